Source: an optimization exercise on an open RTL-to-GDS flow (aim: small area, a short achievable clock period and few clock cycles per item). Production flows keep margins and buffers that such runs may drop.
In this exercise RTL edits were held to simulation tests only and were not proved equivalent to the original.
Order is by start time. A run may have started before the one above it ended, and the first run may already hold edits.
Not every run is shown, and edits may drop behaviour that the tests do not exercise.

## flow/design.v

```verilog
module sha384_engine (
    input  wire          clk,
    input  wire          rst,           
    input  wire          msg_valid,
    output wire          msg_ready,
    input  wire          msg_first,     
    input  wire          msg_last,      
    input  wire [1023:0] msg_block,     
    output reg           digest_valid,
    output wire [383:0]  digest         
);
    localparam [511:0] IV = {64'hcbbb9d5dc1059ed8, 64'h629a292a367cd507, 64'h9159015a3070dd17, 64'h152fecd8f70e5939, 64'h67332667ffc00b31, 64'h8eb44a8768581511, 64'hdb0c2e0d64f98fa7, 64'h47b5481dbefa4fa4};
    function [63:0] rotr(input [63:0] x, input integer n);
        rotr = (x >> n) | (x << (64 - n));
    endfunction
    reg [511:0]  hv;
    reg [63:0]   a, b, c, d, e, f, g, h;
    reg [1023:0] w;
    reg [6:0]    t;
    reg          busy;
    reg          in_final;
    reg          last_q;
    reg [63:0] k_t;
    always @(*) begin
        case (t)
            7'd0: k_t = 64'h428a2f98d728ae22;
            7'd1: k_t = 64'h7137449123ef65cd;
            7'd2: k_t = 64'hb5c0fbcfec4d3b2f;
            7'd3: k_t = 64'he9b5dba58189dbbc;
            7'd4: k_t = 64'h3956c25bf348b538;
            7'd5: k_t = 64'h59f111f1b605d019;
            7'd6: k_t = 64'h923f82a4af194f9b;
            7'd7: k_t = 64'hab1c5ed5da6d8118;
            7'd8: k_t = 64'hd807aa98a3030242;
            7'd9: k_t = 64'h12835b0145706fbe;
            7'd10: k_t = 64'h243185be4ee4b28c;
            7'd11: k_t = 64'h550c7dc3d5ffb4e2;
            7'd12: k_t = 64'h72be5d74f27b896f;
            7'd13: k_t = 64'h80deb1fe3b1696b1;
            7'd14: k_t = 64'h9bdc06a725c71235;
            7'd15: k_t = 64'hc19bf174cf692694;
            7'd16: k_t = 64'he49b69c19ef14ad2;
            7'd17: k_t = 64'hefbe4786384f25e3;
            7'd18: k_t = 64'h0fc19dc68b8cd5b5;
            7'd19: k_t = 64'h240ca1cc77ac9c65;
            7'd20: k_t = 64'h2de92c6f592b0275;
            7'd21: k_t = 64'h4a7484aa6ea6e483;
            7'd22: k_t = 64'h5cb0a9dcbd41fbd4;
            7'd23: k_t = 64'h76f988da831153b5;
            7'd24: k_t = 64'h983e5152ee66dfab;
            7'd25: k_t = 64'ha831c66d2db43210;
            7'd26: k_t = 64'hb00327c898fb213f;
            7'd27: k_t = 64'hbf597fc7beef0ee4;
            7'd28: k_t = 64'hc6e00bf33da88fc2;
            7'd29: k_t = 64'hd5a79147930aa725;
            7'd30: k_t = 64'h06ca6351e003826f;
            7'd31: k_t = 64'h142929670a0e6e70;
            7'd32: k_t = 64'h27b70a8546d22ffc;
            7'd33: k_t = 64'h2e1b21385c26c926;
            7'd34: k_t = 64'h4d2c6dfc5ac42aed;
            7'd35: k_t = 64'h53380d139d95b3df;
            7'd36: k_t = 64'h650a73548baf63de;
            7'd37: k_t = 64'h766a0abb3c77b2a8;
            7'd38: k_t = 64'h81c2c92e47edaee6;
            7'd39: k_t = 64'h92722c851482353b;
            7'd40: k_t = 64'ha2bfe8a14cf10364;
            7'd41: k_t = 64'ha81a664bbc423001;
            7'd42: k_t = 64'hc24b8b70d0f89791;
            7'd43: k_t = 64'hc76c51a30654be30;
            7'd44: k_t = 64'hd192e819d6ef5218;
            7'd45: k_t = 64'hd69906245565a910;
            7'd46: k_t = 64'hf40e35855771202a;
            7'd47: k_t = 64'h106aa07032bbd1b8;
            7'd48: k_t = 64'h19a4c116b8d2d0c8;
            7'd49: k_t = 64'h1e376c085141ab53;
            7'd50: k_t = 64'h2748774cdf8eeb99;
            7'd51: k_t = 64'h34b0bcb5e19b48a8;
            7'd52: k_t = 64'h391c0cb3c5c95a63;
            7'd53: k_t = 64'h4ed8aa4ae3418acb;
            7'd54: k_t = 64'h5b9cca4f7763e373;
            7'd55: k_t = 64'h682e6ff3d6b2b8a3;
            7'd56: k_t = 64'h748f82ee5defb2fc;
            7'd57: k_t = 64'h78a5636f43172f60;
            7'd58: k_t = 64'h84c87814a1f0ab72;
            7'd59: k_t = 64'h8cc702081a6439ec;
            7'd60: k_t = 64'h90befffa23631e28;
            7'd61: k_t = 64'ha4506cebde82bde9;
            7'd62: k_t = 64'hbef9a3f7b2c67915;
            7'd63: k_t = 64'hc67178f2e372532b;
            7'd64: k_t = 64'hca273eceea26619c;
            7'd65: k_t = 64'hd186b8c721c0c207;
            7'd66: k_t = 64'heada7dd6cde0eb1e;
            7'd67: k_t = 64'hf57d4f7fee6ed178;
            7'd68: k_t = 64'h06f067aa72176fba;
            7'd69: k_t = 64'h0a637dc5a2c898a6;
            7'd70: k_t = 64'h113f9804bef90dae;
            7'd71: k_t = 64'h1b710b35131c471b;
            7'd72: k_t = 64'h28db77f523047d84;
            7'd73: k_t = 64'h32caab7b40c72493;
            7'd74: k_t = 64'h3c9ebe0a15c9bebc;
            7'd75: k_t = 64'h431d67c49c100d4c;
            7'd76: k_t = 64'h4cc5d4becb3e42b6;
            7'd77: k_t = 64'h597f299cfc657e2a;
            7'd78: k_t = 64'h5fcb6fab3ad6faec;
            7'd79: k_t = 64'h6c44198c4a475817;
            default: k_t = 64'd0;
        endcase
    end
    assign msg_ready = !busy;
    assign digest    = hv[511:128];
    wire accept = msg_valid && !busy;
    wire [63:0] s1e  = rotr(e, 14) ^ rotr(e, 18) ^ rotr(e, 41);
    wire [63:0] che  = (e & f) ^ (~e & g);
    wire [63:0] s0a  = rotr(a, 28) ^ rotr(a, 34) ^ rotr(a, 39);
    wire [63:0] maja = (a & b) ^ (a & c) ^ (b & c);
    wire [63:0] wt   = w[1023:960];
    wire [63:0] t1   = h + s1e + che + k_t + wt;
    wire [63:0] t2   = s0a + maja;
    wire [63:0] w1   = w[959:896];
    wire [63:0] w9   = w[447:384];
    wire [63:0] w14  = w[127:64];
    wire [63:0] ss0  = rotr(w1, 1) ^ rotr(w1, 8) ^ (w1 >> 7);
    wire [63:0] ss1  = rotr(w14, 19) ^ rotr(w14, 61) ^ (w14 >> 6);
    wire [63:0] wnew = ss1 + w9 + ss0 + wt;
    wire [511:0] base = msg_first ? IV : hv;
    always @(posedge clk) begin
        if (rst) begin
            busy         <= 1'b0;
            in_final     <= 1'b0;
            digest_valid <= 1'b0;
            t            <= 7'd0;
        end else begin
            digest_valid <= 1'b0;
            if (accept) begin
                hv     <= base;
                {a, b, c, d, e, f, g, h} <= base;
                w      <= msg_block;
                t      <= 7'd0;
                last_q <= msg_last;
                busy   <= 1'b1;
            end else if (busy && !in_final) begin
                h <= g;
                g <= f;
                f <= e;
                e <= d + t1;
                d <= c;
                c <= b;
                b <= a;
                a <= t1 + t2;
                w <= {w[959:0], wnew};
                t <= t + 7'd1;
                if (t == 7'd79)
                    in_final <= 1'b1;
            end else if (busy) begin
                hv <= {hv[511:448] + a, hv[447:384] + b, hv[383:320] + c, hv[319:256] + d,
                       hv[255:192] + e, hv[191:128] + f, hv[127:64]  + g, hv[63:0]    + h};
                digest_valid <= last_q;
                in_final     <= 1'b0;
                busy         <= 1'b0;
            end
        end
    end
endmodule
```

## flow/constraint.sdc

```tcl
create_clock -name core_clock -period 12.0 [get_ports {clk}]
set_input_delay 2.4000 -clock core_clock [delete_from_list [all_inputs] [get_ports {clk}]]
set_output_delay 2.4000 -clock core_clock [all_outputs]
set_load 0.01 [all_outputs]
```

## flow/config.mk

```make
export PLATFORM = sky130hd
export DESIGN_NAME = sha384_engine
export DESIGN_NICKNAME = sha384_engine
export VERILOG_FILES = /design/flow/design.v
export SDC_FILE = /design/flow/constraint.sdc
export NUM_CORES = 4
export LEC_CHECK = 0
export CAP_MARGIN = 20
export CORE_MARGIN = 2
export CORE_UTILIZATION = 40
export PLACE_DENSITY = 0.6
export SLEW_MARGIN = 20
export SYNTH_MEMORY_MAX_BITS = 8192
```

## flow/run.sh

```bash
#!/bin/bash
# synth_recipe.tcl (not shown) runs the flow's synth.tcl, then flattens the netlist and writes it again
# the make line also repeats each setting of config.mk as NAME=value (left out here)
make -C /OpenROAD-flow-scripts/flow DESIGN_CONFIG=/design/flow/config.mk WORK_HOME=/design/flow/orfs CLKGATE_MAP_FILE= SYNTH_SCRIPT=/design/flow/synth_recipe.tcl finish
```

==> flow_metrics.tcl, run 1 <==
set metrics [dict create \
    clk_pin_slew_ns 0.06 \
    relSlewSlack_pct 10.28 \
    num_rows 226 \
    cpLargestDelayFamily "compound AO/OA/AOI/OAI gates" \
    clock_skew_ns 0.08877 \
    antenna_found_initial 162 \
    critPathMaxStageDelay_ns 0.83 \
    grt.overflow.total 0 \
    h-tree-depth 5 \
    tns_ns 0 \
    drv_cap 0 \
    crit_path_end_kind "flop" \
    cts-buffers-inserted 272 \
    arrival_ns 10.19 \
    die_w_um 620.0 \
    syn-num-nets 19030 \
    area_growth_pct 16.48 \
    cp-start-kind "flop" \
    startpoint "e[18]$_DFFE_PP_" \
    route.vias.total 137700 \
    postCtsResizedCells 0 \
    async_reset_ff_share_pct 0 \
    largest_register "w" \
    crit_required_ns 12.68 \
    syn_area_per_cell_sq_um 9.017 \
    die_h_um 620.0 \
    wire_per_inst_um 35.64 \
    period_needed_ns 9.509 \
    dpl_cell_area_sq_um 168000 \
    layout_common_cells "nand2_1 (4223), edfxtp_1 (2049), clkdlybuf4s50_1 (1413)" \
    dp_hpwl_um 650700 \
    hold_ws_ns 0.4527 \
    cts.hold.buffers_added 0 \
    tightest_slew_ns 1.346 \
    nets 19670 \
    start_util_pct 40.12 \
    clk_latency_ns 1.00 \
    wl_um 812300 \
    cts_setup_buffers 0 \
    postRouteAntennaNets 0 \
    synth.distinct_cells 121 \
    dieArea_sq_um 384400 \
    min_path_type "reg2reg" \
    first_pass_iters 6 \
    period_share_pct 79.25 \
    drc 0 \
    cts_tree "done" \
    syn_inst 16840 \
    port_buffers 1414 \
    finalMaxSlewViolations 0 \
    rrSetupSlack_ns 2.49 \
    fmax_mhz 105.2 \
    cts-root-buf "clkbuf_16" \
    crit_fanout 6 \
    slowest_stage "xor2_1" \
    fill_cells 37040 \
    grt_max_degree 203 \
    gp_congestion 1.056 \
    hold_viol 0 \
    ys_seq_area_share_pct 41.51 \
    grt_pass1_vias 126400 \
    final_common_cell "nand2_1" \
    io_pins 1415 \
    path_buf_inv 2 \
    final_area_sq_um 176800 \
    worstReg2RegEnd "a[63]$_DFFE_PP_" \
    clock_path_buffers 4 \
    clkSinkCount 2123 \
    syn_area_sq_um 151800 \
    synth_seq_cells 2123 \
    status "complete, no violations" \
    finalSetupViolCount 0 \
    endpoint "a[63]$_DFFE_PP_" \
    core_area_sq_um 378300 \
    timing.rr.start "e[18]$_DFFE_PP_" \
    grt_pass1_wl_um 1074000 \
    drive_above_1_share_pct 4.488 \
    largest_reg_flops 1024 \
    drt_iter0_markers 20310 \
    worst_r2r_path_depth 30 \
    viasPerCell 6.042 \
    grtUsageTotal_pct 40.62 \
    synth_edf_count 2049 \
    crit_type "reg2reg" \
    rsz0062_at_grt "no" \
    top_regs "w x1024, hv x512" \
    yosys_warnings 1 \
    synthFlopType "edfxtp_1" \
    cp.depth 30 \
]
==> worst min path at each step <==
stage                     start                      end  cells after the start  slack, ns
2_1_floorplan  last_q$_DFFE_PP_  digest_valid$_SDFF_PP0_                      1       0.48
3_3_place_gp   w[814]$_DFFE_PP_         w[878]$_DFFE_PP_                      2       0.49
3_5_place_dp   w[748]$_DFFE_PP_         w[812]$_DFFE_PP_                      2       0.50
4_1_cts        w[149]$_DFFE_PP_         w[213]$_DFFE_PP_                      2       0.42
5_1_grt        w[148]$_DFFE_PP_         w[212]$_DFFE_PP_                      2       0.45
6_report       w[147]$_DFFE_PP_         w[211]$_DFFE_PP_                      2       0.45
==> tightest hold or removal path: stages (launching register included) <==
cell and delay, ns:
edfxtp_1 0.32, nand2_1 0.04, nand2_1 0.05
==> layout make-up <==
cell class / instances / area, sq um / share of cell area [%]
Timing Repair Buffer: 1635 / 16030 / 9.064
Sequential cell: 2123 / 63010 / 35.64
Tap cell: 5016 / 6276 / 3.550
Multi-Input combinational cell: 12550 / 79330 / 44.87
Inverter: 897 / 3369 / 1.906
Antenna cell: 86 / 215.2 / 0.1217
Clock buffer: 337 / 7325 / 4.143
Clock inverter: 152 / 1254 / 0.7091
==> cells by family (layout without fill, tap and decap cells) <==
kind of cell / count (synthesis) / in the layout / synth area share, %
adder cells (fa/ha/maj): 1211 / 1211 / 11.84
AO/OA/AOI/OAI: 4020 / 4020 / 16.40
flip-flops: 2123 / 2123 / 41.51
buffers and inverters: 2166 / 3021 / 6.349
AND/OR/NAND/NOR: 6029 / 6029 / 16.39
XOR/XNOR: 1212 / 1212 / 6.993
other: 0 / 86 / 0
multiplexers: 74 / 74 / 0.5094
==> synth_stat cells (24+ instances only) <==
library cell     n  area (sq um)
nand2_1       4228         15870
edfxtp_1      2049         61530
o21ai_0       1271          6361
a21oi_1       1090          5455
inv_1          891          3344
clkbuf_1       798          2995
nor2_1         791          2969
ha_1           776          9709
xnor2_1        725          6350
a21o_1         491          3686
xor2_1         487          4265
fa_1           391          7828
buf_4          385          2890
nand3_1        192         960.9
nor3_1         163         815.8
a31oi_1        133         832.1
nand4_1        132         825.8
o21bai_1       120         900.9
nand2b_1       107         669.4
a211oi_1       105         788.3
nor2b_1        105         656.9
and3_1          83         519.3
o211ai_1        79         593.1
o21a_1          77         578.1
dfxtp_1         74          1481
and2_1          59         369.1
a221oi_1        54         473.0
mux2i_1         51         510.5
o22ai_1         51         319.1
o31ai_1         47         352.8
maj3_1          44         440.4
o21ai_1         42         210.2
buf_1           41         153.9
buf_2           41         205.2
or2_2           34         212.7
a211o_1         32         280.3
a21boi_0        30         225.2
or3_1           30         187.7
a22o_1          29         254.0
o2111ai_1       29         254.0
o22a_1          27         236.5
nor4_1          26         162.7
o221ai_1        26         227.7
a311oi_1        24         210.2
==> per-layer routing <==
metal	GRT usage (%)	vias up	share of wire, %
met3	13.67	1493	12
met5	0	-	0.054
met2	57.27	8365	41
li1	-	59570	-
met1	55.33	68210	41
met4	19.93	66	5.6
==> per-stage QoR <==
step / setup WS, ns / util (%) / instances
after floorplan: -14.57 / - / 16840
after global placement: 2.612 / 44.39 / 22220
after detailed placement: 2.665 / 44.40 / 22220
after CTS: 2.613 / 46.67 / 22710
after global routing: 1.928 / 46.70 / 22740
final: 2.491 / 46.73 / 22790
Testbench counts, summed over its fixed seeds: cycles 135,300, blocks 1,650.
Power of run 1 is not shown: default switching activity piles up to over one toggle a cycle in this logic, so the estimate is an artifact.
==> run 2, diff against run 1 <==
==> flow/design.v (replaced) <==
module sha384_engine (
    input  wire          clk,
    input  wire          rst,           
    input  wire          msg_valid,
    output wire          msg_ready,
    input  wire          msg_first,     
    input  wire          msg_last,      
    input  wire [1023:0] msg_block,     
    output reg           digest_valid,
    output wire [383:0]  digest         
);
    localparam [63:0] IV0 = 64'hcbbb9d5dc1059ed8, IV1 = 64'h629a292a367cd507,
                      IV2 = 64'h9159015a3070dd17, IV3 = 64'h152fecd8f70e5939,
                      IV4 = 64'h67332667ffc00b31, IV5 = 64'h8eb44a8768581511,
                      IV6 = 64'hdb0c2e0d64f98fa7, IV7 = 64'h47b5481dbefa4fa4;
    localparam [63:0] K0  = 64'h428a2f98d728ae22;
    localparam [63:0] K1  = 64'h7137449123ef65cd;
    function [63:0] rotr(input [63:0] x, input integer n);
        rotr = (x >> n) | (x << (64 - n));
    endfunction
    function [127:0] csa(input [63:0] x, input [63:0] y, input [63:0] z);
        csa = {((x & y) | (z & (x | y))) << 1, x ^ y ^ z};
    endfunction
    function [63:0] bk_add(input [63:0] x, input [63:0] y);
        reg [63:0] gg, pp, p0;
        integer l, i;
        begin
            gg = x & y;
            pp = x ^ y;
            p0 = pp;
            for (l = 0; l < 6; l = l + 1)
                for (i = 0; i < 64; i = i + 1)
                    if (((i + 1) % (1 << (l + 1))) == 0) begin
                        gg[i] = gg[i] | (pp[i] & gg[i - (1 << l)]);
                        pp[i] = pp[i] & pp[i - (1 << l)];
                    end
            for (l = 4; l >= 0; l = l - 1)
                for (i = 0; i < 64; i = i + 1)
                    if (((i + 1) % (1 << (l + 1))) == (1 << l) && i >= (1 << (l + 1))) begin
                        gg[i] = gg[i] | (pp[i] & gg[i - (1 << l)]);
                        pp[i] = pp[i] & pp[i - (1 << l)];
                    end
            bk_add = p0 ^ {gg[62:0], 1'b0};
        end
    endfunction
    reg [63:0]   ra0, ra1, ra2, ra3, re0, re1, re2, re3;
    reg [63:0]   a, b, c, d, e, f, g, h;
    reg [1023:0] w;
    reg [63:0]   p;
    reg [6:0]    t;
    reg [1:0]    ph;                    
    reg          busy;
    reg          first_q;
    reg          last_q;
    reg          r0, r77, r78, r79, run;
    reg          r79h, r79i;
    reg [63:0] kn;
    reg [63:0] kn2;
    always @(*) begin
        case (t)
            7'd0: kn2 = 64'hb5c0fbcfec4d3b2f;
            7'd1: kn2 = 64'he9b5dba58189dbbc;
            7'd2: kn2 = 64'h3956c25bf348b538;
            7'd3: kn2 = 64'h59f111f1b605d019;
            7'd4: kn2 = 64'h923f82a4af194f9b;
            7'd5: kn2 = 64'hab1c5ed5da6d8118;
            7'd6: kn2 = 64'hd807aa98a3030242;
            7'd7: kn2 = 64'h12835b0145706fbe;
            7'd8: kn2 = 64'h243185be4ee4b28c;
            7'd9: kn2 = 64'h550c7dc3d5ffb4e2;
            7'd10: kn2 = 64'h72be5d74f27b896f;
            7'd11: kn2 = 64'h80deb1fe3b1696b1;
            7'd12: kn2 = 64'h9bdc06a725c71235;
            7'd13: kn2 = 64'hc19bf174cf692694;
            7'd14: kn2 = 64'he49b69c19ef14ad2;
            7'd15: kn2 = 64'hefbe4786384f25e3;
            7'd16: kn2 = 64'h0fc19dc68b8cd5b5;
            7'd17: kn2 = 64'h240ca1cc77ac9c65;
            7'd18: kn2 = 64'h2de92c6f592b0275;
            7'd19: kn2 = 64'h4a7484aa6ea6e483;
            7'd20: kn2 = 64'h5cb0a9dcbd41fbd4;
            7'd21: kn2 = 64'h76f988da831153b5;
            7'd22: kn2 = 64'h983e5152ee66dfab;
            7'd23: kn2 = 64'ha831c66d2db43210;
            7'd24: kn2 = 64'hb00327c898fb213f;
            7'd25: kn2 = 64'hbf597fc7beef0ee4;
            7'd26: kn2 = 64'hc6e00bf33da88fc2;
            7'd27: kn2 = 64'hd5a79147930aa725;
            7'd28: kn2 = 64'h06ca6351e003826f;
            7'd29: kn2 = 64'h142929670a0e6e70;
            7'd30: kn2 = 64'h27b70a8546d22ffc;
            7'd31: kn2 = 64'h2e1b21385c26c926;
            7'd32: kn2 = 64'h4d2c6dfc5ac42aed;
            7'd33: kn2 = 64'h53380d139d95b3df;
            7'd34: kn2 = 64'h650a73548baf63de;
            7'd35: kn2 = 64'h766a0abb3c77b2a8;
            7'd36: kn2 = 64'h81c2c92e47edaee6;
            7'd37: kn2 = 64'h92722c851482353b;
            7'd38: kn2 = 64'ha2bfe8a14cf10364;
            7'd39: kn2 = 64'ha81a664bbc423001;
            7'd40: kn2 = 64'hc24b8b70d0f89791;
            7'd41: kn2 = 64'hc76c51a30654be30;
            7'd42: kn2 = 64'hd192e819d6ef5218;
            7'd43: kn2 = 64'hd69906245565a910;
            7'd44: kn2 = 64'hf40e35855771202a;
            7'd45: kn2 = 64'h106aa07032bbd1b8;
            7'd46: kn2 = 64'h19a4c116b8d2d0c8;
            7'd47: kn2 = 64'h1e376c085141ab53;
            7'd48: kn2 = 64'h2748774cdf8eeb99;
            7'd49: kn2 = 64'h34b0bcb5e19b48a8;
            7'd50: kn2 = 64'h391c0cb3c5c95a63;
            7'd51: kn2 = 64'h4ed8aa4ae3418acb;
            7'd52: kn2 = 64'h5b9cca4f7763e373;
            7'd53: kn2 = 64'h682e6ff3d6b2b8a3;
            7'd54: kn2 = 64'h748f82ee5defb2fc;
            7'd55: kn2 = 64'h78a5636f43172f60;
            7'd56: kn2 = 64'h84c87814a1f0ab72;
            7'd57: kn2 = 64'h8cc702081a6439ec;
            7'd58: kn2 = 64'h90befffa23631e28;
            7'd59: kn2 = 64'ha4506cebde82bde9;
            7'd60: kn2 = 64'hbef9a3f7b2c67915;
            7'd61: kn2 = 64'hc67178f2e372532b;
            7'd62: kn2 = 64'hca273eceea26619c;
            7'd63: kn2 = 64'hd186b8c721c0c207;
            7'd64: kn2 = 64'heada7dd6cde0eb1e;
            7'd65: kn2 = 64'hf57d4f7fee6ed178;
            7'd66: kn2 = 64'h06f067aa72176fba;
            7'd67: kn2 = 64'h0a637dc5a2c898a6;
            7'd68: kn2 = 64'h113f9804bef90dae;
            7'd69: kn2 = 64'h1b710b35131c471b;
            7'd70: kn2 = 64'h28db77f523047d84;
            7'd71: kn2 = 64'h32caab7b40c72493;
            7'd72: kn2 = 64'h3c9ebe0a15c9bebc;
            7'd73: kn2 = 64'h431d67c49c100d4c;
            7'd74: kn2 = 64'h4cc5d4becb3e42b6;
            7'd75: kn2 = 64'h597f299cfc657e2a;
            7'd76: kn2 = 64'h5fcb6fab3ad6faec;
            7'd77: kn2 = 64'h6c44198c4a475817;
            7'd78: kn2 = 64'h428a2f98d728ae22;
            7'd79: kn2 = 64'h7137449123ef65cd;
            default: kn2 = K0;
        endcase
    end
    assign msg_ready = (ph == 2'd3) && (!busy || r79);
    wire accept = msg_valid && msg_ready;
    wire fl     = accept && msg_first;  
    assign digest = {ra0, ra3, ra2, ra1, re0, re3};
    wire ivsel = busy && first_q;
    wire [63:0] ffa  = ivsel ? (r77 ? IV3 : (r78 ? IV2 : IV1)) : ra0;
    wire [63:0] ffe  = ivsel ? (r77 ? IV7 : (r78 ? IV6 : IV5)) : re0;
    wire [63:0] adda = bk_add(ffa, busy ? a : 64'd0);    
    wire [63:0] adde = bk_add(ffe, busy ? e : 64'd0);    
    wire [63:0] w0  = w[1023:960];
    wire [63:0] xa  = (w0 & {64{r0}}) | (ra1 & {64{r79h}}) | (IV0 & {64{r79i}});
    wire [63:0] xe  = (w0 & {64{r0}}) | (re1 & {64{r79h}}) | (IV4 & {64{r79i}});
    wire [63:0] s1e  = rotr(e, 14) ^ rotr(e, 18) ^ rotr(e, 41);
    wire [63:0] che  = (e & f) ^ (~e & g);
    wire [63:0] s0a  = rotr(a, 28) ^ rotr(a, 34) ^ rotr(a, 39);
    wire [63:0] maja = (a & b) | (c & (a | b));
    wire [127:0] t1  = csa(p, s1e, che);           
    wire [127:0] ta  = csa(s0a, maja, xa);
    wire [127:0] ua  = csa(t1[63:0], t1[127:64], ta[63:0]);
    wire [127:0] va  = csa(ua[63:0], ua[127:64], ta[127:64]);
    wire [63:0] anew = va[63:0] + va[127:64];
    wire [127:0] ue  = csa(d, xe, t1[63:0]);
    wire [127:0] ve  = csa(ue[63:0], ue[127:64], t1[127:64]);
    wire [63:0] enew = ve[63:0] + ve[127:64];
    wire [63:0] w1   = w[959:896];
    wire [63:0] w9   = w[447:384];
    wire [63:0] w14  = w[127:64];
    wire [63:0] ss0  = rotr(w1, 1) ^ rotr(w1, 8) ^ (w1 >> 7);
    wire [63:0] ss1  = rotr(w14, 19) ^ rotr(w14, 61) ^ (w14 >> 6);
    wire [127:0] sw1 = csa(ss1, w9, ss0);
    wire [127:0] sw2 = csa(sw1[63:0], sw1[127:64], w0);
    wire [63:0] wnew = sw2[63:0] + sw2[127:64];
    wire [127:0] sp  = csa(run ? g : re2, kn, run ? w1 : 64'd0);
    wire [63:0] pnew = bk_add(sp[63:0], sp[127:64]);
    always @(posedge clk) begin
        if (rst) begin
            busy         <= 1'b0;
            digest_valid <= 1'b0;
            t            <= 7'd79;
            ph           <= 2'd3;
            {r0, r77, r78, r79, run} <= 5'b0;
            {r79h, r79i} <= 2'b0;
        end else begin
            ph           <= ph + 2'd1;
            digest_valid <= r79 && last_q;
            if (accept) begin
                busy    <= 1'b1;
                t       <= 7'd0;
                first_q <= msg_first;
                last_q  <= msg_last;
                {r0, r77, r78, r79, run} <= 5'b10001;
                {r79h, r79i} <= 2'b0;
            end else if (r79) begin
                busy    <= 1'b0;
                {r0, r77, r78, r79, run} <= 5'b0;
                {r79h, r79i} <= 2'b0;
            end else if (run) begin
                t   <= t + 7'd1;
                r0  <= 1'b0;
                r77 <= (t == 7'd76);
                r78 <= (t == 7'd77);
                r79 <= (t == 7'd78);
                run <= (t != 7'd78);
                r79h <= (t == 7'd78) && !first_q;
                r79i <= (t == 7'd78) && first_q;
            end
        end
    end
    always @(posedge clk) begin
        if (accept)
            kn <= K1;
        else if (run)
            kn <= kn2;
        else
            kn <= K0;
        if (msg_ready)
            w <= msg_block;
        else
            w <= {w[959:0], wnew};
        a <= (anew & {64{busy && !fl}}) | (ra1 & {64{!busy && !fl}}) | (IV0 & {64{fl}});
        e <= (enew & {64{busy && !fl}}) | (re1 & {64{!busy && !fl}}) | (IV4 & {64{fl}});
        if (fl) begin
            {b, c, d, f, g, h} <= {IV1, IV2, IV3, IV5, IV6, IV7};
            p <= IV7 + K0;
        end else begin
            b <= run ? a : adda;
            c <= run ? b : ra3;
            d <= run ? c : ra2;
            f <= run ? e : adde;
            g <= run ? f : re3;
            h <= run ? g : re2;
            p <= pnew;
        end
        ra0 <= r79 ? anew : ra1;
        ra1 <= ra2;
        ra2 <= ra3;
        ra3 <= (r77 || r78 || r79) ? adda : ra0;
        re0 <= r79 ? enew : re1;
        re1 <= re2;
        re2 <= re3;
        re3 <= (r77 || r78 || r79) ? adde : re0;
    end
endmodule
==> run 2 against run 1 <==
  * Fmax grew 29%
  * Sequential share of layout area shrank 4.9 points
  * Cell count shrank 20%
  * Critical path depth shrank 12
  * Global-route usage grew 0.43 points
  * Final area shrank 21%
==> flow_metrics.tcl, run 2 <==
set metrics [dict create \
    wl_um 611200 \
    drt_iter0_markers 12950 \
    crit_required_ns 12.82 \
    synth_compound_area_share_pct 11.54 \
    synth_common_cells "nand2_1 (3684), dfxtp_1 (2130), nor2_1 (793)" \
    finalNonFillerCells 18290 \
    wire_per_inst_um 33.43 \
    clock_skew_ns 0.09317 \
    postCtsResizedCells 0 \
    fmax_mhz 135.6 \
    pre_cts_slack_ns 4.880 \
    grt_pass1_wl_um 811400 \
    synth_edf_count 2 \
    clock_path_buffers 4 \
    wl_met2_um 258700 \
    final_common_cell "nand2_1" \
    yosysMostFrequentCell "nand2_1" \
    cts-root-buf "clkbuf_16" \
    finalMaxSlewViolations 0 \
    nets 16390 \
    synthTopCellsByArea "dfxtp_1 (38%), nand2_1 (12%), fa_1 (11%)" \
    ys_seq_area_share_pct 37.58 \
    core_area_sq_um 282300 \
    clk_pin_slew_ns 0.06 \
    maxUsedRoutingLayer "met5" \
    dp_cells 17790 \
    crit_path_end_kind "flop" \
    drive_above_1_share_pct 5.791 \
    tightest_slew_ns 1.365 \
    syn_area_sq_um 113600 \
    cts.hold.buffers_added 0 \
    final.setup.worst_slack_ns 4.626 \
    num_rows 195 \
    dieArea_sq_um 288300 \
    synth.distinct_cells 91 \
    viasPerCell 5.584 \
    yosys.area_share.adder_pct 16.25 \
    crit_type "reg2reg" \
    cts-buffers-inserted 236 \
    synth_top_area_cell "dfxtp_1" \
    synth_comb_area_leader "simple AND/OR/NAND/NOR gates" \
    synth_seq_cells 2132 \
    io_pins 1415 \
    start_util_pct 40.25 \
    h-tree-depth 4 \
    yosys.area_share.simple_pct 18.42 \
    crit_fanout 6 \
    syn_inst 13270 \
    tns_ns 0 \
    period_share_pct 61.45 \
    syn-num-nets 15370 \
    hold_viol 0 \
    gp_congestion 1.090 \
    first_pass_iters 7 \
    finalSetupViolCount 0 \
    synthMuxAreaShare_pct 5.067 \
    synthFlopType "dfxtp_1" \
    largest_reg_flops 1024 \
    syn_area_per_cell_sq_um 8.563 \
    critPathMaxStageDelay_ns 1.05 \
    largest_register "w" \
    layout_common_cells "nand2_1 (3681), dfxtp_1 (2118), clkdlybuf4s50_1 (1414)" \
    period_needed_ns 7.374 \
    clkSinkCount 2132 \
    rsz0062_at_grt "no" \
    grtUsageTotal_pct 41.05 \
    met3WireLength_um 62330 \
    grt_max_degree 218 \
    crit_chain "xor2_1 -> xnor2_1 -> fa_1 -> ha_1 -> xor2_1 -> fa_1 -> ha_1 -> o21ai_0 -> nor2_1 -> o31a_1 -> a31o_2 -> a31oi_1 -> o31ai_1 -> a31oi_1 -> o41ai_1 -> a221oi_1 -> xor2_1 -> o31ai_1" \
    area_growth_pct 22.55 \
    drv_cap 0 \
    yosys_warnings 1 \
    async_reset_ff_share_pct 0 \
    slowest_stage "o41ai_1" \
    clk_latency_ns 0.96 \
    status "complete, no violations" \
    route.layer.met1.wl_um 234800 \
    cts_setup_buffers 0 \
    cp-start-kind "flop" \
    antenna_found_initial 101 \
    relSlewSlack_pct 7.824 \
    cts_tree "done" \
    drc 0 \
    die_h_um 537.0 \
    arrival_ns 8.20 \
    grt_pass1_vias 96810 \
    fill_cells 27490 \
    path_common_cell "xor2_1" \
    dp_hpwl_um 495000 \
    synth.top_cell.area_share_pct 37.53 \
    min_path_type "reg2reg" \
    die_w_um 537.0 \
    grt.overflow.total 0 \
    route.vias.total 102100 \
    postRouteAntennaNets 0 \
    synthXorXnorAreaFrac_pct 6.421 \
    port_buffers 1414 \
]
run 2: cell count changes after synthesis, sizes merged, moves of 286 or more:
cell,before,now
nand2,4229,3684
inv,896,610
ha,776,452
edfxtp,2049,2
dfxtp,74,2130
mux2i,51,352
buf,468,79
a21oi,1098,672
o21ai,1317,420
run 2: metrics by stage:
stage,instance area [sq um],utilization (%),hold slack [ns]
after floorplan,113600,-,0.3272
after global placement,131000,46.40,0.3293
after detailed placement,131000,46.40,0.3336
after CTS,139100,49.26,0.2733
after global routing,139100,49.29,0.2968
final,139200,49.32,0.2866
run 2: final timing paths:
kind | startpoint | endpoint | slack (ns) | cells after the start
setup / recovery | e[19]$_DFF_P_ | a[60]$_DFF_P_ | 4.63 | 18
hold / removal | re2[28]$_DFF_P_ | re1[28]$_DFF_P_ | 0.29 | 0
setup reg to reg | e[19]$_DFF_P_ | a[60]$_DFF_P_ | 4.63 | 18
hold reg to reg | re2[28]$_DFF_P_ | re1[28]$_DFF_P_ | 0.29 | 0
run 2: layout make-up:
cell class / count / area (sq um) / share of cell area (%)
diodes: 55 / 137.6 / 0.09885
clock buffers: 316 / 6660 / 4.783
well taps: 3743 / 4683 / 3.363
clock inverters: 120 / 1408 / 1.011
inverters: 613 / 2313 / 1.662
multi-input cells: 9709 / 65640 / 47.14
flip-flops and latches: 2132 / 42740 / 30.70
repair buffers: 1597 / 15660 / 11.24
run 2: cell families (layout without fill, tap and decap cells):
family,count (synthesis),count (layout)
AO/OA/AOI/OAI,2060,2060
multiplexers,547,547
other,0,55
flip-flops,2132,2132
AND/OR/NAND/NOR,5159,5159
adder cells (fa/ha/maj),1110,1110
buffers and inverters,1427,2646
XOR/XNOR,833,833
run 2: worst max-delay path: cells and delay by family (launching register included):
kind | cells | cell delay, ns
AOI/OAI and AO/OA | 9 | 3.56
adders and majority gates | 4 | 1.77
xor gates and xnor gates | 4 | 1.10
DFF | 1 | 0.63
and+or+nand+nor | 1 | 0.19
run 2: layer usage:
metal  vias up  GRT usage, %
met1     49520         51.78
li1      45300             -
met3      1311         9.910
met2      5937         60.72
met4        38         30.78
met5         -             0
Testbench counts for the RTL of run 2, summed over its fixed seeds: cycles 132,008, blocks 1,650.
Power of run 2 is left out for the same reason.
==> run 3, diff against run 2 <==
--- a/flow/design.v
+++ b/flow/design.v
@@ -41,6 +41,22 @@
                         pp[i] = pp[i] & pp[i - (1 << l)];
                     end
             bk_add = p0 ^ {gg[62:0], 1'b0};
+        end
+    endfunction
+    function [63:0] sk_add(input [63:0] x, input [63:0] y);
+        reg [63:0] gg, pp, p0;
+        integer l, i;
+        begin
+            gg = x & y;
+            pp = x ^ y;
+            p0 = pp;
+            for (l = 0; l < 6; l = l + 1)
+                for (i = 63; i >= 0; i = i - 1)
+                    if ((i >> l) & 1) begin
+                        gg[i] = gg[i] | (pp[i] & gg[((i >> l) << l) - 1]);
+                        pp[i] = pp[i] & pp[((i >> l) << l) - 1];
+                    end
+            sk_add = p0 ^ {gg[62:0], 1'b0};
         end
     endfunction
     reg [63:0]   ra0, ra1, ra2, ra3, re0, re1, re2, re3;
@@ -161,10 +177,10 @@
     wire [127:0] ta  = csa(s0a, maja, xa);
     wire [127:0] ua  = csa(t1[63:0], t1[127:64], ta[63:0]);
     wire [127:0] va  = csa(ua[63:0], ua[127:64], ta[127:64]);
-    wire [63:0] anew = va[63:0] + va[127:64];
+    wire [63:0] anew = sk_add(va[63:0], va[127:64]);
     wire [127:0] ue  = csa(d, xe, t1[63:0]);
     wire [127:0] ve  = csa(ue[63:0], ue[127:64], t1[127:64]);
-    wire [63:0] enew = ve[63:0] + ve[127:64];
+    wire [63:0] enew = sk_add(ve[63:0], ve[127:64]);
     wire [63:0] w1   = w[959:896];
     wire [63:0] w9   = w[447:384];
     wire [63:0] w14  = w[127:64];
@@ -172,7 +188,7 @@
     wire [63:0] ss1  = rotr(w14, 19) ^ rotr(w14, 61) ^ (w14 >> 6);
     wire [127:0] sw1 = csa(ss1, w9, ss0);
     wire [127:0] sw2 = csa(sw1[63:0], sw1[127:64], w0);
-    wire [63:0] wnew = sw2[63:0] + sw2[127:64];
+    wire [63:0] wnew = sk_add(sw2[63:0], sw2[127:64]);
     wire [127:0] sp  = csa(run ? g : re2, kn, run ? w1 : 64'd0);
     wire [63:0] pnew = bk_add(sp[63:0], sp[127:64]);
     always @(posedge clk) begin
==> flow/flow/run.sh (new file) <==
#!/bin/bash
# The standard layout (standard synthesis, floorplan, place, CTS, route),
# with ORFS's repair_timing asked to leave 7.5 ns of setup slack at the 12 ns
# clock, so that it sizes and buffers the round's paths for a shorter
# achieved period. The SDC and every other setting are the standard flow's own.
set -euo pipefail
bash standard.sh SETUP_SLACK_MARGIN=7.5 finish > make_finish.log 2>&1
==> flow/standard.sh (new file) <==
#!/bin/bash
# synth_recipe.tcl (not shown) runs the flow's synth.tcl, then flattens the netlist and writes it again
# the make line also repeats each setting of config.mk as NAME=value (left out here)
make -C /OpenROAD-flow-scripts/flow DESIGN_CONFIG=/design/flow/config.mk WORK_HOME=/design/flow/orfs CLKGATE_MAP_FILE= SYNTH_SCRIPT=/design/flow/synth_recipe.tcl "${@:-finish}"
removed: flow/run.sh
==> run 3 against run 2 <==
  * Worst setup slack improved by 1.8 ns
  * Sequential share of layout area is 1.8 points lower
  * Utilization increased by 5.3 points
  * Synthesized cell count is 4.7% lower
  * Worst hold slack better by 0.0043 ns
  * Critical path depth rose by 1
  * Cell count is 0.53% lower
  * Via count is 1.1% lower
  * Highest routed layer unchanged
==> flow_metrics.tcl, run 3 <==
set metrics [dict create \
    yosys_warnings 1 \
    dp_hpwl_um 491100 \
    io_pins 1415 \
    clock_path_buffers 4 \
    synth_seq_cells 2132 \
    timing.rr.start "e[20]$_DFF_P_" \
    gp_congestion 1.074 \
    grt_pass1_wl_um 831900 \
    regArea_sq_um 43320 \
    largest_reg_flops 1024 \
    tns_ns 0 \
    grt.overflow.total 0 \
    endpoint "re0[62]$_DFF_P_" \
    clk_pin_slew_ns 0.06 \
    synth_edf_count 2 \
    drive_above_1_share_pct 17.30 \
    start_util_pct 40.28 \
    cts_tree "done" \
    maxUsedRoutingLayer "met5" \
    yosysMostFrequentCell "nand2_1" \
    grt_pass1_vias 95020 \
    async_reset_ff_share_pct 0 \
    wire_per_inst_um 34.89 \
    largest_register "w" \
    wl_met2_um 268800 \
    h-tree-depth 4 \
    grtUsageTotal_pct 43.90 \
    syn_inst 12640 \
    min_path_type "reg2reg" \
    cp-start-kind "flop" \
    syn_area_sq_um 110400 \
    tightest_slew_ns 1.358 \
    startpoint "e[20]$_DFF_P_" \
    multiInputGateArea_sq_um 69560 \
    worst_r2r_path_depth 19 \
    crit_fanout 5 \
    holdPathStages 0 \
    relSlewSlack_pct 9.257 \
    crit_type "reg2reg" \
    drc 0 \
    drt_iter0_markers 11960 \
    syn-num-nets 14750 \
    cts-buffers-inserted 235 \
    hold_viol 0 \
    core_area_sq_um 274100 \
    die_h_um 529.4 \
    clock_skew_ns 0.06683 \
    synth_top_area_cell "dfxtp_1" \
    finalSetupViolCount 0 \
    worstReg2RegEnd "re0[62]$_DFF_P_" \
    fill_cells 25300 \
    nets 16340 \
    clk_latency_ns 0.96 \
    grt_max_degree 177 \
    finalMaxSlewViolations 0 \
    rsz0062_at_grt "yes" \
    route.vias.total 101000 \
    synthFlopType "dfxtp_1" \
    crit_required_ns 12.84 \
    antenna_found_initial 121 \
    rrSetupSlack_ns 6.38 \
    num_rows 192 \
    final_common_cell "nand2_1" \
    dieArea_sq_um 280300 \
    wl_um 634700 \
    first_pass_iters 6 \
    clkSinkCount 2132 \
    syn_area_per_cell_sq_um 8.736 \
    ys_seq_area_share_pct 38.67 \
    area_growth_pct 35.70 \
    met3WireLength_um 64580 \
    postRouteAntennaNets 0 \
    drv_cap 0 \
    port_buffers 1414 \
    arrival_ns 6.46 \
    layout_common_cells "nand2_1 (3580), dfxtp_1 (1874), clkdlybuf4s50_1 (1368)" \
    cts-root-buf "clkbuf_16" \
    die_w_um 529.4 \
    period_needed_ns 5.619 \
    synthTopCellsByArea "dfxtp_1 (39%), nand2_1 (12%), fa_1 (12%)" \
    viasPerCell 5.554 \
    crit_path_end_kind "flop" \
    synth_common_cells "nand2_1 (3603), dfxtp_1 (2130), nor2_1 (758)" \
    route.layer.met1.wl_um 238300 \
    synth.top_cell.area_share_pct 38.62 \
    period_share_pct 46.83 \
    fmax_mhz 178.0 \
    synth.distinct_cells 90 \
    status "complete, no violations" \
]
==> run 3: changes by cell type after synthesis, sizes merged, moves of 18 or more <==
cell | before | now
a21o | 313 | 273
a21oi | 672 | 510
buf | 79 | 61
clkbuf | 735 | 697
fa | 622 | 656
ha | 452 | 425
maj3 | 36 | 5
nand2 | 3684 | 3603
nand4 | 68 | 48
nor2 | 793 | 758
o21ai | 420 | 375
o21bai | 62 | 30
xnor2 | 616 | 556
==> run 3: how the worst min path moves through the flow <==
stage / start / slack [ns] / endpoint
2_1_floorplan: re2[10]$_DFF_P_ / 0.33 / re1[10]$_DFF_P_
3_3_place_gp: re2[39]$_DFF_P_ / 0.33 / re1[39]$_DFF_P_
3_5_place_dp: re2[19]$_DFF_P_ / 0.33 / re1[19]$_DFF_P_
4_1_cts: re2[28]$_DFF_P_ / 0.28 / re1[28]$_DFF_P_
5_1_grt: re2[28]$_DFF_P_ / 0.29 / re1[28]$_DFF_P_
6_report: re2[28]$_DFF_P_ / 0.29 / re1[28]$_DFF_P_
==> run 3: critical path, cell delays in order, from the launching register on <==
cell      delay, ns
dfxtp_4        0.38
buf_4          0.17
xor2_4         0.16
xnor2_4        0.39
fa_2           0.56
fa_1           0.52
inv_1          0.05
fa_1           0.44
ha_1           0.40
nand4_1        0.16
nor2_1         0.13
nand2_1        0.13
nor3_2         0.26
nand2_1        0.13
o31ai_4        0.34
a31o_4         0.25
a311oi_4       0.11
or3_4          0.46
xnor2_2        0.17
mux2_2         0.27
==> run 3: area by class of cell <==
cell class | instances | share of cell area [%]
Timing Repair Buffer | 2105 | 14.38
Antenna cell | 83 | 0.1386
Clock buffer | 331 | 4.596
Clock inverter | 98 | 0.9219
Inverter | 605 | 1.536
Timing Repair inverter | 2 | 0.01169
Tap cell | 3686 | 3.078
Multi-Input combinational cell | 9147 | 46.43
Sequential cell | 2132 | 28.91
==> run 3: kinds of logic (layout without fill, tap and decap cells) <==
kind of cell	after synthesis	count (layout)	synth area share, %
compound gates	1733	1733	10.19
xor+xnor	777	777	6.163
fa+ha+maj	1086	1086	16.76
buf+inv	1363	3141	4.636
flops	2132	2132	38.67
mux	556	556	5.295
other cells	0	83	0
simple gates	4992	4995	18.29
==> run 3: what timing repair did <==
item                       in CTS  in global routing
gates cloned                   27                  1
setup endpoints to repair     893                415
hold buffers                    0                  0
resized for setup            1165                658
pin swaps                     329                405
setup buffers                 298                178
hold endpoints to repair        0                  0
==> run 3: stage by stage <==
stage	worst slack (ns)	utilization, %	area [sq um]	instances	hold WS, ns
final	6.381	54.66	149800	18190	0.2909
after global routing	6.263	54.61	149700	18130	0.2931
after CTS	6.510	52.87	144900	17930	0.2826
after detailed placement	4.976	46.88	128500	17170	0.3329
after global placement	4.984	46.88	128500	17170	0.3303
after floorplan	6.979	-	111100	12640	0.3272
==> run 3: layer usage <==
layer  vias to the layer above  global-route usage (%)
met5                         -                       0
met4                        32                   35.38
met3                      1546                   11.44
met2                      5907                   64.66
met1                     49420                   54.05
li1                      44110                       -
Testbench counts for the RTL of run 3, summed over its fixed seeds: cycles 132,008, blocks 1,650.
Power of run 3 is left out for the same reason.
==> run 4, diff against run 3 <==
==> flow/flow/run.sh (replaced) <==
#!/bin/bash
# The standard layout (standard synthesis, floorplan, place, CTS, route),
# with ORFS's repair_timing asked to leave 8.5 ns of setup slack at the 12 ns
# clock, so that it sizes and buffers the round's paths for a shorter
# achieved period. The SDC and every other setting are the standard flow's own.
set -euo pipefail
bash standard.sh SETUP_SLACK_MARGIN=8.5 finish > make_finish.log 2>&1
--- a/flow/config.mk
+++ b/flow/config.mk
@@ -7,7 +7,7 @@
 export LEC_CHECK = 0
 export CAP_MARGIN = 20
 export CORE_MARGIN = 2
-export CORE_UTILIZATION = 40
-export PLACE_DENSITY = 0.6
+export CORE_UTILIZATION = 50
+export PLACE_DENSITY = 0.7
 export SLEW_MARGIN = 20
 export SYNTH_MEMORY_MAX_BITS = 8192
==> run 4 against run 3 <==
  * The flow now stops in 5_1_grt
  * Synthesized area stayed put
  * Synthesized cell count did not move
==> flow_metrics.tcl, run 4 <==
set metrics [dict create \
    crit_endpoint "a[33]$_DFF_P_/D" \
    synth_top_area_cell "dfxtp_1" \
    synthMuxAreaShare_pct 5.295 \
    grt.overflow.total 191 \
    syn-num-nets 14750 \
    syn_area_sq_um 110400 \
    die_h_um 473.9 \
    synth_common_cells "nand2_1 (3603), dfxtp_1 (2130), nor2_1 (758)" \
    cts.hold.buffers_added 0 \
    ys_seq_area_share_pct 38.67 \
    yosys.area_share.simple_pct 18.29 \
    synthTopCellsByArea "dfxtp_1 (39%), nand2_1 (12%), fa_1 (12%)" \
    synth_compound_area_share_pct 10.19 \
    io_pins 1415 \
    synth_seq_cells 2132 \
    synth_comb_area_leader "simple AND/OR/NAND/NOR gates" \
    num_rows 172 \
    pre_cts_slack_ns 5.336 \
    synth.distinct_cells 90 \
    worst-ep-kind "register input" \
    tool.error "[ERROR GRT-0232] Routing congestion too high. Check the congestion heatmap in the GUI." \
    synth.top_cell.area_share_pct 38.62 \
    h-tree-depth 4 \
    dpl_cell_area_sq_um 128000 \
    yosys.area_share.adder_pct 16.76 \
    gp_congestion 1.142 \
    dp_hpwl_um 480700 \
    clock_path_buffers 3 \
    synthXorXnorAreaFrac_pct 6.163 \
    die_w_um 473.9 \
    grtUsageTotal_pct 71.14 \
    cts-buffers-inserted 219 \
    status "did not finish" \
    syn_inst 12640 \
    synth_edf_count 2 \
    cts-root-buf "clkbuf_16" \
    yosysMostFrequentCell "nand2_1" \
    yosys_warnings 1 \
    port_buffers 1414 \
    clkSinkCount 2132 \
    start_util_pct 50.30 \
    haltStage "5_1_grt" \
    syn_area_per_cell_sq_um 8.736 \
    async_reset_ff_share_pct 0 \
    grt_max_degree 145 \
    synthFlopType "dfxtp_1" \
]
[run 4: cell counts after synthesis]
No cell type changed its count.
[run 4: kinds of logic after synthesis]
kind of cell             Yosys count
AO/OA/AOI/OAI                   1733
multiplexers                     556
adder cells (fa/ha/maj)         1086
XOR/XNOR                         777
AND/OR/NAND/NOR                 4992
flip-flops                      2132
buffers and inverters           1363
[run 4: worst max path at each step]
stage,startpoint,to,slack [ns],depth (start not counted)
floorplan,e[20]$_DFF_P_,re0[61]$_DFF_P_,6.98,20
global placement,run$_SDFF_PP0_,p[63]$_SDFF_PP1_,5.41,20
detailed placement,run$_SDFF_PP0_,p[63]$_SDFF_PP1_,5.34,20
CTS,e[26]$_DFF_P_,re0[62]$_DFF_P_,6.43,21
[run 4: what timing repair did]
item                                    4_1_cts
resized for setup                          3834
pin swaps                                   378
cloned                                       37
setup buffers                               552
endpoints found under the setup margin     1927
[run 4: per-layer routing]
metal	overflow	global-route usage [%]
met2	95	89.70
met3	8	51.67
met1	7	72.62
met4	81	67.77
met5	0	31.95
[run 4: per-stage QoR]
step                      cells  hold slack (ns)
after detailed placement  16320           0.3351
after CTS                 17320           0.3426
after floorplan           12640           0.3272
after global placement    16320           0.3317
==> run 5, diff against run 4 <==
==> flow/flow/run.sh (replaced) <==
#!/bin/bash
# The standard layout (standard synthesis, floorplan, place, CTS, route)
# with two changes to how the layout is made:
#  - ORFS's repair_timing is asked to leave 7.5 ns of setup slack at the
#    12 ns clock, so that it sizes and buffers the round's paths for a
#    shorter achieved period;
#  - the port buffers that global placement inserts are buf_1 cells.
# The SDC, the clock period and every other setting are the standard flow's own.
set -euo pipefail
bash standard.sh SETUP_SLACK_MARGIN=7.5 \
    "BUFFER_PORTS_ARGS=-buffer_cell sky130_fd_sc_hd__buf_1" finish > make_finish.log 2>&1
--- a/flow/config.mk
+++ b/flow/config.mk
@@ -7,7 +7,7 @@
 export LEC_CHECK = 0
 export CAP_MARGIN = 20
 export CORE_MARGIN = 2
-export CORE_UTILIZATION = 50
-export PLACE_DENSITY = 0.7
+export CORE_UTILIZATION = 40
+export PLACE_DENSITY = 0.6
 export SLEW_MARGIN = 20
 export SYNTH_MEMORY_MAX_BITS = 8192
==> run 5 against run 4 <==
  * Now clean on timing, DRC and antenna
  * Synthesized cell count did not move
  * Synthesized area did not move
==> flow_metrics.tcl, run 5 <==
set metrics [dict create \
    status "complete, no violations" \
    cts.hold.buffers_added 0 \
    dp_hpwl_um 472400 \
    worst_r2r_path_depth 21 \
    antenna_found_initial 126 \
    crit_path_end_kind "flop" \
    finalSetupViolCount 0 \
    h-tree-depth 4 \
    timing.rr.start "e[28]$_DFF_P_" \
    die_w_um 529.4 \
    syn_inst 12640 \
    hp-start "re2[35]$_DFF_P_" \
    postRouteAntennaNets 0 \
    grtUsageTotal_pct 42.12 \
    drv_cap 0 \
    drive_above_1_share_pct 16.10 \
    multiInputGateArea_sq_um 68560 \
    regArea_sq_um 43240 \
    rsz0062_at_grt "yes" \
    clk_latency_ns 0.98 \
    yosys_warnings 1 \
    yosysMostFrequentCell "nand2_1" \
    clock_skew_ns 0.1129 \
    port_buffers 1414 \
    grt_pass1_vias 94490 \
    grt_max_degree 151 \
    hold_viol 0 \
    clkSinkCount 2132 \
    synth.top_cell.area_share_pct 38.62 \
    syn-num-nets 14750 \
    largest_reg_flops 1024 \
    largest_register "w" \
    period_needed_ns 5.594 \
    first_pass_iters 7 \
    core_area_sq_um 274100 \
    start_util_pct 40.28 \
    ys_seq_area_share_pct 38.67 \
    synth_seq_cells 2132 \
    tightest_slew_ns 1.217 \
    finalMaxSlewViolations 0 \
    fill_cells 26140 \
    num_rows 192 \
    synth_common_cells "nand2_1 (3603), dfxtp_1 (2130), nor2_1 (758)" \
    drc 0 \
    dieArea_sq_um 280300 \
    period_share_pct 46.61 \
    io_pins 1415 \
    cts_tree "done" \
    async_reset_ff_share_pct 0 \
    grt.overflow.total 0 \
    clk_pin_slew_ns 0.07 \
    synth.distinct_cells 90 \
    min_path_type "reg2reg" \
    wl_um 612300 \
    syn_area_per_cell_sq_um 8.736 \
    synthTopCellsByArea "dfxtp_1 (39%), nand2_1 (12%), fa_1 (12%)" \
    drt_iter0_markers 11950 \
    crit_type "reg2reg" \
    synthFlopType "dfxtp_1" \
    grt_pass1_wl_um 802400 \
    final_common_cell "nand2_1" \
    gp_congestion 1.066 \
    cp-start-kind "flop" \
    cts-buffers-inserted 233 \
    relSlewSlack_pct 18.19 \
    layout_common_cells "nand2_1 (3584), dfxtp_1 (1923), buf_1 (1413)" \
    syn_area_sq_um 110400 \
    wire_per_inst_um 33.76 \
    area_growth_pct 25.94 \
    route.vias.total 101100 \
    synth_edf_count 2 \
    synth_top_area_cell "dfxtp_1" \
    nets 16280 \
    startpoint "e[28]$_DFF_P_" \
    fmax_mhz 178.8 \
    arrival_ns 6.44 \
    tns_ns 0 \
    cts-root-buf "clkbuf_16" \
    holdPathStages 0 \
    crit_fanout 5 \
    clock_path_buffers 4 \
    die_h_um 529.4 \
    crit_required_ns 12.84 \
    viasPerCell 5.574 \
]
run 5: kinds of logic (layout without fill, tap and decap cells):
group           count (synthesis)  after routing  synth area share (%)
other cells                     0             86                     0
simple gates                 4992           4993                 18.29
xor+xnor                      777            777                 6.163
flops                        2132           2132                 38.67
compound gates               1733           1733                 10.19
mux                           556            556                 5.295
buf+inv                      1363           3085                 4.636
fa+ha+maj                    1086           1086                 16.76
run 5: area by class of cell:
cell class	instances	area share [%]
multi-input cells	9145	49.30
flip-flops and latches	2132	31.09
repair buffers	2049	8.732
clock buffers	311	4.787
well taps	3686	3.317
inverters	605	1.653
clock inverters	118	0.9484
diodes	86	0.1548
repair inverters	2	0.01260
run 5: repair_timing:
| item | CTS | global route |
|---|---|---|
| setup buffers | 275 | 146 |
| cloned | 23 | 3 |
| pin swaps | 338 | 344 |
| resized for setup | 1080 | 466 |
| endpoints found under the setup margin | 1026 | 431 |
run 5: layer usage:
metal  vias up  share of wire [%]  track usage, %
met4        26                 10           35.69
met1     49160                 37           50.83
met3      1589                 12           13.81
met2      6308                 41           60.30
met5         -              0.033          0.6580
li1      43990                  -               -
run 5: worst paths after layout:
path / endpoint / slack, ns
setup reg to reg: re0[62]$_DFF_P_ / 6.41
hold / removal: re1[35]$_DFF_P_ / 0.31
setup / recovery: re0[62]$_DFF_P_ / 6.41
hold reg to reg: re1[35]$_DFF_P_ / 0.31
run 5: through the flow:
stage	hold slack [ns]	instance area, sq um	std cells	setup slack (ns)	utilization, %
3_3_place_gp	0.3303	119700	17170	5.234	43.67
2_1_floorplan	0.3272	111100	12640	6.979	-
4_1_cts	0.3071	135500	17900	6.518	49.42
3_5_place_dp	0.3351	119700	17170	5.143	43.67
6_report	0.3068	139100	18130	6.406	50.73
5_1_grt	0.3221	138900	18070	6.355	50.68
run 5: critical path, stage by stage, from the launching register on:
cell	delay [ns]
dfxtp_4	0.40
xor2_4	0.21
xnor2_4	0.15
fa_2	0.69
inv_2	0.08
fa_1	0.51
inv_1	0.05
fa_1	0.50
inv_2	0.05
ha_4	0.26
and4_4	0.22
nand3_4	0.09
o221a_4	0.28
o21ai_4	0.12
a211oi_4	0.11
buf_12	0.16
o31ai_4	0.31
a31o_4	0.26
a311oi_4	0.12
or3_4	0.43
xnor2_2	0.18
mux2_4	0.26
Power of run 5 is left out for the same reason.
==> run 6, diff against run 5 <==
--- a/flow/config.mk
+++ b/flow/config.mk
@@ -8,6 +8,7 @@
 export CAP_MARGIN = 20
 export CORE_MARGIN = 2
 export CORE_UTILIZATION = 40
+export CTS_BUF_LIST = sky130_fd_sc_hd__clkbuf_8
 export PLACE_DENSITY = 0.6
 export SLEW_MARGIN = 20
 export SYNTH_MEMORY_MAX_BITS = 8192
==> run 6 against run 5 <==
  * Still clean on timing, DRC and antenna
  * Wire length increased by 0.29%
  * Utilization decreased by 0.11 points
  * Critical path depth decreased by 2
  * Register-to-register slack got worse by 0.02 ns
  * Worst setup slack got worse by 0.025 ns
  * Sequential share of layout area about the same
  * Non-clock buffer count unchanged
  * Final area decreased by 0.22%
==> flow_metrics.tcl, run 6 <==
set metrics [dict create \
    viasPerCell 5.543 \
    fmax_mhz 178.0 \
    status "complete, no violations" \
    synth_comb_area_leader "simple AND/OR/NAND/NOR gates" \
    dieArea_sq_um 280300 \
    crit_required_ns 13.00 \
    grt_pass1_vias 95500 \
    final_common_cell "nand2_1" \
    grt_max_degree 151 \
    yosys.area_share.adder_pct 16.76 \
    syn_inst 12640 \
    relSlewSlack_pct 15.18 \
    drive_above_1_share_pct 16.88 \
    cp-start-kind "flop" \
    syn_area_sq_um 110400 \
    period_needed_ns 5.618 \
    io_pins 1415 \
    yosys.area_share.simple_pct 18.29 \
    timing.rr.start "e[25]$_DFF_P_" \
    critPathMaxStageDelay_ns 0.52 \
    clk_latency_ns 1.18 \
    worstHoldEndpoint "w[863]$_DFF_P_" \
    clkSinkCount 2132 \
    synth_compound_area_share_pct 10.19 \
    ys_seq_area_share_pct 38.67 \
    clock_skew_ns 0.1434 \
    crit_chain "xor2_2 -> xnor2_2 -> fa_1 -> inv_2 -> fa_1 -> fa_1 -> ha_1 -> and4_4 -> nand3_4 -> buf_4 -> o21ai_4 -> a211oi_4 -> buf_12 -> o31ai_4 -> a31o_4 -> a311oi_4 -> or3_4 -> xnor2_4 -> mux2_4" \
    hp-start "w[799]$_DFF_P_" \
    worstReg2RegEnd "re0[62]$_DFF_P_" \
    crit_type "reg2reg" \
    dp_hpwl_um 472400 \
    synthMuxAreaShare_pct 5.295 \
    crit_fanout 6 \
    synthFlopType "dfxtp_1" \
    min_path_type "reg2reg" \
    drt_iter0_markers 12770 \
    die_h_um 529.4 \
    synth_common_cells "nand2_1 (3603), dfxtp_1 (2130), nor2_1 (758)" \
    first_pass_iters 6 \
    synth_top_area_cell "dfxtp_1" \
    arrival_ns 6.62 \
    grtUsageTotal_pct 42.08 \
    gp_congestion 1.066 \
    rsz0062_at_grt "yes" \
    antenna_found_initial 130 \
    synth_edf_count 2 \
    nets 16420 \
    grt_pass1_wl_um 802500 \
    clk_pin_slew_ns 0.07 \
    clock_path_buffers 4 \
    synth_seq_cells 2132 \
    holdPathStages 2 \
    tns_ns 0 \
    largest_reg_flops 1024 \
    tightest_slew_ns 1.268 \
    synth.distinct_cells 90 \
    h-tree-depth 5 \
    wl_um 614000 \
    yosysMostFrequentCell "nand2_1" \
    synthTopCellsByArea "dfxtp_1 (39%), nand2_1 (12%), fa_1 (12%)" \
    cts-root-buf "clkbuf_8" \
    area_growth_pct 25.66 \
    path_common_cell "fa_1" \
    synth.top_cell.area_share_pct 38.62 \
    finalMaxSlewViolations 0 \
    start_util_pct 40.28 \
    largest_register "w" \
    die_w_um 529.4 \
    rrSetupSlack_ns 6.38 \
    hold_viol 0 \
    grt.overflow.total 0 \
    finalSetupViolCount 0 \
    syn_area_per_cell_sq_um 8.736 \
    port_buffers 1414 \
    async_reset_ff_share_pct 0 \
    wire_per_inst_um 33.44 \
    cts-buffers-inserted 371 \
    crit_path_end_kind "flop" \
    slowest_stage "fa_1" \
    core_area_sq_um 274100 \
    period_share_pct 46.82 \
    synthXorXnorAreaFrac_pct 6.163 \
    num_rows 192 \
    route.vias.total 101800 \
    cts_tree "done" \
    postRouteAntennaNets 0 \
    syn-num-nets 14750 \
    worst_r2r_path_depth 19 \
    yosys_warnings 1 \
    drv_cap 0 \
    drc 0 \
    layout_common_cells "nand2_1 (3582), dfxtp_1 (1930), buf_1 (1411)" \
]
## run 6: changes by cell type in the layout (fill, tap and decap cells not counted), moves of 9 or more
cell,previous run,this run
clkbuf_8,50,462
clkbuf_16,238,2
inv_1,572,684
buf_6,161,189
clkbuf_1,27,0
clkinv_2,56,41
buf_4,380,368
clkinvlp_4,19,7
buf_12,58,47
dfxtp_4,110,100
o21ai_1,61,70
## run 6: worst max path at each step
stage / start / endpoint / depth (start not counted)
after floorplan: e[20]$_DFF_P_ / re0[61]$_DFF_P_ / 20
after global placement: busy$_SDFFE_PP0P_ / f[51]$_SDFF_PP0_ / 20
after detailed placement: busy$_SDFFE_PP0P_ / f[51]$_SDFF_PP0_ / 20
after CTS: e[3]$_DFF_P_ / re0[62]$_DFF_P_ / 19
after global routing: e[4]$_DFF_P_ / re0[61]$_DFF_P_ / 18
final: e[25]$_DFF_P_ / re0[62]$_DFF_P_ / 19
## run 6: cell families after synthesis
kind of cell,after synthesis
DFF,2132
muxes,556
and+or+nand+nor,4992
buffers and inverters,1363
AOI/OAI and AO/OA,1733
xor gates and xnor gates,777
adders and majority gates,1086
## run 6: timing repair
item                                    CTS  global route
endpoints found under the hold margin     0             0
gates resized for setup                1007           555
hold buffers                              0             0
setup buffers                           266           161
pin swaps                               319           365
gates cloned                             18             3
setup endpoints to repair              1034           432
## run 6: metal layers
metal / vias to the layer above / GRT usage [%] / share of wire, % / wire [um]
li1: 44310 / - / - / -
met4: 22 / 36.10 / 10 / 64130
met5: - / 0 / 0.058 / 357
met3: 1623 / 13.28 / 12 / 72780
met2: 6594 / 59.91 / 41 / 251600
met1: 49220 / 51.26 / 37 / 225100
## run 6: final cells by class
| class | count | area [sq um] |
|---|---|---|
| multi-input cells | 9145 | 68580 |
| fillers | 26390 | 135400 |
| flip-flops and latches | 2132 | 43200 |
| diodes | 84 | 210.2 |
| well taps | 3686 | 4612 |
| repair buffers | 2049 | 12020 |
| clock buffers | 462 | 6359 |
| inverters | 605 | 2311 |
| repair inverters | 3 | 28.78 |
| clock inverters | 194 | 1421 |
## run 6: critical path, delay by kind of cell, from the launching register on
| family | cells | cell delay (ns) |
|---|---|---|
| AND/OR/NAND/NOR | 3 | 0.80 |
| XOR/XNOR | 3 | 0.71 |
| buffers and inverters | 3 | 0.46 |
| flip-flops | 1 | 0.41 |
| multiplexers | 1 | 0.26 |
| AO/OA/AOI/OAI | 5 | 1.06 |
| adder cells (fa/ha/maj) | 4 | 1.74 |
## run 6: per-stage QoR
step           cell area (sq um)  utilization, %  std cells  setup WS [ns]  hold slack, ns
2_1_floorplan             111100               -      12640          6.979          0.3272
3_3_place_gp              119700           43.67      17170          5.234          0.3303
3_5_place_dp              119700           43.67      17170          5.143          0.3351
4_1_cts                   134700           49.13      18110          6.518          0.3129
5_1_grt                   138600           50.57      18300          6.301          0.3346
6_report                  138700           50.62      18360          6.382          0.3263
Power of run 6 is left out for the same reason.
==> run 7, diff against run 6 <==
--- a/flow/config.mk
+++ b/flow/config.mk
@@ -12,3 +12,4 @@
 export PLACE_DENSITY = 0.6
 export SLEW_MARGIN = 20
 export SYNTH_MEMORY_MAX_BITS = 8192
+export TNS_END_PERCENT = 5
==> run 7 against run 6 <==
  * Still clean
  * Sequential cell count unchanged
  * Critical path depth is the same
  * Utilization decreased by 1.3 points
  * Final area shrank 2.6%
  * Register-to-register slack better by 0.11 ns
  * Die area is the same
  * Worst hold slack worse by 0.0055 ns
  * Via count shrank 0.65%
  * Highest routed layer unchanged
==> flow_metrics.tcl, run 7 <==
set metrics [dict create \
    finalSetupViolCount 0 \
    final_area_sq_um 135100 \
    grt.overflow.total 0 \
    grtUsageTotal_pct 43.24 \
    first_pass_iters 6 \
    period_share_pct 45.92 \
    synthFlopType "dfxtp_1" \
    dpl_cell_area_sq_um 119600 \
    clk_latency_ns 1.15 \
    crit_path_end_kind "flop" \
    relSlewSlack_pct 15.20 \
    cts-buffers-inserted 380 \
    async_reset_ff_share_pct 0 \
    route.layer.met1.wl_um 233700 \
    syn_area_per_cell_sq_um 8.736 \
    layout_common_cells "nand2_1 (3591), dfxtp_1 (1934), buf_1 (1413)" \
    largest_register "w" \
    largest_reg_flops 1024 \
    syn-num-nets 14750 \
    rrSetupSlack_ns 6.49 \
    drt_iter0_markers 11940 \
    slowest_stage "fa_2" \
    start_util_pct 40.28 \
    core_area_sq_um 274100 \
    crit_type "reg2reg" \
    clk_pin_slew_ns 0.06 \
    cpLargestDelayFamily "adder cells" \
    area_growth_pct 22.34 \
    crit_required_ns 13.00 \
    syn_inst 12640 \
    clock_path_buffers 4 \
    fmax_mhz 181.5 \
    syn_area_sq_um 110400 \
    yosys_warnings 1 \
    die_h_um 529.4 \
    tns_ns 0 \
    path_common_cell "fa_1" \
    grt_pass1_wl_um 821600 \
    crit_chain "xor2_1 -> xnor2_1 -> fa_2 -> fa_1 -> fa_1 -> inv_1 -> ha_1 -> and2_1 -> and4_1 -> o21ai_1 -> nor3_2 -> a211oi_4 -> buf_12 -> o31ai_4 -> a31o_4 -> a311oi_4 -> or3_4 -> xnor2_2 -> mux2_2" \
    hold_viol 0 \
    startpoint "e[39]$_DFF_P_" \
    dp_hpwl_um 487200 \
    cp-start-kind "flop" \
    die_w_um 529.4 \
    synth.top_cell.area_share_pct 38.62 \
    grt_pass1_vias 95500 \
    cts_tree "done" \
    yosysMostFrequentCell "nand2_1" \
    maxUsedRoutingLayer "met5" \
    synthTopCellsByArea "dfxtp_1 (39%), nand2_1 (12%), fa_1 (12%)" \
    critPathMaxStageDelay_ns 0.55 \
    synth_edf_count 2 \
    grt_max_degree 191 \
    wl_met2_um 257100 \
    synth.distinct_cells 90 \
    min_path_type "reg2reg" \
    finalMaxSlewViolations 0 \
    period_needed_ns 5.510 \
    arrival_ns 6.51 \
    synth_common_cells "nand2_1 (3603), dfxtp_1 (2130), nor2_1 (758)" \
    cts-root-buf "clkbuf_8" \
    gp_congestion 1.078 \
    cp.depth 19 \
    clock_skew_ns 0.07571 \
    rsz0062_at_grt "yes" \
    viasPerCell 5.545 \
    tightest_slew_ns 1.269 \
    num_rows 192 \
    wl_um 625200 \
    status "complete, no violations" \
    postRouteAntennaNets 0 \
    final_common_cell "nand2_1" \
    nets 16270 \
    drive_above_1_share_pct 13.64 \
    dieArea_sq_um 280300 \
    wire_per_inst_um 34.28 \
    clkSinkCount 2132 \
    route.vias.total 101100 \
    ys_seq_area_share_pct 38.67 \
    synth_top_area_cell "dfxtp_1" \
    antenna_found_initial 142 \
    h-tree-depth 5 \
    worstReg2RegEnd "re0[62]$_DFF_P_" \
    met3WireLength_um 69320 \
    port_buffers 1414 \
    timing.rr.start "e[39]$_DFF_P_" \
    worst_r2r_path_depth 19 \
    cts.hold.buffers_added 0 \
    io_pins 1415 \
    pre_cts_slack_ns 5.299 \
    fill_cells 26920 \
    crit_fanout 6 \
    drv_cap 0 \
    synth_seq_cells 2132 \
    drc 0 \
    endpoint "re0[62]$_DFF_P_" \
    path_buf_inv 2 \
    final.setup.worst_slack_ns 6.490 \
]
==> run 7: worst min-delay path by stage <==
stage,start,to,slack (ns),depth (start not counted)
after floorplan,re2[10]$_DFF_P_,re1[10]$_DFF_P_,0.33,0
after detailed placement,re2[29]$_DFF_P_,re1[29]$_DFF_P_,0.33,0
after global routing,re2[21]$_DFF_P_,re1[21]$_DFF_P_,0.33,0
after global placement,re2[28]$_DFF_P_,re1[28]$_DFF_P_,0.33,0
final,re2[21]$_DFF_P_,re1[21]$_DFF_P_,0.32,0
after CTS,re2[21]$_DFF_P_,re1[21]$_DFF_P_,0.32,0
==> run 7: logic make-up (layout without fill, tap and decap cells) <==
| logic type | count (synthesis) | in the layout | synth area share [%] |
|---|---|---|---|
| flip-flops | 2132 | 2132 | 38.67 |
| AO/OA/AOI/OAI | 1733 | 1733 | 10.19 |
| AND/OR/NAND/NOR | 4992 | 4993 | 18.29 |
| multiplexers | 556 | 556 | 5.295 |
| buffers and inverters | 1363 | 3191 | 4.636 |
| other | 0 | 81 | 0 |
| adder cells (fa/ha/maj) | 1086 | 1086 | 16.76 |
| XOR/XNOR | 777 | 777 | 6.163 |
==> run 7: cell type report <==
class                   count  area (sq um)  share of cell area (%)
clock inverters           205          1508                   1.116
inverters                 605          2286                   1.692
clock buffers             488          6716                   4.972
flip-flops and latches   2132         43160                   31.95
multi-input cells        9145         66200                   49.01
diodes                     81         202.7                  0.1501
repair buffers           1893         10400                   7.696
well taps                3686          4612                   3.414
==> run 7: repair_timing <==
action                     in CTS  in global routing
resized for setup             669                266
pin swaps                     176                102
cloned                         20                  2
setup endpoints to repair    1089                610
setup buffers                 165                 85
==> run 7: routing by layer <==
metal	vias to the layer above	GRT usage, %
met2	6432	61.73
met3	1691	13.53
met5	-	0
li1	44030	-
met1	48920	52.59
met4	40	37.14
==> run 7: per-stage QoR <==
step / instances / util, % / hold WS [ns]
4_1_cts: 18070 / 48.50 / 0.3184
6_report: 18240 / 49.28 / 0.3209
3_3_place_gp: 17190 / 43.63 / 0.3320
5_1_grt: 18190 / 49.24 / 0.3308
3_5_place_dp: 17190 / 43.63 / 0.3329
2_1_floorplan: 12640 / - / 0.3272
Power of run 7 is left out for the same reason.
==> run 8, diff against run 7 <==
--- a/flow/config.mk
+++ b/flow/config.mk
@@ -12,4 +12,4 @@
 export PLACE_DENSITY = 0.6
 export SLEW_MARGIN = 20
 export SYNTH_MEMORY_MAX_BITS = 8192
-export TNS_END_PERCENT = 5
+export TNS_END_PERCENT = 1
==> run 8 against run 7 <==
  * Still clean on timing, DRC and antenna
  * Worst hold slack worse by 0.051 ns
  * Fmax is 2.3% lower
  * Die area stayed put
  * Sequential share of layout area is 0.99 points higher
==> flow_metrics.tcl, run 8 <==
set metrics [dict create \
    dieArea_sq_um 280300 \
    status "complete, no violations" \
    synth_common_cells "nand2_1 (3603), dfxtp_1 (2130), nor2_1 (758)" \
    syn-num-nets 14750 \
    synth.distinct_cells 90 \
    drt_iter0_markers 12680 \
    grtUsageTotal_pct 41.05 \
    dpl_cell_area_sq_um 119400 \
    cts-buffers-inserted 370 \
    io_pins 1415 \
    viasPerCell 5.510 \
    syn_area_per_cell_sq_um 8.736 \
    syn_inst 12640 \
    wl_um 593100 \
    layout_common_cells "nand2_1 (3600), dfxtp_1 (2001), buf_1 (1414)" \
    dp_hpwl_um 471900 \
    synth_seq_cells 2132 \
    clock_path_buffers 4 \
    arrival_ns 6.60 \
    met3WireLength_um 67370 \
    rsz0062_at_grt "yes" \
    antenna_found_initial 126 \
    worst_r2r_path_depth 14 \
    clk_pin_slew_ns 0.06 \
    fmax_mhz 177.3 \
    nets 16080 \
    num_rows 192 \
    final_area_sq_um 130400 \
    min_path_type "reg2reg" \
    final_common_cell "nand2_1" \
    synth_top_area_cell "dfxtp_1" \
    grt_pass1_vias 93270 \
    largest_reg_flops 1024 \
    h-tree-depth 5 \
    die_h_um 529.4 \
    syn_area_sq_um 110400 \
    synth.top_cell.area_share_pct 38.62 \
    pre_cts_slack_ns 5.403 \
    tns_ns 0 \
    period_needed_ns 5.640 \
    wl_met2_um 246600 \
    synth_edf_count 2 \
    crit_fanout 6 \
    hold_viol 0 \
    postRouteAntennaNets 0 \
    cts-root-buf "clkbuf_8" \
    first_pass_iters 7 \
    gp_congestion 1.095 \
    maxUsedRoutingLayer "met5" \
    clk_latency_ns 1.14 \
    largest_register "w" \
    clkSinkCount 2132 \
    start_util_pct 40.28 \
    core_area_sq_um 274100 \
    cts.hold.buffers_added 0 \
    async_reset_ff_share_pct 0 \
    finalSetupViolCount 0 \
    cp-start-kind "flop" \
    period_share_pct 47.00 \
    drc 0 \
    drv_cap 0 \
    ys_seq_area_share_pct 38.67 \
    relSlewSlack_pct 17.51 \
    area_growth_pct 18.14 \
    crit_path_end_kind "flop" \
    synthFlopType "dfxtp_1" \
    cts_tree "done" \
    crit_required_ns 12.96 \
    port_buffers 1414 \
    grt_max_degree 200 \
    holdPathStages 0 \
    crit_type "reg2reg" \
    synthTopCellsByArea "dfxtp_1 (39%), nand2_1 (12%), fa_1 (12%)" \
    yosys_warnings 1 \
    finalMaxSlewViolations 0 \
    yosysMostFrequentCell "nand2_1" \
    route.layer.met1.wl_um 222400 \
    final.setup.worst_slack_ns 6.360 \
    tightest_slew_ns 1.222 \
    grt_pass1_wl_um 784500 \
    route.vias.total 99260 \
    wire_per_inst_um 32.92 \
    die_w_um 529.4 \
    drive_above_1_share_pct 10.31 \
    clock_skew_ns 0.1279 \
    grt.overflow.total 0 \
]
[run 8: logic make-up after synthesis]
group,synth area share [%]
multiplexers,5.295
AO/OA/AOI/OAI,10.19
buffers and inverters,4.636
AND/OR/NAND/NOR,18.29
adder cells (fa/ha/maj),16.76
XOR/XNOR,6.163
flip-flops,38.67
[run 8: cell type report]
type,count,area [sq um]
fillers,26950,143700
diodes,78,195.2
repair buffers,1720,8338
inverters,605,2285
clock inverters,184,1374
clock buffers,467,6427
multi-input cells,9144,64240
well taps,3686,4612
flip-flops and latches,2132,42970
[run 8: timing repair]
action | 4_1_cts | 5_1_grt
gates cloned | 6 | 1
resized for setup | 369 | 87
setup buffers | 84 | 7
pin swaps | 65 | 41
endpoints found under the setup margin | 558 | 471
[run 8: path summary, 6_finish.rpt]
| path | startpoint | to | slack [ns] |
|---|---|---|---|
| setup / recovery | w[908]$_DFF_P_ | w[27]$_DFF_P_ | 6.36 |
| hold / removal | re2[18]$_DFF_P_ | re1[18]$_DFF_P_ | 0.27 |
| setup reg to reg | w[908]$_DFF_P_ | w[27]$_DFF_P_ | 6.36 |
| hold reg to reg | re2[18]$_DFF_P_ | re1[18]$_DFF_P_ | 0.27 |
[run 8: critical path: stages (launching register included)]
cell	delay (ns)
dfxtp_1	0.89
xnor2_1	0.17
xnor2_1	0.30
fa_1	0.49
fa_1	0.45
ha_1	0.36
nand4_1	0.36
a21oi_1	0.45
o211ai_1	0.22
a21oi_1	0.40
o21ai_0	0.16
a21boi_0	0.44
o21ai_0	0.22
and3_1	0.23
o31ai_2	0.30
[run 8: per-layer routing]
layer,up-vias,GRT usage [%]
li1,43630,-
met3,1462,12.16
met1,47820,50.77
met5,-,0
met2,6306,59.20
met4,44,32.85
[run 8: stage by stage]
step | util, % | hold slack, ns | instances
2_1_floorplan | - | 0.3272 | 12640
3_3_place_gp | 43.57 | 0.3324 | 17190
3_5_place_dp | 43.58 | 0.3336 | 17190
4_1_cts | 47.35 | 0.3039 | 17930
5_1_grt | 47.55 | 0.3186 | 17970
6_report | 47.59 | 0.2697 | 18020
Power of run 8 is left out for the same reason.
==> run 9, diff against run 8 <==
--- a/flow/config.mk
+++ b/flow/config.mk
@@ -12,4 +12,4 @@
 export PLACE_DENSITY = 0.6
 export SLEW_MARGIN = 20
 export SYNTH_MEMORY_MAX_BITS = 8192
-export TNS_END_PERCENT = 1
+export TNS_END_PERCENT = 0
==> run 9 against run 8 <==
  * Critical endpoint is now re0[61]$_DFF_P_
  * Synthesized cell count unchanged
  * Register-to-register slack gained 0.03 ns
  * Clock skew fell by 0.037 ns
  * Synthesized area did not move
  * Sequential share of layout area fell by 0.090 points
  * Critical path type unchanged
==> flow_metrics.tcl, run 9 <==
set metrics [dict create \
    status "complete, no violations" \
    finalSetupViolCount 0 \
    drive_above_1_share_pct 10.54 \
    hold_viol 0 \
    crit_fanout 6 \
    area_growth_pct 18.59 \
    gp_congestion 1.081 \
    dp_hpwl_um 481200 \
    cts.hold.buffers_added 0 \
    cp-start-kind "flop" \
    rrSetupSlack_ns 6.39 \
    maxUsedRoutingLayer "met5" \
    drt_iter0_markers 11660 \
    syn-num-nets 14750 \
    regArea_sq_um 43020 \
    synth_common_cells "nand2_1 (3603), dfxtp_1 (2130), nor2_1 (758)" \
    tns_ns 0 \
    synth.distinct_cells 90 \
    critPathMaxStageDelay_ns 0.61 \
    wl_met2_um 247500 \
    largest_register "w" \
    clk_pin_slew_ns 0.07 \
    relSlewSlack_pct 14.66 \
    period_share_pct 46.75 \
    viasPerCell 5.506 \
    grt_max_degree 247 \
    drv_cap 0 \
    clkSinkCount 2132 \
    min_path_type "reg2reg" \
    fill_cells 27160 \
    grt_pass1_vias 93740 \
    synthTopCellsByArea "dfxtp_1 (39%), nand2_1 (12%), fa_1 (12%)" \
    antenna_found_initial 126 \
    crit_path_end_kind "flop" \
    crit_type "reg2reg" \
    final_common_cell "nand2_1" \
    core_area_sq_um 274100 \
    h-tree-depth 5 \
    multiInputGateArea_sq_um 64370 \
    synthFlopType "dfxtp_1" \
    postRouteAntennaNets 0 \
    nets 16070 \
    finalMaxSlewViolations 0 \
    clk_latency_ns 1.18 \
    period_needed_ns 5.610 \
    start_util_pct 40.28 \
    largest_reg_flops 1024 \
    syn_area_sq_um 110400 \
    syn_inst 12640 \
    grt.overflow.total 0 \
    slowest_stage "fa_2" \
    synth.top_cell.area_share_pct 38.62 \
    io_pins 1415 \
    fmax_mhz 178.3 \
    route.vias.total 99340 \
    die_h_um 529.4 \
    num_rows 192 \
    cts-buffers-inserted 378 \
    cts_tree "done" \
    dieArea_sq_um 280300 \
    async_reset_ff_share_pct 0 \
    synth_edf_count 2 \
    crit_chain "xnor2_1 -> xnor2_2 -> fa_2 -> inv_1 -> fa_1 -> fa_1 -> inv_1 -> ha_1 -> a21oi_4 -> o221a_4 -> o21ai_4 -> a211oi_4 -> buf_12 -> o31ai_4 -> a31o_4 -> buf_4 -> a311oi_4 -> o21bai_1 -> xor2_1 -> mux2_2" \
    crit_required_ns 13.01 \
    grtUsageTotal_pct 42.03 \
    first_pass_iters 6 \
    drc 0 \
    synth_seq_cells 2132 \
    grt_pass1_wl_um 800000 \
    cts-root-buf "clkbuf_8" \
    die_w_um 529.4 \
    layout_common_cells "nand2_1 (3599), dfxtp_1 (1982), buf_1 (1414)" \
    tightest_slew_ns 1.278 \
    synth_top_area_cell "dfxtp_1" \
    met3WireLength_um 73630 \
    rsz0062_at_grt "yes" \
    clock_skew_ns 0.09056 \
    syn_area_per_cell_sq_um 8.736 \
    yosysMostFrequentCell "nand2_1" \
    port_buffers 1414 \
    arrival_ns 6.62 \
    route.layer.met1.wl_um 221900 \
    yosys_warnings 1 \
    wl_um 607100 \
    wire_per_inst_um 33.65 \
    ys_seq_area_share_pct 38.67 \
    clock_path_buffers 4 \
]
run 9: changes by cell type in the layout (fill, tap and decap cells not counted), sizes merged, moves of 10 or more:
cell    delta
clkinv    +14
bufbuf    +10
buf       -29
diode     +15
clkbuf    +18
run 9: path summary, 6_finish.rpt:
kind	start	endpoint	depth (start not counted)
min reg2reg	re2[18]$_DFF_P_	re1[18]$_DFF_P_	0
max reg2reg	e[27]$_DFF_P_	re0[61]$_DFF_P_	20
max	e[27]$_DFF_P_	re0[61]$_DFF_P_	20
min	re2[18]$_DFF_P_	re1[18]$_DFF_P_	0
run 9: layer usage:
layer	global-route usage [%]	up-vias
met3	15.81	1595
met2	59.34	6143
met5	0	-
li1	-	43690
met1	49.58	47870
met4	37.16	48
run 9: what timing repair did:
item                       in CTS  in global routing
setup buffers                  52                 33
gates cloned                   16                  0
gates resized for setup       357                121
pin swaps                      36                 48
setup endpoints to repair     963                575
run 9: final cells by class:
| type | instances | share of cell area, % |
|---|---|---|
| diodes | 93 | 0.1777 |
| well taps | 3686 | 3.522 |
| flip-flops and latches | 2132 | 32.85 |
| inverters | 605 | 1.751 |
| clock buffers | 486 | 5.108 |
| clock inverters | 195 | 1.103 |
| multi-input cells | 9146 | 49.16 |
| repair buffers | 1700 | 6.327 |
run 9: through the flow:
step | cell area [sq um] | util, % | hold WS (ns) | worst slack, ns | instances
after global routing | 130800 | 47.72 | 0.3532 | 6.340 | 17990
after global placement | 119300 | 43.52 | 0.3330 | 5.179 | 17170
after detailed placement | 119300 | 43.52 | 0.3344 | 5.024 | 17170
final | 130900 | 47.77 | 0.3017 | 6.390 | 18040
after floorplan | 110700 | - | 0.3272 | 6.966 | 12640
after CTS | 129900 | 47.39 | 0.3274 | 6.513 | 17920
run 9: logic make-up after synthesis:
| logic type | count (synthesis) | synth area share, % |
|---|---|---|
| buffers and inverters | 1363 | 4.636 |
| AO/OA/AOI/OAI | 1733 | 10.19 |
| adder cells (fa/ha/maj) | 1086 | 16.76 |
| multiplexers | 556 | 5.295 |
| flip-flops | 2132 | 38.67 |
| XOR/XNOR | 777 | 6.163 |
| AND/OR/NAND/NOR | 4992 | 18.29 |
run 9: worst max-delay path, delay by kind of cell (launching register included):
family / cells / cell delay [ns]
adders and majority gates: 4 / 1.95
AOI/OAI and AO/OA: 8 / 1.59
xor gates and xnor gates: 3 / 0.77
muxes: 1 / 0.28
buffers and inverters: 4 / 0.46
DFF: 1 / 0.40
Power of run 9 is left out for the same reason.

-- re-timing with driven ports --
The flow's constraints put no driver on any port. The routed layouts listed below were extracted and timed again, unchanged, in two steps. Step 1, drivers: a clkbuf_16 drives clk and a buf_2 each remaining input, both assumed. Step 2 moves the port delays by t, midway between the first and last clock arrival at a register: inputs arrive t later, outputs are due t later. That takes back most of the time a late clock gives input paths. Three values: ideal ports, drivers, drivers and shift; two values: the first two.
run	shift t [ns]	setup WS [ns]	worst setup path at the end	cell pins on the clock port's net
run 1	1.054	2.491 / 2.491 / 2.491	register to register	1
run 2	1.043	4.626 / 4.626 / 4.626	register to register	1
run 3	1.058	6.381 / 6.381 / 6.381	register to register	1
run 5	1.039	6.406 / 6.406 / 6.406	register to register	1
run 6	1.232	6.382 / 6.382 / 6.382	register to register	1
run 7	1.232	6.490 / 6.490 / 6.490	register to register	1
run 8	1.199	6.360 / 6.360 / 6.340	input to register	1
run 9	1.237	6.390 / 6.390 / 6.390	register to register	1
After both steps setup and hold are still met in every run listed. The setup slack of run 8, which loses most, moves by 0.000 ns with the drivers and by -0.020 ns with both steps.
